Source: an optimization exercise on an open RTL-to-GDS flow (aim: small area). Production flows keep margins and buffers that such runs may drop. Where RTL was checked, it was by simulation tests only, not by an equivalence proof against the original. Order is by start time. A run may have started before the one above it ended, and the first run may already hold edits. The series may have gaps, and a smaller design here may also do less where the tests do not look. For run 1, only the layout was checked, not whether the RTL still works. No activity file was given, so power comes from the tool's default toggle rates.

===== flow/design.v =====
module cicb_dc (
    input  wire               clk,
    input  wire               rst,             
    input  wire [11:0]        cfg_rb_m1,       
    input  wire [5:0]         cfg_s,           
    input  wire [17:0]        cfg_k,           
    input  wire               cfg_dc_en,
    input  wire [4:0]         cfg_dc_k,        
    input  wire               cfg_freeze_ovr,
    input  wire [31:0]        cfg_dc_init,     
    input  wire               in_valid,
    input  wire signed [23:0] in_data,
    input  wire               in_freeze,
    output wire               out_valid,
    output wire signed [23:0] out_data,
    output wire               out_ovr
);
    wire        dec_valid;
    wire        dec_freeze;
    wire [63:0] dec_a;
    cicb_core u_core (
        .clk        (clk),
        .rst        (rst),
        .rb_m1      (cfg_rb_m1),
        .in_valid   (in_valid),
        .in_data    (in_data),
        .in_freeze  (in_freeze),
        .a_valid    (dec_valid),
        .a_data     (dec_a),
        .a_freeze   (dec_freeze)
    );
    wire               g_valid;
    wire signed [23:0] g_data;
    wire               g_sat;
    wire               g_freeze;
    cic_gain u_gain (
        .clk        (clk),
        .rst        (rst),
        .s          (cfg_s),
        .k          (cfg_k),
        .a_valid    (dec_valid),
        .a_data     (dec_a),
        .a_freeze   (dec_freeze),
        .y_valid    (g_valid),
        .y_data     (g_data),
        .y_sat      (g_sat),
        .y_freeze   (g_freeze)
    );
    dc_block u_dc (
        .clk        (clk),
        .rst        (rst),
        .en         (cfg_dc_en),
        .dc_k       (cfg_dc_k),
        .freeze_ovr (cfg_freeze_ovr),
        .dc_init    (cfg_dc_init),
        .rb_m1      (cfg_rb_m1),
        .x_valid    (g_valid),
        .x_data     (g_data),
        .x_sat      (g_sat),
        .x_freeze   (g_freeze),
        .y_valid    (out_valid),
        .y_data     (out_data),
        .y_ovr      (out_ovr)
    );
endmodule
module cicb_core (
    input  wire               clk,
    input  wire               rst,
    input  wire [11:0]        rb_m1,
    input  wire               in_valid,
    input  wire signed [23:0] in_data,
    input  wire               in_freeze,
    output reg                a_valid,
    output reg  [63:0]        a_data,
    output reg                a_freeze
);
    reg  [63:0] integ1, integ2, integ3;
    reg  [11:0] phase;
    wire [63:0] x_ext   = {{40{in_data[23]}}, in_data};
    wire [63:0] integ1n = integ1 + x_ext;
    wire [63:0] integ2n = integ2 + integ1n;
    wire [63:0] integ3n = integ3 + integ2n;
    wire        last    = (phase == rb_m1);
    reg         d_valid;
    reg  [63:0] d_data;
    reg         d_freeze;
    always @(posedge clk) begin
        if (rst) begin
            integ1  <= 64'd0;
            integ2  <= 64'd0;
            integ3  <= 64'd0;
            phase   <= 12'd0;
            d_valid <= 1'b0;
        end else begin
            d_valid <= 1'b0;
            if (in_valid) begin
                integ1 <= integ1n;
                integ2 <= integ2n;
                integ3 <= integ3n;
                if (last) begin
                    phase    <= 12'd0;
                    d_valid  <= 1'b1;
                    d_data   <= integ3n;
                    d_freeze <= in_freeze;
                end else begin
                    phase <= phase + 12'd1;
                end
            end
        end
    end
    reg  [63:0] comb1_z, comb2_z, comb3_z;
    wire [63:0] comb1 = d_data - comb1_z;
    wire [63:0] comb2 = comb1  - comb2_z;
    wire [63:0] comb3 = comb2  - comb3_z;
    always @(posedge clk) begin
        if (rst) begin
            comb1_z <= 64'd0;
            comb2_z <= 64'd0;
            comb3_z <= 64'd0;
            a_valid <= 1'b0;
        end else begin
            a_valid <= d_valid;
            if (d_valid) begin
                comb1_z  <= d_data;
                comb2_z  <= comb1;
                comb3_z  <= comb2;
                a_data   <= comb3;
                a_freeze <= d_freeze;
            end
        end
    end
endmodule
module cic_gain (
    input  wire               clk,
    input  wire               rst,
    input  wire [5:0]         s,
    input  wire [17:0]        k,
    input  wire               a_valid,
    input  wire [63:0]        a_data,
    input  wire               a_freeze,
    output reg                y_valid,
    output reg  signed [23:0] y_data,
    output reg                y_sat,
    output reg                y_freeze
);
    wire signed [81:0] prod = $signed(a_data) * $signed({1'b0, k});
    reg                p_valid;
    reg  signed [81:0] p_data;
    reg                p_freeze;
    always @(posedge clk) begin
        if (rst) begin
            p_valid <= 1'b0;
        end else begin
            p_valid <= a_valid;
            if (a_valid) begin
                p_data   <= prod;
                p_freeze <= a_freeze;
            end
        end
    end
    wire [6:0]  sh   = {1'b0, s} + 7'd17;
    wire        neg  = p_data[81];
    wire [81:0] mag  = neg ? -p_data : p_data;
    wire [81:0] half = 82'd1 << (sh - 7'd1);
    wire [81:0] rmag = (mag + half) >> sh;
    reg signed [23:0] y_next;
    reg               sat_next;
    always @(*) begin
        sat_next = 1'b0;
        if (!neg) begin
            if (rmag > 82'h7F_FFFF) begin
                y_next   = 24'sh7F_FFFF;
                sat_next = 1'b1;
            end else begin
                y_next = rmag[23:0];
            end
        end else begin
            if (rmag > 82'h80_0000) begin
                y_next   = -24'sh80_0000;
                sat_next = 1'b1;
            end else begin
                y_next = -rmag[23:0];
            end
        end
    end
    always @(posedge clk) begin
        if (rst) begin
            y_valid <= 1'b0;
        end else begin
            y_valid <= p_valid;
            if (p_valid) begin
                y_data   <= y_next;
                y_sat    <= sat_next;
                y_freeze <= p_freeze;
            end
        end
    end
endmodule
module dc_block (
    input  wire               clk,
    input  wire               rst,
    input  wire               en,
    input  wire [4:0]         dc_k,
    input  wire               freeze_ovr,
    input  wire [31:0]        dc_init,
    input  wire [11:0]        rb_m1,
    input  wire               x_valid,
    input  wire signed [23:0] x_data,
    input  wire               x_sat,
    input  wire               x_freeze,
    output reg                y_valid,
    output reg  signed [23:0] y_data,
    output reg                y_ovr
);
    reg  signed [57:0] d;
    reg  [1:0]         n_out;      
    wire signed [57:0] init_ext = {{26{dc_init[31]}}, dc_init};
    wire signed [57:0] d_init   = (dc_k >= 5'd8) ? (init_ext <<< (dc_k - 5'd8))
                                                 : (init_ext >>> (5'd8 - dc_k));
    wire signed [57:0] x_ext = {{34{x_data[23]}}, x_data};
    wire signed [57:0] diff  = (x_ext <<< dc_k) - d;
    wire        neg  = diff[57];
    wire [57:0] mag  = neg ? -diff : diff;
    wire [57:0] half = 58'd1 << (dc_k - 5'd1);
    wire [57:0] rmag = (mag + half) >> dc_k;
    wire signed [57:0] step = diff >>> dc_k;
    reg signed [23:0] dc_y;
    reg               dc_sat;
    always @(*) begin
        dc_sat = 1'b0;
        if (!neg) begin
            if (rmag > 58'h7F_FFFF) begin
                dc_y   = 24'sh7F_FFFF;
                dc_sat = 1'b1;
            end else begin
                dc_y = rmag[23:0];
            end
        end else begin
            if (rmag > 58'h80_0000) begin
                dc_y   = -24'sh80_0000;
                dc_sat = 1'b1;
            end else begin
                dc_y = -rmag[23:0];
            end
        end
    end
    wire warm   = (n_out == 2'd0 && rb_m1 != 12'd0) ||
                  (n_out == 2'd1 && rb_m1 > 12'd1);
    wire skip   = x_freeze || (freeze_ovr && x_sat) || warm;
    always @(posedge clk) begin
        if (rst) begin
            d       <= d_init;
            n_out   <= 2'd0;
            y_valid <= 1'b0;
        end else begin
            y_valid <= x_valid;
            if (x_valid) begin
                if (n_out != 2'd3)
                    n_out <= n_out + 2'd1;
                if (en) begin
                    y_data <= dc_y;
                    y_ovr  <= x_sat | dc_sat;
                    if (!skip)
                        d <= d + step;
                end else begin
                    y_data <= x_data;
                    y_ovr  <= x_sat;
                end
            end
        end
    end
endmodule

===== flow/run.sh =====
#!/bin/bash
# synth_recipe.tcl (not shown) runs the flow's synth.tcl, then flattens the netlist and writes it again
# the make line also repeats each setting of config.mk as NAME=value (left out here)
make -C /OpenROAD-flow-scripts/flow DESIGN_CONFIG=/design/flow/config.mk WORK_HOME=/design/flow/orfs CLKGATE_MAP_FILE= SYNTH_SCRIPT=/design/flow/synth_recipe.tcl finish

===== flow/config.mk =====
export PLATFORM = sky130hd
export DESIGN_NAME = cicb_dc
export DESIGN_NICKNAME = cicb_dc
export VERILOG_FILES = /design/flow/design.v
export SDC_FILE = /design/flow/constraint.sdc
export NUM_CORES = 4
export LEC_CHECK = 0
export CAP_MARGIN = 20
export CORE_MARGIN = 2
export CORE_UTILIZATION = 40
export SLEW_MARGIN = 20

===== flow/constraint.sdc =====
create_clock -name core_clock -period 14.0 [get_ports {clk}]
set_input_delay 2.8000 -clock core_clock [delete_from_list [all_inputs] [get_ports {clk}]]
set_output_delay 2.8000 -clock core_clock [all_outputs]
set_load 0.01 [all_outputs]

==> results.json, run 1 <==
{
  "status": "finished clean",
  "min_path_type": "reg2reg",
  "rows": 198,
  "initial_utilization_pct": 40.20,
  "syn_inst": 14420,
  "criticalPathCategory": "in2reg",
  "cap_violations": 0,
  "switchingPower_uw": 14170,
  "grt_max_degree": 104,
  "synth_largest_type_area_fraction_pct": 18.36,
  "cts_hold_buf": 0,
  "avgViaCountPerCell": 5.650,
  "drv_slew": 0,
  "synthMuxAreaShare_pct": 7.715,
  "end_kind": "flop",
  "wirelength_um": 366900,
  "switching_share_pct": 51.65,
  "whs_ps": 421.0,
  "startpoint_type": "input pin",
  "syn_nets": 16410,
  "max_freq_mhz": 74.11,
  "p_total_uw": 27430,
  "power.density_nw_per_um2": 217.5,
  "power_frac_comb_pct": 79.0,
  "crit_arrival_ps": 14020,
  "syn_area_per_cell_um2": 8.112,
  "dieArea_um2": 296900,
  "synth-simple-area-share_pct": 18.77,
  "yosys.area_share.adder_pct": 27.03,
  "synth_edf_count": 322,
  "leakage_uw": 0.05483,
  "fin_skew_ps": 50.89,
  "synth_comb_area_leader": "adder cells",
  "pwr-share-seq_pct": 12.3,
  "routabilityCongestion": 1.005,
  "crit_start": "cfg_dc_k[0]",
  "worst_ir_drop_vdd_mv": 0.2927,
  "drt_iter0_markers": 8804,
  "reg2reg_depth": 44,
  "finalWorstSetupSlack_ps": 507.2,
  "globalRoute.totalOverflow": 0,
  "cp.depth": 46,
  "cellInternalPower_uw": 13260,
  "design.core.area_um2": 291100,
  "clock_latency_ps": 700,
  "max_stage_delay_ps": 560,
  "synth_top_area_cell": "fa_1",
  "ios": 129,
  "synth_xor_xnor_area_share_pct": 5.919,
  "place_hpwl_um": 287600,
  "ys.flop_type": "dfxtp_1",
  "period_share_pct": 96.38,
  "vias": 102900,
  "crit_path_end": "u_dc.y_data[2]",
  "pre_cts_slack_ps": -176.2,
  "die_h_um": 544.9,
  "crit_fanout": 37,
  "path_buf_inv": 5,
  "clockPowerShare_pct": 8.7,
  "ctsRootBufferMaster": "clkbuf_16",
  "wl_per_cell_um": 20.15,
  "synthTopCellsByArea": "fa_1 (18%), ha_1 (8.7%), edfxtp_1 (8.3%), dfxtp_1 (6.9%), mux2i_1 (5.4%)",
  "yosysWarnings": 3,
  "nets": 16210,
  "cts_sinks": 725,
  "numCtsBuffers": 88,
  "crit_path_top_delay_cell": "mux4_2",
  "netlist_area_um2": 117000,
  "cts_buffer_depth": 3,
  "slew_headroom_pct": 27.95,
  "setup_viol": 0,
  "hold_violations": 0,
  "worst_pin_slew_ps": 1053,
  "path_clk_slew_ps": 60,
  "rsz0062_at_grt": "false",
  "grt_use_total_pct": 24.34,
  "first_pass_iters": 6,
  "design_area_um2": 126100,
  "cp.required_ps": 14530,
  "remaining_drc_errors": 0,
  "port-buffer-count": 128,
  "synth-compound-area-share_pct": 17.95,
  "timing.rr.end": "u_dc.y_data[2]",
  "ys_seq_area_share_pct": 15.16,
  "dp_cells": 18030,
  "rr_startpoint": "u_gain.y_data[20]",
  "synth.distinct_cells": 117,
  "grt_pass1_vias": 99800,
  "crit_family": "compound AO/OA/AOI/OAI gates",
  "regToRegSetupSlack_ps": 2380,
  "grt_pass1_wl_um": 577000,
  "placedInstanceArea_um2": 123000,
  "ant_nets": 0,
  "die_w_um": 544.9,
  "area_growth_pct": 7.789,
  "yosysMostFrequentCell": "nand2_1",
  "antenna_found_initial": 17,
  "period_needed_ps": 13490,
  "h-tree-depth": 3,
  "final_cells": 18210,
  "drive_gt1_share_pct": 6.212,
  "async_flop_share_pct": 0,
  "cts_tree": "done",
  "synth-seq-cells": 725,
  "synth_common_cells": "nand2_1 (1661), inv_1 (1521), nor2_1 (1285)"
}
## worst min-delay path by stage
stage,start,end,slack [ps],cells after the start
after global placement,u_gain.p_freeze,u_gain.y_freeze,400,0
after detailed placement,u_gain.p_freeze,u_gain.y_freeze,410,0
final,u_core.a_freeze,u_gain.p_freeze,420,0
after global routing,u_gain.p_freeze,u_gain.y_freeze,430,0
after floorplan,u_core.d_freeze,u_core.a_freeze,400,0
after CTS,u_core.a_freeze,u_gain.p_freeze,420,0
## repair_timing
| item | 4_1_cts | 5_1_grt |
|---|---|---|
| gates resized for setup | 0 | 6 |
| endpoints found under the setup margin | 0 | 20 |
| setup buffers | 0 | 1 |
| hold endpoints to repair | 0 | 0 |
## sequential cells by signal, summed over array words and instances (netlist names), 2 cells and up
name and cells:
u_gain.p_data 82, u_core.a_data 64, u_core.comb1_z 64, u_core.comb2_z 64, u_core.comb3_z 64, u_core.d_data 64
u_core.integ1 64, u_core.integ2 64, u_core.integ3 64, u_dc.d 58, u_dc.y_data 24, u_gain.y_data 24
u_core.phase 12, u_dc.n_out 2
## through the flow
stage	utilization (%)	TNS (ps)
global placement	42.27	-1503
finish	43.33	0
detailed placement	42.27	-1710
floorplan	-	0
CTS	43.30	0
global route	43.33	0
## cell usage in the layout (no fill, tap or decap), types with 74 or more instances in the layout
cell	instances
nand2_1	1659
inv_1	1517
nor2_1	1281
fa_1	1073
a21oi_1	819
ha_1	811
o21ai_0	644
mux2i_1	636
xnor2_1	541
and2_1	489
dfxtp_1	402
buf_4	370
a21o_1	349
edfxtp_1	322
nand3_1	247
xor2_1	240
nor3_1	214
a211oi_1	148
o21a_1	142
nand2b_1	122
nand4_1	122
a31oi_1	118
nor2b_1	114
o211ai_1	112
o21bai_1	105
clkdlybuf4s50_1	97
and3_1	94
clkbuf_16	92
or3_1	89
o31ai_1	87
mux2_2	87
nor4_1	75
mux4_2	74
## cell type report
cell class	instances	area (µm²)
Sequential cell	725	17740
Clock inverter	38	459.2
Fill cell	29440	165000
Tap cell	3900	4880
Inverter	1526	5738
Antenna cell	11	27.53
Clock buffer	124	2562
Multi-Input combinational cell	11390	90780
Timing Repair Buffer	493	3935
## power groups by stage
| stage | logic (µW) | clock network (µW) | registers, µW |
|---|---|---|---|
| after floorplan | 15600 | 0 | 3340 |
| after global placement | 21200 | 0 | 3400 |
| after detailed placement | 21300 | 0 | 3410 |
| after CTS | 21400 | 2480 | 3370 |
| after global routing | 24100 | 2550 | 3400 |
| final | 21700 | 2390 | 3370 |
## logic make-up after synthesis
logic type / Yosys count
xor+xnor: 789
mux: 798
flops: 725
simple gates: 4723
buf+inv: 2309
compound gates: 3196
fa+ha+maj: 1884
## metal layers
metal  global-route usage, %  up-vias  wire length, µm
met3                   4.069      581            27930
met4                   7.625        2            11380
met5                       0        -                7
met1                   33.69    49670           163300
met2                   38.58     3501           164300
li1                        -    49120                -
==> run 2: changes to the inputs <==
==> flow/design.v (replaced) <==
module cicb_dc (
    input  wire               clk,
    input  wire               rst,             
    input  wire [11:0]        cfg_rb_m1,       
    input  wire [5:0]         cfg_s,           
    input  wire [17:0]        cfg_k,           
    input  wire               cfg_dc_en,
    input  wire [4:0]         cfg_dc_k,        
    input  wire               cfg_freeze_ovr,
    input  wire [31:0]        cfg_dc_init,     
    input  wire               in_valid,
    input  wire signed [23:0] in_data,
    input  wire               in_freeze,
    output wire               out_valid,
    output wire signed [23:0] out_data,
    output wire               out_ovr
);
    wire r_is1 = (cfg_rb_m1 == 12'd0);
    wire fast  = (cfg_rb_m1[11:1] == 11'd0);           
    wire r_gt2 = (cfg_rb_m1[11:1] != 11'd0);
    reg [2:0] lm1, ir;
    reg [3:0] sw, pr;
    always @(*) begin
        if (cfg_s >= 6'd27)      begin lm1 = 3'd5; sw = cfg_s - 6'd27; end
        else if (cfg_s >= 6'd17) begin lm1 = 3'd4; sw = cfg_s - 6'd17; end
        else if (cfg_s >= 6'd7)  begin lm1 = 3'd3; sw = cfg_s - 6'd7;  end
        else                     begin lm1 = 3'd2; sw = cfg_s + 6'd3;  end
        if (cfg_s >= 6'd34)      begin ir = 3'd5; pr = cfg_s - 6'd34; end
        else if (cfg_s >= 6'd24) begin ir = 3'd4; pr = cfg_s - 6'd24; end
        else if (cfg_s >= 6'd14) begin ir = 3'd3; pr = cfg_s - 6'd14; end
        else if (cfg_s >= 6'd4)  begin ir = 3'd2; pr = cfg_s - 6'd4;  end
        else                     begin ir = 3'd1; pr = cfg_s + 6'd6;  end
    end
    reg  [11:0] phase;
    reg  [59:0] i1, i2, dacc;
    wire        last = (phase == cfg_rb_m1);
    wire        ph0  = (phase == 12'd0);
    wire [59:0] x_g  = in_valid ? {{36{in_data[23]}}, in_data} : 60'd0;
    wire [59:0] i1n  = i1 + x_g;
    wire [59:0] i1g  = in_valid ? i1n : 60'd0;
    wire [59:0] i2n  = i2 + i1g;
    wire [59:0] i2g  = in_valid ? i2n : 60'd0;
    wire [59:0] dold = (in_valid & ph0) ? 60'd0 : dacc;
    wire [59:0] dn   = dold + i2g;
    reg blk, bfrz;
    always @(posedge clk) begin
        dacc <= dn;
        if (rst) begin
            i1    <= 60'd0;
            i2    <= 60'd0;
            phase <= 12'd0;
        end else begin
            i1 <= i1n;
            i2 <= i2n;
            if (in_valid)
                phase <= last ? 12'd0 : phase + 12'd1;
        end
        blk <= ~rst & in_valid & last;
        if (in_valid & last)
            bfrz <= in_freeze;
    end
    reg  [59:0] z2, z3, areg;
    wire [59:0] c2 = dacc - z2;
    wire [59:0] c3 = c2 - z3;
    always @(posedge clk) begin
        if (rst) begin
            z2 <= 60'd0;
            z3 <= 60'd0;
        end else if (blk) begin
            z2 <= dacc;
            z3 <= c2;
        end
        areg <= blk ? c3 : {10'd0, areg[59:10]};
    end
    reg         mact, done, mfrz, ofrz;
    reg  [2:0]  cnt;
    reg  signed [29:0] acc;
    reg  [5:0]  ehi;
    wire        lastd = (cnt == lm1);
    wire [9:0]  dg    = areg[9:0];
    wire signed [10:0] dsg  = {lastd & dg[9], dg};
    wire signed [29:0] base = (cnt == 3'd0) ? $signed({30{areg[59]}}) : (acc >>> 10);
    wire [9:0]  inj   = (cnt == ir) ? (10'd1 << pr) : 10'd0;
    wire signed [29:0] prod = dsg * $signed({1'b0, cfg_k});
    wire signed [29:0] accn = base + prod + $signed({20'd0, inj});
    always @(posedge clk) begin
        acc <= accn;
        ehi <= acc[9:4];
        cnt <= blk ? 3'd0 : cnt + 3'd1;
        if (rst) begin
            mact <= 1'b0;
            done <= 1'b0;
        end else begin
            done <= (mact & lastd) | (blk & fast);
            if (blk & ~fast)
                mact <= 1'b1;
            else if (lastd)
                mact <= 1'b0;
        end
        if (blk)
            mfrz <= bfrz;
        if (blk & fast)
            ofrz <= bfrz;
        else if (mact & lastd)
            ofrz <= mfrz;
    end
    wire [35:0] wt = {acc, ehi};
    wire [35:0] wsh = wt >> sw;
    wire [27:0] t2 = areg[27:0] + {25'd0, 3'b011} + {27'd0, ~areg[59]};
    wire [24:0] q = fast ? (r_is1 ? areg[24:0] : t2[27:3]) : wsh[24:0];
    wire        gsat = q[24] ^ q[23];
    wire [23:0] g    = gsat ? {q[24], {23{~q[24]}}} : q[23:0];
    reg  signed [54:0] dp;
    reg  [1:0]  n_out;
    wire [4:0]  nsh = 5'd30 - cfg_dc_k;                
    wire [3:0]  imask = {cfg_dc_k >= 5'd5, cfg_dc_k >= 5'd6,
                         cfg_dc_k >= 5'd7, cfg_dc_k >= 5'd8};
    wire [54:0] dp_init = {cfg_dc_init[31], cfg_dc_init[31:4],
                           cfg_dc_init[3:0] & imask, 22'd0};
    wire [24:0] dh   = dp[54:30];
    wire        cf   = |dp[29:0];
    wire        f_gt = dp[29] & (|dp[28:0]);
    wire        f_eq = dp[29] & ~(|dp[28:0]);
    wire signed [25:0] m1 = $signed({{2{g[23]}}, g}) + $signed({~dh[24], ~dh});
    wire       rdn  = f_gt | (f_eq & m1[25]);
    wire signed [25:0] y = m1 + $signed({25'd0, ~rdn});
    wire       ysat = (y[25] != y[24]) | (y[24] != y[23]);
    wire [23:0] yv  = ysat ? {y[25], {23{~y[25]}}} : y[23:0];
    wire [80:0] stp_w = {{29{m1[25]}}, m1, {26{~cf}}} << nsh;
    wire [54:0] stp   = stp_w[80:26];
    wire [54:0] dp_n  = dp + stp + {54'd0, ~cf};
    wire warm = (n_out == 2'd0 & ~r_is1) | (n_out == 2'd1 & r_gt2);
    wire skip = ofrz | (cfg_freeze_ovr & gsat) | warm;
    always @(posedge clk) begin
        if (rst) begin
            dp    <= dp_init;
            n_out <= 2'd0;
        end else if (done) begin
            if (n_out != 2'd3)
                n_out <= n_out + 2'd1;
            if (cfg_dc_en & ~skip)
                dp <= dp_n;
        end
    end
    assign out_valid = done & ~rst;
    assign out_data  = cfg_dc_en ? yv : g;
    assign out_ovr   = gsat | (cfg_dc_en & ysat);
endmodule
==> results.json, run 2 <==
{
  "status": "finished clean",
  "routabilityCongestion": 0.9646,
  "power.density_nw_per_um2": 187.8,
  "fin_skew_ps": 61.92,
  "ys_seq_area_share_pct": 19.87,
  "drv_slew": 0,
  "path_clk_slew_ps": 70,
  "h-tree-depth": 2,
  "yosysWarnings": 1,
  "pwr-share-seq_pct": 16.0,
  "nets": 7033,
  "worstHoldPathCells": 0,
  "first_pass_iters": 5,
  "crit_arrival_ps": 10850,
  "wirelength_um": 137800,
  "syn_nets": 6966,
  "ios": 129,
  "period_share_pct": 97.48,
  "wl_per_cell_um": 17.34,
  "hold_violations": 0,
  "globalRoute.totalOverflow": 0,
  "synth-seq-cells": 474,
  "remaining_drc_errors": 0,
  "slew_headroom_pct": 27.98,
  "ctsRootBufferMaster": "clkbuf_16",
  "crit_path_top_delay_cell": "fa_2",
  "syn_inst": 6198,
  "cap_violations": 0,
  "power_frac_comb_pct": 67.4,
  "final_common_cell": "nand2_1",
  "design.core.area_um2": 123300,
  "register_area_um2": 9856,
  "synth_largest_type_area_fraction_pct": 17.69,
  "ant_nets": 0,
  "tns_ps": 0,
  "async_flop_share_pct": 0,
  "antenna_found_initial": 2,
  "setup_viol": 0,
  "avgViaCountPerCell": 5.390,
  "regToRegSetupSlack_ps": 3680,
  "grt_pass1_vias": 42130,
  "grt_pass1_wl_um": 223600,
  "numCtsBuffers": 59,
  "final_cells": 7952,
  "die_w_um": 356.0,
  "vias": 42860,
  "max_stage_delay_ps": 590,
  "clockPowerShare_pct": 16.6,
  "reg2reg_depth": 39,
  "grt_use_total_pct": 21.39,
  "criticalPathCategory": "in2out",
  "syn_area_per_cell_um2": 7.997,
  "port-buffer-count": 128,
  "switching_share_pct": 47.32,
  "die_h_um": 356.0,
  "drive_gt1_share_pct": 7.349,
  "multi_input_area_um2": 37140,
  "layout_common_cells": "nand2_1 (545), a21oi_1 (497), nor2_1 (495), ha_1 (472), inv_1 (450)",
  "synth_edf_count": 36,
  "clock_latency_ps": 690,
  "end_kind": "primary output",
  "fill_cells": 12410,
  "yosysMostFrequentCell": "nand2_1",
  "cts_buffer_depth": 3,
  "worst_pin_slew_ps": 1079,
  "rows": 129,
  "synth_top_area_cell": "dfxtp_1",
  "initial_utilization_pct": 40.19,
  "dieArea_um2": 126700,
  "cellInternalPower_uw": 5490,
  "netlist_area_um2": 49560,
  "cts_sinks": 474,
  "rsz0062_at_grt": "false",
  "cts_tree": "done",
  "startpoint_type": "input pin",
  "grt_max_degree": 110,
  "leakage_uw": 0.02454,
  "cp.required_ps": 11200,
  "crit_fanout": 11,
  "dp_cells": 7832,
  "cp_common_cell": "buf_4",
  "period_needed_ps": 13650,
  "max_freq_mhz": 73.27,
  "min_path_type": "reg2reg",
  "drt_iter0_markers": 2786,
  "ys.flop_type": "dfxtp_1",
  "synth.distinct_cells": 107,
  "worst_ir_drop_vdd_mv": 0.1203,
  "synthTopCellsByArea": "dfxtp_1 (18%), ha_1 (12%), fa_1 (7.7%), and2_1 (5.4%), xnor2_1 (5.1%)",
  "switchingPower_uw": 4931,
  "synth_common_cells": "nand2_1 (548), a21oi_1 (500), nor2_1 (496)",
  "place_hpwl_um": 107800,
  "area_growth_pct": 11.93
}
## run 2: changes by cell type after synthesis, sizes merged, moves of 260 or more
cell    delta
xnor2    -260
o21ai    -363
ha       -337
nand2   -1113
edfxtp   -286
inv     -1069
nor2     -792
mux2i    -464
fa       -882
a21oi    -326
clkbuf   -422
## run 2: repair_timing
item | CTS | global route
resized for setup | 19 | 64
gates cloned | 1 | 0
endpoints found under the setup margin | 23 | 25
pin swaps | 1 | 11
setup buffers | 1 | 7
hold buffers | 0 | 0
## run 2: cells by family (layout without fill, tap and decap cells)
logic type / after synthesis / after routing / share of synthesized area (%)
flops: 474 / 474 / 19.87
mux: 249 / 249 / 5.791
xor+xnor: 450 / 450 / 8.010
buf+inv: 734 / 849 / 5.627
fa+ha+maj: 676 / 676 / 19.90
other cells: 0 / 1 / 0
compound gates: 1613 / 1613 / 20.94
simple gates: 2002 / 2003 / 19.86
## run 2: area by class of cell
type                       count  area share, %
multi-input combinational   4991          66.95
inverter                     455          3.079
clock inverter                43          1.182
timing repair buffer         284          4.500
clock buffer                  67          2.824
sequential                   474          17.77
tap                         1637          3.692
antenna                        1       0.004511
## run 2: critical path, delay by kind of cell
family,cells,cell delay (ps)
buffers and inverters,8,1400
adder cells (fa/ha/maj),6,1930
multiplexers,1,250
AO/OA/AOI/OAI,10,2130
AND/OR/NAND/NOR,14,2310
## run 2: final timing paths
check	startpoint	to
setup / recovery	cfg_s[2]	out_data[20]
hold / removal	acc[5]	ehi[1]
setup reg to reg	areg[6]	dp[52]
hold reg to reg	acc[5]	ehi[1]
## run 2: per-stage QoR
| step | power, µW | hold slack [ps] | instance area [µm²] | utilization [%] | setup slack (ps) |
|---|---|---|---|---|---|
| global placement | 8593 | 398.1 | 53020 | 43.00 | -90.95 |
| global route | 11290 | 400.3 | 55470 | 44.98 | 14.42 |
| detailed placement | 8608 | 392.1 | 53020 | 43.00 | -253.0 |
| finish | 10420 | 386.0 | 55470 | 44.99 | 352.3 |
| floorplan | 6833 | 350.0 | 49560 | - | 24.82 |
| CTS | 10410 | 387.9 | 55280 | 44.83 | 1.344 |
## run 2: layer usage
metal	up-vias	wire length, µm	GRT usage [%]
met3	187	5396	1.910
li1	21760	-	-
met1	20050	65120	29.07
met5	-	0	0
met2	869	63620	36.00
met4	0	3716	6.143
## run 2: power groups by stage
| stage | clock network (µW) | logic (µW) | registers (µW) |
|---|---|---|---|
| 2_1_floorplan | 0 | 5180 | 1650 |
| 3_3_place_gp | 0 | 6910 | 1690 |
| 3_5_place_dp | 0 | 6920 | 1690 |
| 4_1_cts | 1790 | 6960 | 1670 |
| 5_1_grt | 1840 | 7770 | 1690 |
| 6_report | 1730 | 7020 | 1670 |
==> run 3: changes to the inputs <==
==> flow/design.v (replaced) <==
module cicb_dc (
    input  wire               clk,
    input  wire               rst,             
    input  wire [11:0]        cfg_rb_m1,       
    input  wire [5:0]         cfg_s,           
    input  wire [17:0]        cfg_k,           
    input  wire               cfg_dc_en,
    input  wire [4:0]         cfg_dc_k,        
    input  wire               cfg_freeze_ovr,
    input  wire [31:0]        cfg_dc_init,     
    input  wire               in_valid,
    input  wire signed [23:0] in_data,
    input  wire               in_freeze,
    output wire               out_valid,
    output wire signed [23:0] out_data,
    output wire               out_ovr
);
    wire r_is1 = (cfg_rb_m1 == 12'd0);
    wire fast  = (cfg_rb_m1[11:1] == 11'd0);           
    wire r_gt2 = ~fast;
    reg [2:0] lm1, ir;
    reg [3:0] sw, pr;
    always @(*) begin
        if (cfg_s >= 6'd27)      begin lm1 = 3'd5; sw = cfg_s - 6'd27; end
        else if (cfg_s >= 6'd17) begin lm1 = 3'd4; sw = cfg_s - 6'd17; end
        else if (cfg_s >= 6'd7)  begin lm1 = 3'd3; sw = cfg_s - 6'd7;  end
        else                     begin lm1 = 3'd2; sw = cfg_s + 6'd3;  end
        if (cfg_s >= 6'd34)      begin ir = 3'd5; pr = cfg_s - 6'd34; end
        else if (cfg_s >= 6'd24) begin ir = 3'd4; pr = cfg_s - 6'd24; end
        else if (cfg_s >= 6'd14) begin ir = 3'd3; pr = cfg_s - 6'd14; end
        else if (cfg_s >= 6'd4)  begin ir = 3'd2; pr = cfg_s - 6'd4;  end
        else                     begin ir = 3'd1; pr = cfg_s + 6'd6;  end
    end
    reg  [11:0] phase;
    wire        acc_v = in_valid & ~rst;
    wire        last  = (phase == cfg_rb_m1);
    wire        ph0   = (phase == 12'd0);
    wire [11:0] phase_p1;
    inc_rc #(12) u_ph (.a(phase), .ci(1'b1), .s(phase_p1));
    reg  [5:1]  vq;           
    reg  [5:1]  sq;           
    reg  [6:0]  bq;           
    reg  [13:0] xd1;          
    reg  [3:0]  xd2;          
    reg  [5:3]  sgd;          
    always @(posedge clk) begin
        if (rst) begin
            phase <= 12'd0;
            vq    <= 5'd0;
            bq    <= 7'd0;
            xd1   <= 14'd0;
            xd2   <= 4'd0;
            sgd   <= 3'd0;
        end else begin
            if (in_valid)
                phase <= last ? 12'd0 : phase_p1;
            vq  <= {vq[4:1], in_valid};
            bq  <= {bq[5:0], in_valid & last};
            xd1 <= in_valid ? in_data[23:10] : 14'd0;
            xd2 <= xd1[13:10];
            sgd <= {sgd[4:3], xd2[3]};
        end
        sq <= {sq[4:1], acc_v & ph0};
    end
    wire [5:0]  vk = {vq, acc_v};
    wire [5:0]  sk = {sq, acc_v & ph0};
    wire [59:0] xs = {{10{sgd[5]}}, {10{sgd[4]}}, {10{sgd[3]}},
                      {6{xd2[3]}}, xd2, xd1[9:0],
                      acc_v ? in_data[9:0] : 10'd0};
    reg  [59:0] i1, i2, dacc, z2, z3;
    reg  [4:0]  c1q, c2q, cdq, cc2q, cc3q;
    wire [59:0] i1n, i2n, dn, c2, c3;
    wire [5:0]  c1o, c2o, cdo, cc2o, cc3o;
    genvar k;
    generate
        for (k = 0; k < 6; k = k + 1) begin : seg
            wire c1i  = (k == 0) ? 1'b0 : c1q[k-1];
            wire c2i  = (k == 0) ? 1'b0 : c2q[k-1];
            wire cdi  = (k == 0) ? 1'b0 : cdq[k-1];
            wire cc2i = (k == 0) ? 1'b1 : cc2q[k-1];
            wire cc3i = (k == 0) ? 1'b1 : cc3q[k-1];
            wire [9:0] i1g  = vk[k] ? i1n[10*k +: 10] : 10'd0;
            wire [9:0] i2g  = vk[k] ? i2n[10*k +: 10] : 10'd0;
            wire [9:0] dold = sk[k] ? 10'd0 : dacc[10*k +: 10];
            rca #(10) u_i1 (.a(i1[10*k +: 10]), .b(xs[10*k +: 10]), .ci(c1i),
                            .s(i1n[10*k +: 10]), .co(c1o[k]));
            rca #(10) u_i2 (.a(i2[10*k +: 10]), .b(i1g), .ci(c2i),
                            .s(i2n[10*k +: 10]), .co(c2o[k]));
            rca #(10) u_d  (.a(dold), .b(i2g), .ci(cdi),
                            .s(dn[10*k +: 10]), .co(cdo[k]));
            rca #(10) u_c2 (.a(dacc[10*k +: 10]), .b(~z2[10*k +: 10]), .ci(cc2i),
                            .s(c2[10*k +: 10]), .co(cc2o[k]));
            rca #(10) u_c3 (.a(c2[10*k +: 10]), .b(~z3[10*k +: 10]), .ci(cc3i),
                            .s(c3[10*k +: 10]), .co(cc3o[k]));
            always @(posedge clk) begin
                dacc[10*k +: 10] <= dn[10*k +: 10];
                if (rst) begin
                    i1[10*k +: 10] <= 10'd0;
                    i2[10*k +: 10] <= 10'd0;
                    z2[10*k +: 10] <= 10'd0;
                    z3[10*k +: 10] <= 10'd0;
                end else begin
                    i1[10*k +: 10] <= i1n[10*k +: 10];
                    i2[10*k +: 10] <= i2n[10*k +: 10];
                    if (bq[k]) begin
                        z2[10*k +: 10] <= dacc[10*k +: 10];
                        z3[10*k +: 10] <= c2[10*k +: 10];
                    end
                end
            end
        end
    endgenerate
    always @(posedge clk) begin
        if (rst) begin
            c1q <= 5'd0;
            c2q <= 5'd0;
        end else begin
            c1q <= c1o[4:0];
            c2q <= c2o[4:0];
        end
        cdq  <= cdo[4:0];
        cc2q <= cc2o[4:0];
        cc3q <= cc3o[4:0];
    end
    reg f0, f1, f2;
    always @(posedge clk) begin
        if (in_valid & last)
            f0 <= in_freeze;
        if (bq[0])
            f1 <= f0;
        if (bq[1])
            f2 <= f1;
    end
    reg  [5:0]  dsel;
    always @(*) begin : dselb
        integer j;
        for (j = 0; j < 6; j = j + 1)
            dsel[j] = bq[j] & (j <= lm1) & ~fast;
    end
    reg  [9:0]  dg;
    always @(*) begin : dgb
        integer j;
        dg = 10'd0;
        for (j = 0; j < 6; j = j + 1)
            dg = dg | (dsel[j] ? c3[10*j +: 10] : 10'd0);
    end
    wire        lastd = bq[lm1] & ~fast;
    wire        mdone = bq[lm1 + 3'd1] & ~fast;
    reg  signed [29:0] acc;
    reg  [5:0]  ehi;
    reg         zf, negf;
    wire signed [10:0] dsg  = {lastd & dg[9], dg};
    wire signed [29:0] base = bq[0] ? 30'sd0 : (acc >>> 10);
    wire [9:0]  inj   = bq[ir] ? (10'd1 << pr) : 10'd0;
    wire signed [29:0] accn = base + dsg * $signed({1'b0, cfg_k})
                            + $signed({20'd0, inj});
    reg midchk;
    always @(*) begin : midb
        integer j;
        midchk = 1'b0;
        for (j = 1; j < 6; j = j + 1)
            midchk = midchk | (bq[j] & (j < lm1));
    end
    always @(posedge clk) begin
        acc <= accn;
        ehi <= acc[9:4];
        if (bq[0])
            zf <= 1'b1;
        else if ((midchk & (|acc[9:0])) | (lastd & (|acc[3:0])))
            zf <= 1'b0;
        if (lastd)
            negf <= dg[9];
    end
    reg  [9:0]  s0d1, s0d2, s1d1;
    always @(posedge clk) begin
        s0d1 <= c3[9:0];
        s0d2 <= s0d1;
        s1d1 <= c3[19:10];
    end
    wire [27:0] af = {c3[27:20], s1d1, s0d2};
    wire [27:0] t2;
    inc_rc #(25) u_t2 (.a(af[27:3]), .ci(af[2] & (~af[27] | af[1] | af[0])), .s(t2[27:3]));
    assign t2[2:0] = 3'd0;
    wire [35:0] wt   = {acc, ehi};
    wire [35:0] wsh  = wt >> sw;
    wire [8:0]  lmsk = ~(9'h1FF << sw);
    wire        tie  = zf & ~(|(wt[8:0] & lmsk));
    wire [24:0] qm;
    dec_rc #(25) u_qm (.a(wsh[24:0]), .ci(negf & tie), .s(qm));
    wire [24:0] q    = fast ? (r_is1 ? af[24:0] : t2[27:3]) : qm;
    wire        qsat = q[24] ^ q[23];
    wire [23:0] qg   = qsat ? {q[24], {23{~q[24]}}} : q[23:0];
    reg         gv, gsat, gfrz;
    reg  [23:0] g;
    always @(posedge clk) begin
        gv   <= ~rst & (fast ? bq[2] : mdone);
        g    <= qg;
        gsat <= qsat;
        gfrz <= f2;
    end
    reg  signed [54:0] dp;
    reg  [1:0]  n_out;
    wire [4:0]  nsh = 5'd30 - cfg_dc_k;                
    wire [3:0]  imask = {cfg_dc_k >= 5'd5, cfg_dc_k >= 5'd6,
                         cfg_dc_k >= 5'd7, cfg_dc_k >= 5'd8};
    wire [54:0] dp_init = {cfg_dc_init[31], cfg_dc_init[31:4],
                           cfg_dc_init[3:0] & imask, 22'd0};
    wire [24:0] dh   = dp[54:30];
    wire        cf   = |dp[29:0];
    wire        f_gt = dp[29] & (|dp[28:0]);
    wire        f_eq = dp[29] & ~(|dp[28:0]);
    wire [25:0] m1;
    bk_add #(26) u_m1 (.a({{2{g[23]}}, g}), .b({~dh[24], ~dh}), .ci(1'b0), .s(m1));
    wire       rdn  = f_gt | (f_eq & m1[25]);
    wire [25:0] y;
    inc_rc #(26) u_y (.a(m1), .ci(~rdn), .s(y));
    wire       ysat = (y[25] != y[24]) | (y[24] != y[23]);
    wire [23:0] yv  = ysat ? {y[25], {23{~y[25]}}} : y[23:0];
    wire [80:0] stp_w = {{29{m1[25]}}, m1, {26{~cf}}} << nsh;
    wire [54:0] stp   = stp_w[80:26];
    wire [54:0] dp_n;
    bk_add #(55) u_dp (.a(dp), .b(stp), .ci(~cf), .s(dp_n));
    wire warm = (n_out == 2'd0 & ~r_is1) | (n_out == 2'd1 & r_gt2);
    wire skip = gfrz | (cfg_freeze_ovr & gsat) | warm;
    always @(posedge clk) begin
        if (rst) begin
            dp    <= dp_init;
            n_out <= 2'd0;
        end else if (gv) begin
            if (n_out != 2'd3)
                n_out <= n_out + 2'd1;
            if (cfg_dc_en & ~skip)
                dp <= dp_n;
        end
    end
    assign out_valid = gv & ~rst;
    assign out_data  = cfg_dc_en ? yv : g;
    assign out_ovr   = gsat | (cfg_dc_en & ysat);
endmodule
module rca #(parameter W = 8) (
    input  wire [W-1:0] a,
    input  wire [W-1:0] b,
    input  wire         ci,
    output wire [W-1:0] s,
    output wire         co
);
    wire [W:0] c;
    assign c[0] = ci;
    genvar i;
    generate
        for (i = 0; i < W; i = i + 1) begin : gb
            assign s[i]   = a[i] ^ b[i] ^ c[i];
            assign c[i+1] = (a[i] & b[i]) | (c[i] & (a[i] ^ b[i]));
        end
    endgenerate
    assign co = c[W];
endmodule
module inc_rc #(parameter W = 8) (
    input  wire [W-1:0] a,
    input  wire         ci,
    output wire [W-1:0] s
);
    wire [W:0] c;
    assign c[0] = ci;
    genvar i;
    generate
        for (i = 0; i < W; i = i + 1) begin : gb
            assign s[i]   = a[i] ^ c[i];
            assign c[i+1] = a[i] & c[i];
        end
    endgenerate
endmodule
module dec_rc #(parameter W = 8) (
    input  wire [W-1:0] a,
    input  wire         ci,
    output wire [W-1:0] s
);
    wire [W:0] c;
    assign c[0] = ci;
    genvar i;
    generate
        for (i = 0; i < W; i = i + 1) begin : gb
            assign s[i]   = a[i] ^ c[i];
            assign c[i+1] = ~a[i] & c[i];
        end
    endgenerate
endmodule
module bk_add #(parameter W = 8) (
    input  wire [W-1:0] a,
    input  wire [W-1:0] b,
    input  wire         ci,
    output wire [W-1:0] s
);
    localparam integer N  = W + 1;           
    localparam integer LV = (N <= 2) ? 1 : (N <= 4) ? 2 : (N <= 8) ? 3 : (N <= 16) ? 4 :
                            (N <= 32) ? 5 : (N <= 64) ? 6 : 7;
    wire [N-1:0] g0 = {a & b, ci};
    wire [N-1:0] p0 = {a ^ b, 1'b0};
    wire [N-1:0] gu [0:LV];
    wire [N-1:0] pu [0:LV];
    wire [N-1:0] gd [0:LV];
    wire [N-1:0] pd [0:LV];
    assign gu[0] = g0;
    assign pu[0] = p0;
    genvar l, i;
    generate
        for (l = 0; l < LV; l = l + 1) begin : up
            for (i = 0; i < N; i = i + 1) begin : n
                if (((i + 1) % (2 << l)) == 0) begin : op
                    assign gu[l+1][i] = gu[l][i] | (pu[l][i] & gu[l][i - (1 << l)]);
                    assign pu[l+1][i] = pu[l][i] & pu[l][i - (1 << l)];
                end else begin : pass
                    assign gu[l+1][i] = gu[l][i];
                    assign pu[l+1][i] = pu[l][i];
                end
            end
        end
        assign gd[LV] = gu[LV];
        assign pd[LV] = pu[LV];
        for (l = LV - 1; l >= 0; l = l - 1) begin : dn
            for (i = 0; i < N; i = i + 1) begin : n
                if (((i + 1) % (2 << l)) == (1 << l) && i >= 3 * (1 << l) - 1) begin : op
                    assign gd[l][i] = gd[l+1][i] | (pd[l+1][i] & gd[l+1][i - (1 << l)]);
                    assign pd[l][i] = pd[l+1][i] & pd[l+1][i - (1 << l)];
                end else begin : pass
                    assign gd[l][i] = gd[l+1][i];
                    assign pd[l][i] = pd[l+1][i];
                end
            end
        end
    endgenerate
    wire [N-1:0] cg = gd[0];
    assign s = p0[N-1:1] ^ cg[N-2:0];
endmodule
==> results.json, run 3 <==
{
  "end_kind": "primary output",
  "wirelength_um": 99080,
  "path_clk_slew_ps": 70,
  "drv_slew": 0,
  "nets": 5299,
  "layout_common_cells": "inv_1 (664), fa_1 (512), dfxtp_1 (491), nand2_1 (390), nor2_1 (326)",
  "vias": 29150,
  "synthTopCellsByArea": "fa_1 (25%), dfxtp_1 (24%), ha_1 (8.0%), inv_1 (6.0%), mux2i_1 (4.1%)",
  "final_common_cell": "inv_1",
  "fin_skew_ps": 30.13,
  "syn_inst": 4391,
  "startpoint_type": "flop",
  "remaining_drc_errors": 0,
  "ys_seq_area_share_pct": 26.48,
  "cap_violations": 0,
  "routabilityCongestion": 0.9349,
  "synth_largest_type_area_fraction_pct": 24.76,
  "async_flop_share_pct": 0,
  "first_pass_iters": 7,
  "initial_utilization_pct": 40.18,
  "power_frac_comb_pct": 43.5,
  "tns_ps": 0,
  "synth.distinct_cells": 86,
  "pwr-share-seq_pct": 29.7,
  "worst_ir_drop_vdd_mv": 0.1127,
  "clock_latency_ps": 660,
  "switchingPower_uw": 2381,
  "drive_gt1_share_pct": 5.732,
  "syn_area_per_cell_um2": 9.445,
  "rows": 118,
  "die_w_um": 326.0,
  "cp_common_cell": "ha_1",
  "ys.flop_type": "dfxtp_1",
  "synth-seq-cells": 530,
  "cts_sinks": 530,
  "grt_pass1_vias": 30020,
  "clockPowerShare_pct": 26.9,
  "period_share_pct": 93.83,
  "antenna_found_initial": 0,
  "ctsRootBufferMaster": "clkbuf_16",
  "yosysWarnings": 3,
  "power.density_nw_per_um2": 132.9,
  "grt_use_total_pct": 19.03,
  "synth_top_area_cell": "fa_1",
  "crit_path_top_delay_cell": "clkdlybuf4s50_1",
  "criticalPathCategory": "reg2out",
  "status": "finished clean",
  "crit_fanout": 23,
  "setup_viol": 0,
  "h-tree-depth": 2,
  "cellInternalPower_uw": 3762,
  "period_needed_ps": 13140,
  "hold_violations": 0,
  "leakage_uw": 0.01971,
  "synth_common_cells": "inv_1 (664), fa_1 (513), dfxtp_1 (493)",
  "cts_hold_buf": 0,
  "rsz0062_at_grt": "false",
  "whs_ps": 308.6,
  "cts_resized": 0,
  "port-buffer-count": 128,
  "max_stage_delay_ps": 550,
  "design.core.area_um2": 103200,
  "cts_setup_buffers": 0,
  "cts_buffer_depth": 3,
  "ios": 129,
  "cp.required_ps": 11200,
  "cts_tree": "done",
  "place_hpwl_um": 77060,
  "wl_per_cell_um": 16.95,
  "worst_pin_slew_ps": 1014,
  "max_freq_mhz": 76.12,
  "numCtsBuffers": 61,
  "area_growth_pct": 11.49,
  "switching_share_pct": 38.77,
  "grt_pass1_wl_um": 163800,
  "die_h_um": 326.0,
  "avgViaCountPerCell": 4.985,
  "ant_nets": 0,
  "crit_arrival_ps": 10340,
  "netlist_area_um2": 41470,
  "syn_nets": 5271,
  "min_path_type": "reg2reg",
  "dieArea_um2": 106300,
  "grt_max_degree": 89,
  "yosysMostFrequentCell": "inv_1",
  "slew_headroom_pct": 32.40,
  "globalRoute.totalOverflow": 0,
  "drt_iter0_markers": 1610,
  "synth_edf_count": 37
}
==> run 3: routing by layer <==
metal / share of wire, % / track usage [%] / vias to the layer above / wire, µm
met5: 0 / 0 / - / 0
met4: 2.6 / 5.119 / 0 / 2589
met3: 3.9 / 2.016 / 129 / 3829
met2: 47 / 31.51 / 545 / 46770
met1: 46 / 26.49 / 14270 / 45900
li1: - / - / 14210 / -
==> run 3: through the flow <==
stage	setup slack, ps	instances	utilization (%)	power [µW]	area [µm²]
global placement	1601	5735	42.72	4493	44090
finish	863.5	5847	44.80	6143	46240
CTS	814.5	5845	44.76	6188	46200
global route	342.6	5846	44.80	6543	46230
detailed placement	1517	5735	42.72	4491	44090
floorplan	2841	4391	-	3581	41470
==> run 3: critical path: cells and delay by family, from the launching register on <==
kind                       cells  cell delay [ps]
adders and majority gates     26             5320
AOI/OAI and AO/OA             12             2450
buffers and inverters          4             1210
DFF                            1              430
and+or+nand+nor                2              280
==> run 3: power by group through the flow <==
stage | logic, µW | registers (µW) | clock network (µW)
6_report | 2670 | 1820 | 1650
5_1_grt | 2940 | 1840 | 1760
4_1_cts | 2660 | 1820 | 1700
3_5_place_dp | 2640 | 1850 | 0
3_3_place_gp | 2640 | 1860 | 0
2_1_floorplan | 1800 | 1780 | 0
==> run 3: cell type report <==
type	instances	area, µm²
tap	1380	1727
fill	9881	56970
sequential	530	10980
clock buffer	85	1833
multi-input combinational	2984	27260
timing repair buffer	174	1642
antenna	1	2.502
clock inverter	25	276.5
inverter	668	2507
==> run 3: cells by family after synthesis <==
logic type | after synthesis | share of synthesized area, %
XOR/XNOR | 95 | 2.006
multiplexers | 204 | 5.410
buffers and inverters | 877 | 8.028
adder cells (fa/ha/maj) | 800 | 33.34
AND/OR/NAND/NOR | 1270 | 14.73
flip-flops | 530 | 26.48
AO/OA/AOI/OAI | 615 | 10.01
==> run 3: worst paths after layout <==
| kind | cells after the start | to | slack (ps) | startpoint |
|---|---|---|---|---|
| worst max-delay path | 44 | out_data[4] | 860 | dp[31] |
| worst min-delay path | 0 | s0d2[1] | 310 | s0d1[1] |
| worst max register to register | 39 | acc[29] | 2470 | z2[10] |
| worst min register to register | 0 | s0d2[1] | 310 | s0d1[1] |
==> run 4: changes to the inputs <==
--- a/flow/design.v
+++ b/flow/design.v
@@ -68,5 +68,5 @@
                       {6{xd2[3]}}, xd2, xd1[9:0],
                       acc_v ? in_data[9:0] : 10'd0};
-    reg  [59:0] i1, i2, dacc, z2, z3;
+    reg  [59:0] i1, i2, dacc, z2n, z3n;     
     reg  [4:0]  c1q, c2q, cdq, cc2q, cc3q;
     wire [59:0] i1n, i2n, dn, c2, c3;
@@ -89,7 +89,7 @@
             rca #(10) u_d  (.a(dold), .b(i2g), .ci(cdi),
                             .s(dn[10*k +: 10]), .co(cdo[k]));
-            rca #(10) u_c2 (.a(dacc[10*k +: 10]), .b(~z2[10*k +: 10]), .ci(cc2i),
+            rca #(10) u_c2 (.a(dacc[10*k +: 10]), .b(z2n[10*k +: 10]), .ci(cc2i),
                             .s(c2[10*k +: 10]), .co(cc2o[k]));
-            rca #(10) u_c3 (.a(c2[10*k +: 10]), .b(~z3[10*k +: 10]), .ci(cc3i),
+            rca #(10) u_c3 (.a(c2[10*k +: 10]), .b(z3n[10*k +: 10]), .ci(cc3i),
                             .s(c3[10*k +: 10]), .co(cc3o[k]));
             always @(posedge clk) begin
@@ -98,12 +98,12 @@
                     i1[10*k +: 10] <= 10'd0;
                     i2[10*k +: 10] <= 10'd0;
-                    z2[10*k +: 10] <= 10'd0;
-                    z3[10*k +: 10] <= 10'd0;
+                    z2n[10*k +: 10] <= 10'h3FF;
+                    z3n[10*k +: 10] <= 10'h3FF;
                 end else begin
                     i1[10*k +: 10] <= i1n[10*k +: 10];
                     i2[10*k +: 10] <= i2n[10*k +: 10];
                     if (bq[k]) begin
-                        z2[10*k +: 10] <= dacc[10*k +: 10];
-                        z3[10*k +: 10] <= c2[10*k +: 10];
+                        z2n[10*k +: 10] <= ~dacc[10*k +: 10];
+                        z3n[10*k +: 10] <= ~c2[10*k +: 10];
                     end
                 end
--- a/flow/config.mk
+++ b/flow/config.mk
@@ -6,6 +6,10 @@
 export NUM_CORES = 4
 export LEC_CHECK = 0
+export ABC_AREA = 1
 export CAP_MARGIN = 20
 export CORE_MARGIN = 2
 export CORE_UTILIZATION = 40
+export CTS_BUF_LIST = sky130_fd_sc_hd__clkbuf_8
+export CTS_CLUSTER_DIAMETER = 60
+export CTS_CLUSTER_SIZE = 16
 export SLEW_MARGIN = 20
==> results.json, run 4 <==
{
  "switching_share_pct": 43.31,
  "crit_path_top_delay_cell": "nand2_1",
  "grt_pass1_wl_um": 166500,
  "crit_start": "dp[31]",
  "routabilityCongestion": 0.9189,
  "rows": 117,
  "cts_sinks": 530,
  "avgViaCountPerCell": 4.790,
  "max_stage_delay_ps": 740,
  "port-buffer-count": 128,
  "synth_top_area_cell": "fa_1",
  "crit_fanout": 23,
  "vias": 30770,
  "numCtsBuffers": 52,
  "power.density_nw_per_um2": 123.3,
  "ys_seq_area_share_pct": 26.88,
  "syn_inst": 4997,
  "setup_viol": 0,
  "synth-seq-cells": 530,
  "slew_headroom_pct": 26.20,
  "layout_common_cells": "inv_1 (1083), nand2_1 (852), fa_1 (513), dfxtp_1 (493), nor2_1 (480)",
  "clockPowerShare_pct": 19.9,
  "netlist_area_um2": 40840,
  "cp.depth": 46,
  "yosysMostFrequentCell": "inv_1",
  "nets": 5900,
  "hold_violations": 0,
  "reg2reg_depth": 39,
  "worst_pin_slew_ps": 1098,
  "antenna_found_initial": 1,
  "cp_common_cell": "ha_1",
  "tns_ps": 0,
  "ctsRootBufferMaster": "clkbuf_8",
  "drive_gt1_share_pct": 3.541,
  "synth_edf_count": 37,
  "drv_slew": 0,
  "remaining_drc_errors": 0,
  "die_w_um": 323.5,
  "design_area_um2": 44490,
  "yosysWarnings": 3,
  "crit_family": "adder cells",
  "grt_use_total_pct": 19.92,
  "path_buf_inv": 3,
  "initial_utilization_pct": 40.20,
  "syn_nets": 5877,
  "synth_common_cells": "inv_1 (1078), nand2_1 (852), fa_1 (513)",
  "place_hpwl_um": 80790,
  "synth_largest_type_area_fraction_pct": 25.14,
  "async_flop_share_pct": 0,
  "end_kind": "primary output",
  "cts_tree": "done",
  "leakage_uw": 0.02161,
  "fin_util_pct": 43.79,
  "cts_setup_buffers": 0,
  "h-tree-depth": 2,
  "status": "finished clean",
  "worst_ir_drop_vdd_mv": 0.07523,
  "rr_startpoint": "dacc[40]",
  "finalWorstSetupSlack_ps": 1197,
  "wirelength_um": 101600,
  "wl_per_cell_um": 15.81,
  "globalRoute.totalOverflow": 0,
  "period_needed_ps": 12800,
  "placedInstanceArea_um2": 43330,
  "synthTopCellsByArea": "fa_1 (25%), dfxtp_1 (24%), inv_1 (9.9%), ha_1 (8.1%), nand2_1 (7.8%)",
  "syn_area_per_cell_um2": 8.173,
  "cellInternalPower_uw": 3110,
  "dieArea_um2": 104700,
  "power_frac_comb_pct": 45.4,
  "cp.required_ps": 11200,
  "startpoint_type": "flop",
  "regToRegSetupSlack_ps": 2720,
  "grt_max_degree": 135,
  "ys.flop_type": "dfxtp_1",
  "cts_hold_buf": 0,
  "min_path_type": "reg2reg",
  "whs_ps": 327.1,
  "ios": 129,
  "area_growth_pct": 8.933,
  "grt_pass1_vias": 31090,
  "rsz0062_at_grt": "false",
  "crit_arrival_ps": 10000,
  "period_share_pct": 91.45,
  "cap_violations": 0,
  "pwr-share-seq_pct": 34.7,
  "timing.rr.end": "acc[26]",
  "fin_skew_ps": 73.61,
  "first_pass_iters": 6,
  "cts_resized": 0,
  "synth.distinct_cells": 62,
  "die_h_um": 323.5,
  "max_freq_mhz": 78.11,
  "criticalPathCategory": "reg2out",
  "ant_nets": 0,
  "design.core.area_um2": 101600,
  "clock_latency_ps": 720,
  "switchingPower_uw": 2376,
  "cts_buffer_depth": 3,
  "path_clk_slew_ps": 100,
  "pre_cts_slack_ps": 1751,
  "final_common_cell": "inv_1",
  "drt_iter0_markers": 2100,
  "crit_path_end": "out_data[18]"
}
==> run 4: area by class of cell <==
class	instances	area, µm²
multi-input combinational	3175	24970
antenna	1	2.502
sequential	530	10980
inverter	1102	4138
clock buffer	55	757.0
timing repair buffer	159	1526
tap	1368	1712
clock inverter	34	404.1
fill	10310	57100
==> run 4: stage by stage <==
stage | instances | total power [µW]
6_report | 6424 | 5487
2_1_floorplan | 4997 | 3526
3_5_place_dp | 6334 | 4412
4_1_cts | 6423 | 5528
3_3_place_gp | 6334 | 4406
5_1_grt | 6424 | 5937
==> run 4: how the worst min path moves through the flow <==
stage                        from       to  cells after the start
after global routing      s0d1[0]  s0d2[0]                      0
after global placement    s0d1[5]  s0d2[5]                      0
final                     s0d1[9]  s0d2[9]                      0
after CTS                 s0d1[0]  s0d2[0]                      0
after detailed placement  s0d1[1]  s0d2[1]                      0
after floorplan           s0d1[0]  s0d2[0]                      0
==> run 4: power by group through the flow <==
stage	registers [µW]	clock network, µW	logic [µW]
finish	1900	1090	2490
global route	1930	1190	2820
CTS	1910	1130	2490
detailed placement	1940	0	2470
global placement	1940	0	2470
floorplan	1870	0	1660
==> run 4: logic make-up (layout without fill, tap and decap cells) <==
family	after synthesis	in the layout	share of synthesized area (%)
AND/OR/NAND/NOR	1519	1519	14.94
buffers and inverters	1292	1350	12.05
adder cells (fa/ha/maj)	777	777	33.23
AO/OA/AOI/OAI	766	766	10.40
flip-flops	530	530	26.88
XOR/XNOR	95	95	2.056
multiplexers	18	18	0.4411
other	0	1	0
==> run 4: routing by layer <==
layer | vias to the layer above | GRT usage [%] | routed length (µm)
li1 | 15280 | - | -
met3 | 135 | 2.010 | 4097
met2 | 596 | 33.38 | 48090
met5 | - | 0 | 0
met4 | 0 | 5.093 | 2373
met1 | 14770 | 27.59 | 47020
==> run 4: worst register-to-register path, delay by kind of cell, from the launching register on <==
kind | cells | cell delay (ps)
compound gates | 8 | 1490
flops | 1 | 360
simple gates | 5 | 830
xor+xnor | 1 | 160
buf+inv | 8 | 1050
fa+ha+maj | 17 | 7290
==> run 5: changes to the inputs <==
--- a/flow/config.mk
+++ b/flow/config.mk
@@ -10,6 +10,6 @@
 export CORE_MARGIN = 2
 export CORE_UTILIZATION = 40
-export CTS_BUF_LIST = sky130_fd_sc_hd__clkbuf_8
-export CTS_CLUSTER_DIAMETER = 60
-export CTS_CLUSTER_SIZE = 16
+export CTS_BUF_LIST = sky130_fd_sc_hd__clkbuf_4
+export CTS_CLUSTER_DIAMETER = 40
+export CTS_CLUSTER_SIZE = 10
 export SLEW_MARGIN = 20
==> results.json, run 5 <==
{
  "status": "finished clean",
  "vias": 31010,
  "synth_top_area_cell": "fa_1",
  "synth_edf_count": 37,
  "cts_buffer_depth": 3,
  "globalRoute.totalOverflow": 0,
  "crit_path_top_delay_cell": "nand2_1",
  "synth-seq-cells": 530,
  "routabilityCongestion": 0.9189,
  "slew_headroom_pct": 21.66,
  "drt_iter0_markers": 1978,
  "synth_common_cells": "inv_1 (1078), nand2_1 (852), fa_1 (513)",
  "avgViaCountPerCell": 4.773,
  "crit_arrival_ps": 10150,
  "cts_setup_buffers": 0,
  "design.core.area_um2": 101600,
  "rows": 117,
  "wirelength_um": 102000,
  "rsz0062_at_grt": "false",
  "dieArea_um2": 104700,
  "netlist_area_um2": 40840,
  "yosysMostFrequentCell": "inv_1",
  "end_kind": "primary output",
  "die_h_um": 323.5,
  "cp_common_cell": "ha_1",
  "leakage_uw": 0.02185,
  "ctsRootBufferMaster": "clkbuf_4",
  "synth.distinct_cells": 62,
  "antenna_found_initial": 1,
  "port-buffer-count": 128,
  "path_clk_slew_ps": 90,
  "cts_resized": 0,
  "cp.required_ps": 11200,
  "startpoint_type": "flop",
  "crit_fanout": 23,
  "worst_pin_slew_ps": 1164,
  "h-tree-depth": 3,
  "grt_use_total_pct": 20.08,
  "async_flop_share_pct": 0,
  "min_path_type": "reg2reg",
  "syn_nets": 5877,
  "max_freq_mhz": 77.22,
  "initial_utilization_pct": 40.20,
  "clock_latency_ps": 920,
  "power.density_nw_per_um2": 127.6,
  "p_total_uw": 5725,
  "first_pass_iters": 6,
  "yosysWarnings": 3,
  "area_growth_pct": 9.828,
  "hold_violations": 0,
  "synth_largest_type_area_fraction_pct": 25.14,
  "ys.flop_type": "dfxtp_1",
  "numCtsBuffers": 91,
  "period_share_pct": 92.50,
  "worst_ir_drop_vdd_mv": 0.07482,
  "tns_ps": 0,
  "syn_area_per_cell_um2": 8.173,
  "final_common_cell": "inv_1",
  "grt_pass1_wl_um": 167300,
  "nets": 5939,
  "criticalPathCategory": "reg2out",
  "drive_gt1_share_pct": 4.895,
  "wl_per_cell_um": 15.71,
  "ys_seq_area_share_pct": 26.88,
  "synthTopCellsByArea": "fa_1 (25%), dfxtp_1 (24%), inv_1 (9.9%), ha_1 (8.1%), nand2_1 (7.8%)",
  "period_needed_ps": 12950,
  "ant_nets": 0,
  "max_stage_delay_ps": 740,
  "cts_sinks": 530,
  "drv_slew": 0,
  "die_w_um": 323.5,
  "syn_inst": 4997,
  "cts_hold_buf": 0,
  "cap_violations": 0,
  "grt_pass1_vias": 31450,
  "setup_viol": 0,
  "grt_max_degree": 135,
  "ios": 129,
  "fin_skew_ps": 75.07,
  "cts_tree": "done",
  "layout_common_cells": "inv_1 (1077), nand2_1 (852), fa_1 (513), dfxtp_1 (493), nor2_1 (480)",
  "remaining_drc_errors": 0,
  "place_hpwl_um": 80790
}
## run 5: worst max-delay path: cells and delay by family, from the launching register on
kind / cells / cell delay [ps]
XOR/XNOR: 1 / 210
buffers and inverters: 3 / 780
adder cells (fa/ha/maj): 26 / 5460
flip-flops: 1 / 430
AO/OA/AOI/OAI: 1 / 230
AND/OR/NAND/NOR: 15 / 2220
## run 5: worst paths after layout
path            start            to  slack [ps]  cells after the start
max            dp[31]  out_data[22]        1050                     46
min           s0d1[1]       s0d2[1]         330                      0
max reg2reg  dacc[40]       acc[26]        2690                     39
min reg2reg   s0d1[1]       s0d2[1]         330                      0
## run 5: power breakdown
group          switching, µW  total, µW  internal (µW)
clock network            658       1330            667
registers                168       1900           1740
logic                   1590       2500            909
total                   2410       5720           3310
## run 5: layout make-up
cell class                      count  area, µm²
Fill cell                       10310      56740
Clock buffer                       99      743.2
Inverter                         1102       4138
Antenna cell                        1      2.502
Clock inverter                     63      783.3
Sequential cell                   530      10980
Multi-Input combinational cell   3175      24970
Tap cell                         1368       1712
Timing Repair Buffer              159       1526
## run 5: logic make-up (layout without fill, tap and decap cells)
group                    Yosys count  in the layout  share of synthesized area [%]
multiplexers                      18             18                         0.4411
flip-flops                       530            530                          26.88
AO/OA/AOI/OAI                    766            766                          10.40
buffers and inverters           1292           1423                          12.05
AND/OR/NAND/NOR                 1519           1519                          14.94
adder cells (fa/ha/maj)          777            777                          33.23
XOR/XNOR                          95             95                          2.056
other                              0              1                              0
## run 5: per-stage QoR
| step | area [µm²] | worst slack [ps] | utilization (%) | cells | hold WS [ps] |
|---|---|---|---|---|---|
| after global routing | 44860 | 420.9 | 44.15 | 6497 | 336.8 |
| after global placement | 43330 | 1880 | 42.65 | 6334 | 311.3 |
| final | 44860 | 1051 | 44.15 | 6497 | 333.2 |
| after detailed placement | 43330 | 1751 | 42.65 | 6334 | 313.2 |
| after CTS | 44850 | 993.5 | 44.15 | 6496 | 330.5 |
| after floorplan | 40840 | 3613 | - | 4997 | 309.6 |
## run 5: metal layers
metal | global-route usage (%) | share of wire, % | up-vias
li1 | - | - | 15420
met1 | 27.40 | 46 | 14790
met2 | 33.28 | 47 | 633
met3 | 2.585 | 4.3 | 167
met4 | 6.091 | 2.7 | 0
met5 | 0 | 0 | -
==> run 6: changes to the inputs <==
--- a/flow/design.v
+++ b/flow/design.v
@@ -163,5 +163,5 @@
     end
     always @(posedge clk) begin
-        acc <= accn;
+        acc <= fast ? {c3[19:10], acc[9:0], c3[9:0]} : accn;
         ehi <= acc[9:4];
         if (bq[0])
@@ -172,11 +172,5 @@
             negf <= dg[9];
     end
-    reg  [9:0]  s0d1, s0d2, s1d1;
-    always @(posedge clk) begin
-        s0d1 <= c3[9:0];
-        s0d2 <= s0d1;
-        s1d1 <= c3[19:10];
-    end
-    wire [27:0] af = {c3[27:20], s1d1, s0d2};
+    wire [27:0] af = {c3[27:20], acc[29:20], acc[19:10]};
     wire [27:0] t2;
     inc_rc #(25) u_t2 (.a(af[27:3]), .ci(af[2] & (~af[27] | af[1] | af[0])), .s(t2[27:3]));
@@ -204,6 +198,6 @@
     wire [3:0]  imask = {cfg_dc_k >= 5'd5, cfg_dc_k >= 5'd6,
                          cfg_dc_k >= 5'd7, cfg_dc_k >= 5'd8};
-    wire [54:0] dp_init = {cfg_dc_init[31], cfg_dc_init[31:4],
-                           cfg_dc_init[3:0] & imask, 22'd0};
+    wire [54:0] dp_init = cfg_dc_en ? {cfg_dc_init[31], cfg_dc_init[31:4],
+                                       cfg_dc_init[3:0] & imask, 22'd0} : 55'd0;
     wire [24:0] dh   = dp[54:30];
     wire        cf   = |dp[29:0];
@@ -235,6 +229,6 @@
     end
     assign out_valid = gv & ~rst;
-    assign out_data  = cfg_dc_en ? yv : g;
-    assign out_ovr   = gsat | (cfg_dc_en & ysat);
+    assign out_data  = yv;
+    assign out_ovr   = gsat | ysat;
 endmodule
 module rca #(parameter W = 8) (
==> flow/flow/run.sh (new file) <==
#!/bin/bash
# Standard layout, with the port buffers made from the smallest buffer cell.
set -euo pipefail
export BUFFER_PORTS_ARGS="-buffer_cell sky130_fd_sc_hd__buf_1"
bash standard.sh > flow_standard.log 2>&1
==> flow/standard.sh (new file) <==
#!/bin/bash
# synth_recipe.tcl (not shown) runs the flow's synth.tcl, then flattens the netlist and writes it again
# the make line also repeats each setting of config.mk as NAME=value (left out here)
make -C /OpenROAD-flow-scripts/flow DESIGN_CONFIG=/design/flow/config.mk WORK_HOME=/design/flow/orfs CLKGATE_MAP_FILE= SYNTH_SCRIPT=/design/flow/synth_recipe.tcl "${@:-finish}"
--- a/flow/config.mk
+++ b/flow/config.mk
@@ -10,6 +10,6 @@
 export CORE_MARGIN = 2
 export CORE_UTILIZATION = 40
-export CTS_BUF_LIST = sky130_fd_sc_hd__clkbuf_4
-export CTS_CLUSTER_DIAMETER = 40
-export CTS_CLUSTER_SIZE = 10
+export CTS_BUF_LIST = sky130_fd_sc_hd__clkbuf_8
+export CTS_CLUSTER_DIAMETER = 60
+export CTS_CLUSTER_SIZE = 16
 export SLEW_MARGIN = 20
removed: flow/run.sh
==> results.json, run 6 <==
{
  "syn_nets": 5822,
  "syn_inst": 4942,
  "cts_sinks": 500,
  "synth-seq-cells": 500,
  "rows": 116,
  "cts_buffer_depth": 3,
  "place_hpwl_um": 84810,
  "antenna_found_initial": 4,
  "startpoint_type": "flop",
  "nets": 5854,
  "leakage_uw": 0.02100,
  "synthTopCellsByArea": "fa_1 (25%), dfxtp_1 (22%), inv_1 (9.8%), ha_1 (8.2%), nand2_1 (7.0%)",
  "cts_hold_buf": 0,
  "yosysMostFrequentCell": "inv_1",
  "rsz0062_at_grt": "false",
  "fill_cells": 10170,
  "syn_area_per_cell_um2": 8.185,
  "min_path_type": "reg2reg",
  "wl_per_cell_um": 16.59,
  "period_needed_ps": 12000,
  "synth_largest_type_area_fraction_pct": 25.39,
  "cap_violations": 0,
  "drive_gt1_share_pct": 3.954,
  "avgViaCountPerCell": 4.885,
  "final_common_cell": "inv_1",
  "max_freq_mhz": 83.34,
  "die_w_um": 322.0,
  "ios": 129,
  "yosysWarnings": 3,
  "max_stage_delay_ps": 620,
  "crit_arrival_ps": 9200,
  "grt_pass1_wl_um": 169800,
  "worst_pin_slew_ps": 930.6,
  "die_h_um": 322.0,
  "fin_util_pct": 43.25,
  "multi_input_area_um2": 25090,
  "register_area_um2": 10600,
  "synth_common_cells": "inv_1 (1053), nand2_1 (755), nor2_1 (531)",
  "power_frac_comb_pct": 57.7,
  "port-buffer-count": 128,
  "synth_top_area_cell": "fa_1",
  "crit_path_top_delay_cell": "a21oi_2",
  "h-tree-depth": 2,
  "cellInternalPower_uw": 3621,
  "worst_ir_drop_vdd_mv": 0.2772,
  "ys_seq_area_share_pct": 26.20,
  "async_flop_share_pct": 0,
  "initial_utilization_pct": 40.39,
  "netlist_area_um2": 40450,
  "hold_violations": 0,
  "first_pass_iters": 5,
  "numCtsBuffers": 50,
  "drv_slew": 0,
  "cts_setup_buffers": 0,
  "ys.flop_type": "dfxtp_1",
  "switching_share_pct": 49.48,
  "criticalPathCategory": "reg2out",
  "cp.required_ps": 11200,
  "remaining_drc_errors": 0,
  "crit_fanout": 24,
  "drt_iter0_markers": 2313,
  "wirelength_um": 104600,
  "ant_nets": 0,
  "grt_use_total_pct": 20.70,
  "area_growth_pct": 7.083,
  "design.core.area_um2": 100100,
  "dieArea_um2": 103700,
  "setup_viol": 0,
  "clock_latency_ps": 700,
  "globalRoute.totalOverflow": 0,
  "fin_skew_ps": 42.90,
  "status": "finished clean",
  "period_share_pct": 85.70,
  "slew_headroom_pct": 37.87,
  "cts_tree": "done",
  "clockPowerShare_pct": 14.9,
  "pwr-share-seq_pct": 27.4,
  "grt_max_degree": 78,
  "vias": 30800,
  "layout_common_cells": "inv_1 (1054), nand2_1 (754), nor2_1 (531), fa_1 (513), dfxtp_1 (441)",
  "synth.distinct_cells": 63,
  "power.density_nw_per_um2": 165.5,
  "ctsRootBufferMaster": "clkbuf_8",
  "routabilityCongestion": 0.9582,
  "end_kind": "primary output",
  "cts_resized": 0,
  "cp_common_cell": "ha_1",
  "switchingPower_uw": 3547,
  "tns_ps": 0,
  "grt_pass1_vias": 30700,
  "synth_edf_count": 59,
  "path_clk_slew_ps": 100
}
[run 6: worst paths after layout]
check | from | end | slack (ps) | depth (start not counted)
max | dp[31] | out_data[16] | 2000 | 46
min reg2reg | f2 | gfrz | 360 | 0
min | f2 | gfrz | 360 | 0
max reg2reg | dacc[30] | acc[23] | 2670 | 43
[run 6: critical path: cells and delay by family, from the launching register on]
family                     cells  cell delay [ps]
xor gates and xnor gates       1              180
DFF                            1              470
adders and majority gates     26             5280
AOI/OAI and AO/OA              2              810
and+or+nand+nor               13             1280
buffers and inverters          4              480
[run 6: power groups by stage]
stage | clock (µW) | sequential [µW] | combinational, µW
global route | 1160 | 1990 | 4720
global placement | 0 | 2000 | 4030
floorplan | 0 | 1900 | 2850
CTS | 1110 | 1970 | 4110
finish | 1070 | 1960 | 4130
detailed placement | 0 | 2000 | 4080
[run 6: stage by stage]
step           hold WS [ps]  cells  cell area (µm²)  setup WS, ps  power [µW]
6_report              362.8   6306            43320          2001        7168
4_1_cts               368.2   6304            43300          1951        7184
5_1_grt               383.5   6306            43320          1355        7876
3_3_place_gp          334.5   6216            42110          2593        6028
3_5_place_dp          335.7   6219            42140          2411        6076
2_1_floorplan         323.3   4942            40450          3777        4747
[run 6: metal layers]
metal  part of all wire, %  GRT usage (%)
met1                    48          30.19
met2                    45          32.98
met3                   5.5          2.603
met4                   1.7          4.112
met5                 0.012              0
[run 6: area by class of cell]
type | instances | area share, %
diodes | 1 | 0.005777
clock buffers | 53 | 1.684
clock inverters | 32 | 0.9908
inverters | 1073 | 9.298
multi-input cells | 3180 | 57.93
flip-flops and latches | 500 | 24.47
well taps | 1298 | 3.749
repair buffers | 169 | 1.875
[run 6: cell families (layout without fill, tap and decap cells)]
| logic type | after synthesis | count (layout) | synth area share (%) |
|---|---|---|---|
| mux | 17 | 17 | 0.4207 |
| fa+ha+maj | 777 | 777 | 33.55 |
| flops | 500 | 500 | 26.20 |
| xor+xnor | 74 | 74 | 1.621 |
| simple gates | 1522 | 1522 | 15.44 |
| other cells | 0 | 1 | 0 |
| compound gates | 790 | 790 | 10.91 |
| buf+inv | 1262 | 1327 | 11.86 |
==> run 7: changes to the inputs <==
==> flow/run.sh (new file) <==
#!/bin/bash
# synth_recipe.tcl (not shown) runs the flow's synth.tcl, then flattens the netlist and writes it again
# the make line also repeats each setting of config.mk as NAME=value (left out here)
make -C /OpenROAD-flow-scripts/flow DESIGN_CONFIG=/design/flow/config.mk WORK_HOME=/design/flow/orfs CLKGATE_MAP_FILE= SYNTH_SCRIPT=/design/flow/synth_recipe.tcl finish
--- a/flow/config.mk
+++ b/flow/config.mk
@@ -12,4 +12,4 @@
 export CTS_BUF_LIST = sky130_fd_sc_hd__clkbuf_8
 export CTS_CLUSTER_DIAMETER = 60
-export CTS_CLUSTER_SIZE = 16
+export CTS_CLUSTER_SIZE = 18
 export SLEW_MARGIN = 20
removed: flow/flow/run.sh
removed: flow/standard.sh
==> results.json, run 7 <==
{
  "vias": 31060,
  "startpoint_type": "flop",
  "syn_inst": 4942,
  "clockPowerShare_pct": 14.5,
  "hold_violations": 0,
  "fin_skew_ps": 64.78,
  "grt_max_degree": 174,
  "reg2reg_depth": 42,
  "avgViaCountPerCell": 4.921,
  "yosysMostFrequentCell": "inv_1",
  "drv_slew": 0,
  "wirelength_um": 104400,
  "dieArea_um2": 103700,
  "synth.distinct_cells": 63,
  "rr_startpoint": "dacc[10]",
  "rows": 116,
  "cts_setup_buffers": 0,
  "place_hpwl_um": 83970,
  "worst_ir_drop_vdd_mv": 0.2594,
  "port-buffer-count": 128,
  "leakage_uw": 0.02138,
  "worst_pin_slew_ps": 925.9,
  "numCtsBuffers": 50,
  "clock_latency_ps": 700,
  "routabilityCongestion": 0.9247,
  "regToRegSetupSlack_ps": 2660,
  "cts_tree": "done",
  "crit_arrival_ps": 9590,
  "crit_path_end": "out_ovr",
  "cts_buffer_depth": 3,
  "cp.required_ps": 11200,
  "nets": 5851,
  "max_freq_mhz": 80.73,
  "cellInternalPower_uw": 3854,
  "crit_path_top_delay_cell": "a21oi_2",
  "crit_start": "dp[31]",
  "placedInstanceArea_um2": 42930,
  "synth_common_cells": "inv_1 (1053), nand2_1 (755), nor2_1 (531)",
  "pwr-share-seq_pct": 26.5,
  "layout_common_cells": "inv_1 (1056), nand2_1 (754), nor2_1 (531), fa_1 (513), dfxtp_1 (441)",
  "synth_largest_type_area_fraction_pct": 25.39,
  "tns_ps": 0,
  "ys_seq_area_share_pct": 26.20,
  "grt_use_total_pct": 20.69,
  "h-tree-depth": 2,
  "die_w_um": 322.0,
  "criticalPathCategory": "reg2out",
  "cts_sinks": 500,
  "synth_edf_count": 59,
  "power.density_nw_per_um2": 168.4,
  "rsz0062_at_grt": "false",
  "antenna_found_initial": 1,
  "first_pass_iters": 7,
  "syn_area_per_cell_um2": 8.185,
  "max_stage_delay_ps": 620,
  "design_area_um2": 44130,
  "wl_per_cell_um": 16.54,
  "min_path_type": "reg2reg",
  "switchingPower_uw": 3577,
  "die_h_um": 322.0,
  "globalRoute.totalOverflow": 0,
  "synth_top_area_cell": "fa_1",
  "remaining_drc_errors": 0,
  "status": "finished clean",
  "syn_nets": 5822,
  "ios": 129,
  "register_area_um2": 10600,
  "p_total_uw": 7431,
  "area_growth_pct": 9.097,
  "cts_hold_buf": 0,
  "grt_pass1_wl_um": 170600,
  "multi_input_area_um2": 25100,
  "period_share_pct": 88.48,
  "end_kind": "primary output",
  "slew_headroom_pct": 37.70,
  "period_needed_ps": 12390,
  "synth-seq-cells": 500,
  "power_frac_comb_pct": 59.0,
  "design.core.area_um2": 100100,
  "yosysWarnings": 3,
  "path_clk_slew_ps": 100,
  "setup_viol": 0,
  "cp_common_cell": "ha_1",
  "netlist_area_um2": 40450,
  "drt_iter0_markers": 2125,
  "switching_share_pct": 48.13,
  "initial_utilization_pct": 40.39,
  "grt_pass1_vias": 31210,
  "async_flop_share_pct": 0,
  "ys.flop_type": "dfxtp_1",
  "fin_util_pct": 44.07,
  "cts_resized": 0,
  "crit_fanout": 24,
  "synthTopCellsByArea": "fa_1 (25%), dfxtp_1 (22%), inv_1 (9.8%), ha_1 (8.2%), nand2_1 (7.0%)",
  "timing.rr.end": "acc[23]",
  "ctsRootBufferMaster": "clkbuf_8",
  "final_common_cell": "inv_1",
  "cap_violations": 0,
  "drive_gt1_share_pct": 4.031,
  "fill_cells": 10140,
  "ant_nets": 0
}
==> run 7: cell type report <==
class	instances	share of cell area [%]
Clock inverter	36	0.9640
Sequential cell	500	24.02
Multi-Input combinational cell	3180	56.87
Antenna cell	2	0.01134
Timing Repair Buffer	166	3.587
Tap cell	1298	3.680
Inverter	1073	9.126
Clock buffer	56	1.746
==> run 7: how the worst min path moves through the flow <==
stage,from,to,slack (ps),depth (start not counted)
after floorplan,f2,gfrz,320,0
after global placement,f2,gfrz,320,0
final,f2,gfrz,350,0
after global routing,f2,gfrz,360,0
after CTS,f2,gfrz,350,0
after detailed placement,f2,gfrz,330,0
==> run 7: cell families (layout without fill, tap and decap cells) <==
kind of cell,count (synthesis),after routing,share of synthesized area [%]
AO/OA/AOI/OAI,790,790,10.91
multiplexers,17,17,0.4207
buffers and inverters,1262,1331,11.86
adder cells (fa/ha/maj),777,777,33.55
AND/OR/NAND/NOR,1522,1522,15.44
XOR/XNOR,74,74,1.621
other,0,2,0
flip-flops,500,500,26.20
==> run 7: critical path, delay by kind of cell, from the launching register on <==
kind                       cells  cell delay (ps)
AOI/OAI and AO/OA              1              620
adders and majority gates     26             5290
and+or+nand+nor               14             1510
DFF                            1              450
buffers and inverters          4              850
xor gates and xnor gates       1              190
==> run 7: stage by stage <==
step	std cells	setup WS (ps)	hold slack [ps]
2_1_floorplan	4942	3777	323.3
6_report	6311	1613	351.8
3_3_place_gp	6216	2277	323.5
5_1_grt	6311	899.6	360.1
4_1_cts	6309	1283	353.3
3_5_place_dp	6217	2062	328.5
==> run 7: power groups by stage <==
stage / clock (µW) / sequential [µW] / combinational [µW]
6_report: 1080 / 1970 / 4390
4_1_cts: 1120 / 1970 / 4370
3_3_place_gp: 0 / 2000 / 4300
2_1_floorplan: 0 / 1900 / 2850
3_5_place_dp: 0 / 2000 / 4330
5_1_grt: 1170 / 2000 / 4990
==> run 7: per-layer routing <==
layer / part of all wire, % / track usage (%) / wire (µm) / vias up
li1: - / - / - / 15260
met1: 48 / 29.51 / 49810 / 15080
met2: 46 / 34.11 / 48010 / 610
met3: 4.6 / 2.289 / 4842 / 103
met4: 1.7 / 3.811 / 1725 / 0
met5: 0 / 0 / 0 / -

-- what the ideal ports hide --
No port has a modelled driver above. Below, the same layouts with a new extraction and two added sets of constraints. Step 1 (the two cells are an assumption about what drives the block):
set clk [get_ports {clk}]
set_driving_cell -lib_cell sky130_fd_sc_hd__clkbuf_16 $clk
set_driving_cell -lib_cell sky130_fd_sc_hd__buf_2 [delete_from_list [all_inputs] $clk]
Step 2 adds t to the input delays and takes it off the output delays; t is the mean of the earliest and latest rising clock arrival at the registers after step 1. Input paths then give back, and output paths get back, about the clock's delay inside the block. Three values: ideal ports, drivers, drivers and shift; two values: the first two.
run | t (ns) | setup WS [ns] | worst setup path at the end | worst register clock-pin slew, ns
run 1 | 0.784 | 0.507 / 0.564 / -0.220 | input to register | 0.07 / 0.07
run 2 | 0.732 | 0.352 / 0.330 / 0.330 | input to output | 0.07 / 0.07
run 3 | 0.714 | 0.864 / 0.792 / 1.506 | register to output | 0.07 / 0.07
run 4 | 0.744 | 1.197 / 1.136 / 1.614 | input to register | 0.10 / 0.10
run 5 | 0.946 | 1.051 / 0.994 / 1.625 | input to register | 0.11 / 0.11
run 6 | 0.745 | 2.001 / 1.940 / 2.379 | input to register | 0.11 / 0.11
run 7 | 0.730 | 1.613 / 1.552 / 2.118 | input to register | 0.11 / 0.11
With both steps, setup timing fails in run 1, where it was met with ideal ports. The setup slack of run 1, which loses most, moves by +0.057 ns with the drivers and by -0.727 ns with both steps.
